Background: an optimization exercise with open tools, aiming at small area, a short achievable clock period and few clock cycles per item. Do not read the settings as production practice.
RTL that was checked went through simulation tests only; none was proved equivalent to the original.
The runs stand in the order in which they began. Some may have run side by side, so a run need not build on the results above it, and the first need not be the original design.
Not every run is shown, and edits may drop behaviour that the tests do not exercise.
The RTL of runs 2, 4 and 5 was laid out without a check of its function.

$ cat flow/config.mk
export PLATFORM = sky130hd
export DESIGN_NAME = rank_arm
export DESIGN_NICKNAME = rank_arm
export VERILOG_FILES = /design/flow/design.v
export SDC_FILE = /design/flow/constraint.sdc
export NUM_CORES = 4
export LEC_CHECK = 0
export CAP_MARGIN = 20
export CORE_MARGIN = 2
export CORE_UTILIZATION = 40
export SLEW_MARGIN = 20
$ cat flow/constraint.sdc
create_clock -name core_clock -period 26.0 [get_ports {clk}]
set_input_delay 5.2000 -clock core_clock [delete_from_list [all_inputs] [get_ports {clk}]]
set_output_delay 5.2000 -clock core_clock [all_outputs]
set_load 0.01 [all_outputs]
$ cat flow/design.v
module rank_min #(
    parameter NCELL = 32,            
    parameter KW    = 17
) (
    input  wire [NCELL*KW-1:0] key,
    input  wire [NCELL-1:0]    mask,
    output wire                found,
    output wire [KW-1:0]       min_key
);
    wire [KW:0] nd [0:2*NCELL-2];
    genvar i;
    generate
        for (i = 0; i < NCELL; i = i + 1) begin : g_leaf
            assign nd[NCELL-1+i] = {mask[i], key[i*KW +: KW]};
        end
        for (i = 0; i < NCELL-1; i = i + 1) begin : g_node
            wire [KW:0] a = nd[2*i+1];
            wire [KW:0] b = nd[2*i+2];
            assign nd[i] = !a[KW]                 ? b :
                           !b[KW]                 ? a :
                           (a[KW-1:0] < b[KW-1:0]) ? a : b;
        end
    endgenerate
    assign found   = nd[0][KW];
    assign min_key = nd[0][KW-1:0];
endmodule
module rank_popcnt #(
    parameter N = 32,                
    parameter W = 6                  
) (
    input  wire [N-1:0] x,
    output wire [W-1:0] cnt
);
    wire [W-1:0] nd [0:2*N-2];
    genvar i;
    generate
        for (i = 0; i < N; i = i + 1) begin : g_leaf
            assign nd[N-1+i] = {{(W-1){1'b0}}, x[i]};
        end
        for (i = 0; i < N-1; i = i + 1) begin : g_node
            assign nd[i] = nd[2*i+1] + nd[2*i+2];
        end
    endgenerate
    assign cnt = nd[0];
endmodule
module rank_arm #(
    parameter NCELL = 32,            
    parameter VW    = 12             
) (
    input  wire                   clk,
    input  wire                   rst,           
    input  wire                   start,
    output wire                   ready,
    output reg                    done,
    input  wire                   active,        
    input  wire                   fb,            
    input  wire signed [7:0]      n_ins,         
    input  wire                   s_neg,         
    input  wire [NCELL*VW-1:0]    volt,          
    input  wire [NCELL-1:0]       byp,           
    input  wire [NCELL-1:0]       excl,          
    input  wire [VW-1:0]          band,          
    input  wire [6:0]             swap_limit,    
    input  wire [4:0]             dwell,         
    input  wire [7:0]             debt_bound,    
    output wire [2*NCELL-1:0]     pol,           
    output reg  signed [7:0]      level,
    output reg  signed [7:0]      debt,
    output reg  [5:0]             nsw,
    output reg  [4:0]             nswap,
    output reg  [8:0]             discarded,
    output reg                    fault
);
    localparam IW = $clog2(NCELL);
    localparam KW = VW + IW;
    localparam [1:0] S_IDLE = 2'd0,
                     S_PREP = 2'd1,
                     S_SEL  = 2'd2,
                     S_FIN  = 2'd3;
    reg [1:0] state;
    reg [2*NCELL-1:0] pol_r;         
    reg [4*NCELL-1:0] pin_r;         
    reg signed [7:0]  dprev;         
    reg [2*NCELL-1:0] wpol;
    reg [NCELL-1:0]   chg;
    reg signed [7:0]  need;
    reg signed [7:0]  tgt;           
    reg               qn;            
    reg               cs_pos;        
    reg [5:0]         nsw0;          
    reg [8:0]         disc_w;
    reg [4:0]         swaps_w;
    assign ready = (state == S_IDLE);
    assign pol   = pol_r;
    integer ia, ib, ic, id, ie;
    reg [2*NCELL-1:0] p_pol;
    reg [NCELL-1:0]   p_chg;
    reg [NCELL-1:0]   pinned;
    reg [NCELL-1:0]   byp_nz;        
    reg [NCELL-1:0]   avail;         
    reg [NCELL-1:0]   p_pos, p_neg;  
    wire [5:0]        p_nsw0;
    wire [6:0]        nav;
    wire [6:0]        p_npos, p_nneg;
    reg signed [9:0]  raw;
    reg signed [9:0]  lo;
    reg signed [9:0]  p_r;
    reg signed [9:0]  p_disc;
    reg               p_qn;
    reg signed [7:0]  p_level;
    reg signed [7:0]  p_need;
    always @* begin
        for (ia = 0; ia < NCELL; ia = ia + 1) begin
            pinned[ia] = (pin_r[4*ia +: 4] != 4'd0);
            byp_nz[ia] = byp[ia] && pol_r[2*ia];
            avail[ia]  = !byp[ia] && !excl[ia];
            p_pol[2*ia +: 2] = byp[ia] ? 2'b00 : pol_r[2*ia +: 2];
        end
    end
    rank_popcnt #(.N(NCELL), .W(6)) u_cnt_byp (.x(byp_nz), .cnt(p_nsw0));
    rank_popcnt #(.N(NCELL), .W(7)) u_cnt_nav (.x(avail),  .cnt(nav));
    always @* begin
        raw = n_ins + dprev;
        lo  = fb ? -$signed({3'b000, nav}) : 10'sd0;
        if (!active)
            p_r = 10'sd0;
        else if (raw < lo)
            p_r = lo;
        else if (raw > $signed({3'b000, nav}))
            p_r = $signed({3'b000, nav});
        else
            p_r = raw;
        p_disc = active ? ((raw > p_r) ? raw - p_r : p_r - raw) : 10'sd0;
        p_qn   = (p_r < 0);
    end
    reg [2*NCELL-1:0] a_pol;
    always @* begin
        a_pol = p_pol;
        p_chg = {NCELL{1'b0}};
        for (ib = 0; ib < NCELL; ib = ib + 1) begin
            if (!active) begin
                if (p_pol[2*ib]) begin
                    a_pol[2*ib +: 2] = 2'b00;
                    p_chg[ib] = 1'b1;
                end
            end else if (!byp[ib] && !pinned[ib] && p_pol[2*ib]) begin
                if (excl[ib] || (p_pol[2*ib+1] != p_qn)) begin
                    a_pol[2*ib +: 2] = 2'b00;
                    p_chg[ib] = 1'b1;
                end
            end
            p_pos[ib] = a_pol[2*ib] && !a_pol[2*ib+1];
            p_neg[ib] = a_pol[2*ib] &&  a_pol[2*ib+1];
        end
    end
    rank_popcnt #(.N(NCELL), .W(7)) u_cnt_ppos (.x(p_pos), .cnt(p_npos));
    rank_popcnt #(.N(NCELL), .W(7)) u_cnt_pneg (.x(p_neg), .cnt(p_nneg));
    always @* begin
        p_level = $signed({1'b0, p_npos}) - $signed({1'b0, p_nneg});
        p_need  = p_qn ? (p_level - p_r[7:0]) : (p_r[7:0] - p_level);
    end
    wire [NCELL*KW-1:0] ins_key;
    wire [NCELL*KW-1:0] rem_key;
    reg  [NCELL-1:0]    ins_mask;
    reg  [NCELL-1:0]    rem_mask;
    genvar g;
    generate
        for (g = 0; g < NCELL; g = g + 1) begin : g_key
            wire [IW-1:0] idx = g;
            wire [KW-1:0] k   = {volt[g*VW +: VW], idx};
            assign ins_key[g*KW +: KW] = cs_pos ? k : ~k;
            assign rem_key[g*KW +: KW] = cs_pos ? ~k : k;
        end
    endgenerate
    always @* begin
        for (ie = 0; ie < NCELL; ie = ie + 1) begin
            ins_mask[ie] = !pinned[ie] && !excl[ie] && !byp[ie] && !chg[ie] &&
                          (wpol[2*ie +: 2] == 2'b00);
            rem_mask[ie] = !pinned[ie] && !excl[ie] && !byp[ie] && !chg[ie] &&
                          (wpol[2*ie +: 2] == {qn, 1'b1});
        end
    end
    wire          ins_found, rem_found;
    wire [KW-1:0] ins_min, rem_min;
    rank_min #(.NCELL(NCELL), .KW(KW)) u_ins (
        .key(ins_key), .mask(ins_mask), .found(ins_found), .min_key(ins_min));
    rank_min #(.NCELL(NCELL), .KW(KW)) u_rem (
        .key(rem_key), .mask(rem_mask), .found(rem_found), .min_key(rem_min));
    wire [KW-1:0] ins_k = cs_pos ? ins_min : ~ins_min;    
    wire [KW-1:0] rem_k = cs_pos ? ~rem_min : rem_min;
    wire [IW-1:0] ins_c = ins_k[IW-1:0];
    wire [IW-1:0] rem_c = rem_k[IW-1:0];
    wire [VW-1:0] v_in  = ins_k[KW-1:IW];
    wire [VW-1:0] v_out = rem_k[KW-1:IW];
    wire signed [VW+1:0] gap = cs_pos ? $signed({2'b00, v_out}) - $signed({2'b00, v_in})
                                      : $signed({2'b00, v_in})  - $signed({2'b00, v_out});
    wire swap_ok = ins_found && rem_found &&
                   ({2'b00, swaps_w} < swap_limit) &&
                   (gap > $signed({2'b00, band}));
    reg  [NCELL-1:0] f_pos, f_neg;
    wire [6:0]       f_npos, f_nneg;
    wire [5:0]       f_nchg;
    reg signed [7:0] f_level;
    reg signed [7:0] f_debt;
    reg [7:0]        f_absd;
    always @* begin
        for (ic = 0; ic < NCELL; ic = ic + 1) begin
            f_pos[ic] = wpol[2*ic] && !wpol[2*ic+1];
            f_neg[ic] = wpol[2*ic] &&  wpol[2*ic+1];
        end
    end
    rank_popcnt #(.N(NCELL), .W(7)) u_cnt_fpos (.x(f_pos), .cnt(f_npos));
    rank_popcnt #(.N(NCELL), .W(7)) u_cnt_fneg (.x(f_neg), .cnt(f_nneg));
    rank_popcnt #(.N(NCELL), .W(6)) u_cnt_chg  (.x(chg),   .cnt(f_nchg));
    always @* begin
        f_level = $signed({1'b0, f_npos}) - $signed({1'b0, f_nneg});
        f_debt  = tgt - f_level;
        f_absd  = f_debt[7] ? -f_debt : f_debt;
    end
    always @(posedge clk) begin
        if (rst) begin
            state     <= S_IDLE;
            done      <= 1'b0;
            pol_r     <= {2*NCELL{1'b0}};
            pin_r     <= {4*NCELL{1'b0}};
            dprev     <= 8'sd0;
            wpol      <= {2*NCELL{1'b0}};
            chg       <= {NCELL{1'b0}};
            need      <= 8'sd0;
            tgt       <= 8'sd0;
            qn        <= 1'b0;
            cs_pos    <= 1'b1;
            nsw0      <= 6'd0;
            disc_w    <= 9'd0;
            swaps_w   <= 5'd0;
            level     <= 8'sd0;
            debt      <= 8'sd0;
            nsw       <= 6'd0;
            nswap     <= 5'd0;
            discarded <= 9'd0;
            fault     <= 1'b0;
        end else begin
            done <= 1'b0;
            case (state)
                S_IDLE: begin
                    if (start) state <= S_PREP;
                end
                S_PREP: begin
                    wpol    <= a_pol;
                    chg     <= p_chg;
                    need    <= p_need;
                    tgt     <= p_r[7:0];
                    qn      <= p_qn;
                    cs_pos  <= (p_qn == s_neg);
                    nsw0    <= p_nsw0;
                    disc_w  <= p_disc[8:0];
                    swaps_w <= 5'd0;
                    state   <= active ? S_SEL : S_FIN;
                end
                S_SEL: begin
                    if (need > 0) begin
                        if (ins_found) begin
                            wpol[2*ins_c +: 2] <= {qn, 1'b1};
                            chg[ins_c]         <= 1'b1;
                            need               <= need - 8'sd1;
                        end else begin
                            state <= S_FIN;
                        end
                    end else if (need < 0) begin
                        if (rem_found) begin
                            wpol[2*rem_c +: 2] <= 2'b00;
                            chg[rem_c]         <= 1'b1;
                            need               <= need + 8'sd1;
                        end else begin
                            state <= S_FIN;
                        end
                    end else if (swap_ok) begin
                        wpol[2*rem_c +: 2] <= 2'b00;
                        chg[rem_c]         <= 1'b1;
                        wpol[2*ins_c +: 2] <= {qn, 1'b1};
                        chg[ins_c]         <= 1'b1;
                        swaps_w            <= swaps_w + 5'd1;
                    end else begin
                        state <= S_FIN;
                    end
                end
                S_FIN: begin
                    pol_r <= wpol;
                    for (id = 0; id < NCELL; id = id + 1) begin
                        if (byp[id])
                            pin_r[4*id +: 4] <= 4'd0;
                        else if (chg[id])
                            pin_r[4*id +: 4] <= dwell[3:0] - 4'd1;
                        else if (pin_r[4*id +: 4] != 4'd0)
                            pin_r[4*id +: 4] <= pin_r[4*id +: 4] - 4'd1;
                    end
                    fault     <= active && (f_absd > debt_bound);
                    dprev     <= (active && (f_absd > debt_bound)) ? 8'sd0 : f_debt;
                    level     <= f_level;
                    debt      <= f_debt;
                    nsw       <= nsw0 + f_nchg;
                    nswap     <= swaps_w;
                    discarded <= disc_w;
                    done      <= 1'b1;
                    state     <= S_IDLE;
                end
            endcase
        end
    end
endmodule
$ cat flow/run.sh
#!/bin/bash
# synth_recipe.tcl (not shown) runs the flow's synth.tcl, then flattens the netlist and writes it again
# the make line also repeats each setting of config.mk as NAME=value (left out here)
make -C /OpenROAD-flow-scripts/flow DESIGN_CONFIG=/design/flow/config.mk WORK_HOME=/design/flow/orfs CLKGATE_MAP_FILE= SYNTH_SCRIPT=/design/flow/synth_recipe.tcl finish
==> results of run 1 <==
-- metrics by stage --
stage               cell area, um^2  utilization  hold slack (ps)
floorplan                     69000            -              446
global placement              77600        0.452              458
detailed placement            77600        0.452              461
CTS                           79100        0.461              477
global route                  79200        0.461              501
finish                        79200        0.461              473
-- cell usage after synthesis (all sizes together) (70+ instances only) --
library cell,n
ha,1069
nor2,1010
inv,957
a21oi,872
nand2,794
o21ai,620
xnor2,387
clkbuf,383
dfxtp,374
mux2i,309
xor2,238
nand3,186
nor3,185
fa,181
nor2b,167
a21o,157
nand4,152
a211oi,148
buf,107
and2,83
a31oi,81
nand2b,74
o211ai,74
a2111oi,71
o21a,70
-- sequential cells by signal, indices dropped and copies added (netlist names), 2 cells and up --
signal     count
pin_r        128
pol_r         64
wpol          64
chg           32
disc_w         9
discarded      9
debt           8
dprev          8
level          8
need           8
tgt            8
nsw0           6
nsw            6
nswap          5
swaps_w        5
state          2
-- cells by family (layout without fill, tap and decap cells) --
logic type	Yosys count	in the layout	synth area share
simple gates	3022	3022	0.208
compound gates	2547	2547	0.231
buf+inv	1448	1811	0.0803
fa+ha+maj	1250	1250	0.246
xor+xnor	625	625	0.0794
flops	374	374	0.108
mux	324	324	0.0473
other cells	0	6	0
-- how the worst max path moves through the flow --
| stage | start | to | depth (start not counted) | slack [ps] |
|---|---|---|---|---|
| 2_1_floorplan | volt[323] | wpol[32] | 79 | 4570 |
| 3_3_place_gp | volt[19] | wpol[44] | 79 | 1350 |
| 3_5_place_dp | volt[6] | wpol[39] | 78 | 1500 |
| 4_1_cts | volt[6] | wpol[39] | 80 | 2070 |
| 5_1_grt | volt[18] | wpol[39] | 79 | 510 |
| 6_report | volt[19] | wpol[39] | 78 | 1560 |
-- routing by layer --
metal,GRT usage,wire length [um]
met5,0,97
met1,0.427,128000
met3,0.0609,25600
met4,0.219,23600
met2,0.566,142000
-- worst reg2reg max path, delay by kind of cell, from the launching register on --
kind            cells  cell delay, ps
compound gates     41           10130
fa+ha+maj           7            2180
simple gates       21            4890
buf+inv             6            1960
flops               1             750
xor+xnor            3            1080
-- final cells by class --
type | instances | area, um^2
diodes | 6 | 15.0
clock buffers | 63 | 1310
clock inverters | 21 | 233
fillers | 17445 | 92400
inverters | 958 | 3600
multi-input cells | 7768 | 56300
flip-flops and latches | 374 | 7490
well taps | 2310 | 2890
repair buffers | 769 | 7360
==> results.ini, run 1 <==
[status]
outcome = timing/DRC/antenna clean

[yosys]
synth.largest_area_cell = ha_1
synth_edf_count = 0
synth_area_leaders = ha_1 (19%), dfxtp_1 (11%), a21oi_1 (6.3%)
synth_top_area_frac = 0.194
synth-seq-area-share = 0.108
ys_async_sr_fraction = 0
netlist_area_um2 = 69000
ys_warn_count = 4
yosys_register_bits = 374
synth.distinct_cells = 103
synth_fp_nets = 11334
synth.avg_cell_area_um2 = 7.20
syn-instance-count = 9590
ys.flop_type = dfxtp_1

[critical_path]
rr_worst_depth = 78
r2r-start = cs_pos
cp_data_required_time_ps = 26510
path_buf_inv = 5
crit_type = input port to register
end_kind = register
path_common_cell = ha_1
cp_max_fo = 17
r2r_slack_ps = 4900
critPathTopFamily = compound AO/OA/AOI/OAI gates
r2r-end = wpol[39]
critical_path.slowest_cell = o21ai_0
start_kind = input port
max_stage_delay_ps = 930
arrival_ps = 24950

[timing]
rsz0062_at_grt = no
drv_slew = 0
final.period_utilization = 0.940
finClkSkew_ps = 32.5
max_freq_mhz = 40.9
tns_ps = 0
slew_headroom = 0.0918
tightest_slew_ps = 1350
setup_violations = 0
fin_ws_ps = 1560
period_minus_slack_ps = 24440
timing_hold_violations_final = 0

[global_route]
overflow = 0
grt_pass1_vias = 69809
antenna_found_initial = 14
grt_max_degree = 174
grt_usage = 0.349
grt_pass1_wl_um = 457000

[final_layout]
layout_commonest_cell = ha_1
layout-drive-gt1-share = 0.0436
final_cell_mix = ha_1 (1,065), nor2_1 (1,008), inv_1 (955), a21oi_1 (861), nand2_1 (792)
stdcell_count = 12269
finalNetCount = 11660
area_growth_pct = 14.7

[drt]
route.detailed.drc = 0
ant_nets = 0
wire_per_inst_um = 26.0
drt_iter0_drc = 6789
viasPerCell = 5.92
routed_wl_um = 319000
vias = 72672
first_pass_iters = 6

[floorplan]
placementRows = 152
die-area_um2 = 176000
initial_core_util = 0.402
pin_count = 597
die_x_um = 419
core_area_um2 = 172000
die_h_um = 419

[clock_tree]
clock_sinks = 374
clk_pin_slew_worst_paths_ps = 60
cts-buffers-inserted = 45
cts_tree = done
cts_root_buffer = clkbuf_16
postCtsSetupRepairBufs = 0
postCtsHoldBufs = 0
htree_levels = 2
clk_latency_ps = 640
clockBufferDepth = 3
ctsResizeCount = 0

[hold_path]
min_to = debt[7]
hp-start = debt[7]
whs_path_depth = 2
hold_class = register to register

[run]
drv_cap = 0

[placement]
numPortBuffers = 595
dp_slack_ps = 1500
gp_congestion = 1.04
dpl.hpwl_um = 262000
dp_cells = 12178

Testbench counts, summed over its fixed seeds: cycles 20,067, ticks 3,200.
Power of run 1 is left out: the tool's default activity adds up to more than one toggle a clock period on the data nets, which glitch-free logic cannot reach.
==> run 2: changes to the inputs <==
==> flow/design.v (replaced) <==
module rank_min #(
    parameter NCELL = 32,            
    parameter VW    = 12,
    parameter IW    = 5              
) (
    input  wire [NCELL*VW-1:0] volt,
    input  wire [NCELL-1:0]    mask,
    input  wire                dir,
    output wire                found,
    output wire [IW-1:0]       idx,
    output wire [VW-1:0]       vsel
);
    wire [NCELL-1:0]    val [0:IW];
    wire [NCELL*VW-1:0] vv  [0:IW];
    wire [NCELL*IW-1:0] ii  [0:IW];
    assign val[0] = mask;
    assign vv[0]  = volt;
    assign ii[0]  = {NCELL*IW{1'b0}};
    genvar l, n;
    generate
        for (l = 1; l <= IW; l = l + 1) begin : g_lvl
            for (n = 0; n < (NCELL >> l); n = n + 1) begin : g_node
                wire          av = val[l-1][2*n];
                wire          bv = val[l-1][2*n+1];
                wire [VW-1:0] a  = vv[l-1][(2*n)*VW +: VW];
                wire [VW-1:0] b  = vv[l-1][(2*n+1)*VW +: VW];
                wire [IW-1:0] ai = ii[l-1][(2*n)*IW +: IW];
                wire [IW-1:0] bi = ii[l-1][(2*n+1)*IW +: IW];
                wire          gt;
                rank_gt #(.W(VW)) u_gt (.a(a), .b(b), .gt(gt));
                wire          pb = !av || (bv && (gt ^ dir));
                assign val[l][n] = av | bv;
                assign vv[l][n*VW +: VW] = pb ? b : a;
                if (l == 1) begin : g_i1
                    assign ii[l][n*IW +: IW] = {{(IW-1){1'b0}}, pb};
                end else begin : g_in
                    wire [IW-1:0] ci = pb ? bi : ai;
                    assign ii[l][n*IW +: IW] = {{(IW-l){1'b0}}, pb, ci[l-2:0]};
                end
            end
            if ((NCELL >> l) < NCELL) begin : g_pad
                assign val[l][NCELL-1:(NCELL>>l)] = {(NCELL-(NCELL>>l)){1'b0}};
                assign vv[l][NCELL*VW-1:(NCELL>>l)*VW] = {((NCELL-(NCELL>>l))*VW){1'b0}};
                assign ii[l][NCELL*IW-1:(NCELL>>l)*IW] = {((NCELL-(NCELL>>l))*IW){1'b0}};
            end
        end
    endgenerate
    assign found = val[IW][0];
    assign idx   = ii[IW][IW-1:0];
    assign vsel  = vv[IW][VW-1:0];
endmodule
module rank_gt #(
    parameter W = 12
) (
    input  wire [W-1:0] a,
    input  wire [W-1:0] b,
    output wire         gt
);
    localparam K = $clog2(W);
    wire [W-1:0] g [0:K];
    wire [W-1:0] e [0:K];
    assign g[0] = a & ~b;
    assign e[0] = ~(a ^ b);
    genvar k, j;
    generate
        for (k = 1; k <= K; k = k + 1) begin : g_lvl
            localparam NIN  = (W + (1 << (k-1)) - 1) >> (k-1);
            localparam NOUT = (NIN + 1) / 2;
            for (j = 0; j < W; j = j + 1) begin : g_grp
                if (2*j+1 < NIN) begin : g_two
                    assign g[k][j] = g[k-1][2*j+1] | (e[k-1][2*j+1] & g[k-1][2*j]);
                    assign e[k][j] = e[k-1][2*j+1] & e[k-1][2*j];
                end else if (2*j < NIN) begin : g_one
                    assign g[k][j] = g[k-1][2*j];
                    assign e[k][j] = e[k-1][2*j];
                end else begin : g_none
                    assign g[k][j] = 1'b0;
                    assign e[k][j] = 1'b0;
                end
            end
        end
    endgenerate
    assign gt = g[K][0];
endmodule
module rank_popcnt #(
    parameter N = 32,                
    parameter W = 6                  
) (
    input  wire [N-1:0] x,
    output wire [W-1:0] cnt
);
    wire [W-1:0] nd [0:2*N-2];
    genvar i;
    generate
        for (i = 0; i < N; i = i + 1) begin : g_leaf
            assign nd[N-1+i] = {{(W-1){1'b0}}, x[i]};
        end
        for (i = 0; i < N-1; i = i + 1) begin : g_node
            assign nd[i] = nd[2*i+1] + nd[2*i+2];
        end
    endgenerate
    assign cnt = nd[0];
endmodule
module rank_arm #(
    parameter NCELL = 32,            
    parameter VW    = 12             
) (
    input  wire                   clk,
    input  wire                   rst,           
    input  wire                   start,
    output wire                   ready,
    output reg                    done,
    input  wire                   active,        
    input  wire                   fb,            
    input  wire signed [7:0]      n_ins,         
    input  wire                   s_neg,         
    input  wire [NCELL*VW-1:0]    volt,          
    input  wire [NCELL-1:0]       byp,           
    input  wire [NCELL-1:0]       excl,          
    input  wire [VW-1:0]          band,          
    input  wire [6:0]             swap_limit,    
    input  wire [4:0]             dwell,         
    input  wire [7:0]             debt_bound,    
    output wire [2*NCELL-1:0]     pol,           
    output reg  signed [7:0]      level,
    output reg  signed [7:0]      debt,
    output reg  [5:0]             nsw,
    output reg  [4:0]             nswap,
    output reg  [8:0]             discarded,
    output reg                    fault
);
    localparam IW = $clog2(NCELL);
    reg               busy;          
    reg [2*NCELL-1:0] pol_r;         
    reg [4*NCELL-1:0] pin_r;         
    reg [NCELL-1:0]   chg;           
    reg signed [7:0]  tgt;           
    reg               qn;            
    reg               cs_pos;        
    assign ready = !busy;
    assign pol   = pol_r;
    wire [3:0] dm1 = dwell[3:0] - 4'd1;
    integer c;
    reg  [NCELL-1:0]  avail;
    wire [6:0]        nav;
    reg signed [9:0]  raw;
    reg signed [9:0]  a_r;
    reg [8:0]         a_disc;
    reg               a_qn;
    always @* begin
        for (c = 0; c < NCELL; c = c + 1)
            avail[c] = !byp[c] && !excl[c];
    end
    rank_popcnt #(.N(NCELL), .W(7)) u_cnt_nav (.x(avail), .cnt(nav));
    always @* begin
        raw = n_ins + (fault ? 8'sd0 : debt);
        a_qn = fb && raw[9] && (avail != {NCELL{1'b0}});
        if (raw > $signed({3'b000, nav})) begin
            a_r    = $signed({3'b000, nav});
            a_disc = raw - $signed({3'b000, nav});
        end else if (fb && raw < -$signed({3'b000, nav})) begin
            a_r    = -$signed({3'b000, nav});
            a_disc = -$signed({3'b000, nav}) - raw;
        end else if (!fb && raw[9]) begin
            a_r    = 10'sd0;
            a_disc = -raw;
        end else begin
            a_r    = raw;
            a_disc = 9'd0;
        end
    end
    reg [3:0]         a_pin  [0:NCELL-1];
    reg [NCELL-1:0]   a_clr;         
    reg [NCELL-1:0]   a_sw;          
    wire [5:0]        a_nsw;
    always @* begin
        for (c = 0; c < NCELL; c = c + 1) begin
            if (chg[c])
                a_pin[c] = pin_r[4*c +: 4];
            else if (pin_r[4*c +: 4] != 4'd0)
                a_pin[c] = pin_r[4*c +: 4] - 4'd1;
            else
                a_pin[c] = 4'd0;
            a_clr[c] = !byp[c] && pol_r[2*c] &&
                       (!active || (a_pin[c] == 4'd0 &&
                                    (excl[c] || (pol_r[2*c+1] != a_qn))));
            a_sw[c]  = pol_r[2*c] && (byp[c] || a_clr[c]);
        end
    end
    rank_popcnt #(.N(NCELL), .W(6)) u_cnt_sw (.x(a_sw), .cnt(a_nsw));
    reg [NCELL-1:0] pos, neg, free, ins_mask, rem_mask;
    wire [6:0]      npos, nneg;
    always @* begin
        for (c = 0; c < NCELL; c = c + 1) begin
            pos[c]  = pol_r[2*c] && !pol_r[2*c+1];
            neg[c]  = pol_r[2*c] &&  pol_r[2*c+1];
            free[c] = !byp[c] && !excl[c] && !chg[c] && (pin_r[4*c +: 4] == 4'd0);
            ins_mask[c] = free[c] && !pol_r[2*c];
            rem_mask[c] = free[c] &&  pol_r[2*c] && (pol_r[2*c+1] == qn);
        end
    end
    rank_popcnt #(.N(NCELL), .W(7)) u_cnt_pos (.x(pos), .cnt(npos));
    rank_popcnt #(.N(NCELL), .W(7)) u_cnt_neg (.x(neg), .cnt(nneg));
    wire signed [7:0] cur_l = $signed({1'b0, npos}) - $signed({1'b0, nneg});
    wire signed [7:0] cur_d = tgt - cur_l;            
    wire signed [7:0] need  = qn ? -cur_d : cur_d;
    wire          ins_found, rem_found;
    wire [IW-1:0] ins_c, rem_c;
    wire [VW-1:0] v_in, v_out;
    rank_min #(.NCELL(NCELL), .VW(VW), .IW(IW)) u_ins (
        .volt(volt), .mask(ins_mask), .dir(!cs_pos),
        .found(ins_found), .idx(ins_c), .vsel(v_in));
    rank_min #(.NCELL(NCELL), .VW(VW), .IW(IW)) u_rem (
        .volt(volt), .mask(rem_mask), .dir(cs_pos),
        .found(rem_found), .idx(rem_c), .vsel(v_out));
    wire [VW-1:0] gx = cs_pos ? v_out : v_in;
    wire [VW-1:0] gy = cs_pos ? v_in  : v_out;
    wire [VW:0]   gap_lim = {1'b0, gy} + {1'b0, band};
    wire          swap_ok = ins_found && rem_found &&
                            ({2'b00, nswap} < swap_limit) &&
                            ({1'b0, gx} > gap_lim);
    wire need_pos  = !need[7] && (need != 8'sd0);
    wire need_zero = (need == 8'sd0);
    wire do_ins  = (need_pos && ins_found) || (need_zero && swap_ok);
    wire do_rem  = (need[7]  && rem_found) || (need_zero && swap_ok);
    wire do_any  = do_ins || do_rem;
    wire [5:0] cur_d_abs = cur_d[7] ? -cur_d[5:0] : cur_d[5:0];   
    always @(posedge clk) begin
        if (rst) begin
            busy      <= 1'b0;
            done      <= 1'b0;
            pol_r     <= {2*NCELL{1'b0}};
            pin_r     <= {4*NCELL{1'b0}};
            chg       <= {NCELL{1'b0}};
            tgt       <= 8'sd0;
            qn        <= 1'b0;
            cs_pos    <= 1'b1;
            level     <= 8'sd0;
            debt      <= 8'sd0;
            nsw       <= 6'd0;
            nswap     <= 5'd0;
            discarded <= 9'd0;
            fault     <= 1'b0;
        end else begin
            done <= 1'b0;
            if (!busy) begin
                if (start) begin
                    for (c = 0; c < NCELL; c = c + 1) begin
                        if (byp[c] || a_clr[c])
                            pol_r[2*c +: 2] <= 2'b00;
                        chg[c] <= a_clr[c];
                        pin_r[4*c +: 4] <= byp[c] ? 4'd0 : a_clr[c] ? dm1 : a_pin[c];
                    end
                    nsw    <= a_nsw;
                    nswap  <= 5'd0;
                    tgt    <= a_r[7:0];
                    qn     <= a_qn;
                    cs_pos <= (a_qn == s_neg);
                    if (active) begin
                        busy      <= 1'b1;
                        discarded <= a_disc;
                    end else begin
                        done      <= 1'b1;
                        level     <= 8'sd0;
                        debt      <= 8'sd0;
                        fault     <= 1'b0;
                        discarded <= 9'd0;
                    end
                end
            end else begin
                if (do_ins) begin
                    pol_r[2*ins_c +: 2] <= {qn, 1'b1};
                    chg[ins_c]          <= 1'b1;
                    pin_r[4*ins_c +: 4] <= dm1;
                end
                if (do_rem) begin
                    pol_r[2*rem_c +: 2] <= 2'b00;
                    chg[rem_c]          <= 1'b1;
                    pin_r[4*rem_c +: 4] <= dm1;
                end
                if (do_ins && do_rem) begin
                    nsw   <= nsw + 6'd2;
                    nswap <= nswap + 5'd1;
                end else if (do_any) begin
                    nsw   <= nsw + 6'd1;
                end else begin
                    busy  <= 1'b0;
                    done  <= 1'b1;
                    level <= cur_l;
                    debt  <= cur_d;
                    fault <= ({2'b00, cur_d_abs} > debt_bound);
                end
            end
        end
    end
endmodule
==> run 2 against run 1 <==
Net effect: register-to-register slack better by 860 ps; largest cell class unchanged; final cell count is 23% lower; die area is 26% lower; via count is 18% lower; synthesized area is 26% lower; hold slack worse by 10 ps; flip-flop and latch count is 101 lower; utilization is 1.2 points higher; critical path depth is 10 higher; wire length is 23% lower; still clean on timing, DRC and antenna; clock skew is 1.1 ps higher.
==> results.ini, run 2 <==
[hold_path]
hold_class = register to register

[timing]
setup_violations = 0  ; unchanged
drv_slew = 0  ; unchanged
period_minus_slack_ps = 24690  ; +256 ps
tns_ps = 0  ; unchanged
finClkSkew_ps = 33.7  ; +1.14 ps
timing_hold_violations_final = 0  ; unchanged
max_freq_mhz = 40.5  ; -1.0%
slew_headroom = 0.124  ; +0.0319
rsz0062_at_grt = no
final.period_utilization = 0.950  ; +0.00985
tightest_slew_ps = 1310  ; -38.6 ps

[drt]
first_pass_iters = 9  ; +3
route.detailed.drc = 0  ; unchanged
wire_per_inst_um = 25.8  ; -0.74%
viasPerCell = 6.28  ; +6.0%
vias = 59557  ; -18%
routed_wl_um = 245000  ; -23%
drt_iter0_drc = 6989  ; +2.9%
ant_nets = 0  ; unchanged

[global_route]
grt_pass1_wl_um = 353000  ; -23%
overflow = 0  ; unchanged
grt_usage = 0.355  ; +0.00613
antenna_found_initial = 18  ; +4
grt_pass1_vias = 54564  ; -22%
grt_max_degree = 151  ; -13%

[yosys]
synth.most_common_cell = nor2_1
synth-simple-area-share = 0.243  ; +0.0351
synth.distinct_cells = 111  ; +7.8%
netlist_area_um2 = 51100  ; -26%
synth_mux_area_frac = 0.0755  ; +0.0282
synth_comb_area_leader = compound AO/OA/AOI/OAI gates
ys_warn_count = 6  ; +2
ys.flop_type = dfxtp_1
ys_async_sr_fraction = 0  ; unchanged
synth_fp_nets = 8558  ; -24%
synth_common_cells = nor2_1 (843), nand2_1 (708), a21oi_1 (680), ha_1 (610), o21ai_0 (557)
synth.largest_area_cell = ha_1
yosys.area_share.xor_xnor = 0.0305  ; -0.0489
synth-compound-area-share = 0.290  ; +0.0595
yosys_register_bits = 273  ; -27%
synth.avg_cell_area_um2 = 6.96  ; -3.4%
synth-seq-area-share = 0.107  ; -0.00160
synthAdderAreaFrac = 0.190  ; -0.0561
synth_area_leaders = ha_1 (15%), dfxtp_1 (11%), a21oi_1 (6.7%)
synth_edf_count = 0  ; unchanged
synth_top_area_frac = 0.149  ; -0.0445
syn-instance-count = 7352  ; -23%

[floorplan]
die-area_um2 = 131000  ; -26%
core_area_um2 = 127000  ; -26%
placementRows = 131  ; -14%
die_x_um = 362  ; -14%
pin_count = 597  ; unchanged
die_h_um = 362  ; -14%
initial_core_util = 0.402  ; about the same

[final_layout]
reg.largest.list = pin_r: 128 flops, pol_r: 64 flops, chg: 32 flops
final_cell_mix = nor2_1 (839), nand2_1 (706), a21oi_1 (674), ha_1 (610), clkdlybuf4s50_1 (593)
area_growth_pct = 17.9
final_util = 0.474  ; +0.0124
layout_commonest_cell = nor2_1
finalNetCount = 8992  ; -23%
regMostFlops = pin_r
layout-drive-gt1-share = 0.0602  ; +0.0166
largest_register_ffs = 128  ; unchanged

[clock_tree]
cts-buffers-inserted = 35  ; -22%
clock_sinks = 273  ; -27%
ctsResizeCount = 0  ; unchanged
clk_latency_ps = 580  ; -60 ps
postCtsSetupRepairBufs = 0  ; unchanged
htree_levels = 2  ; unchanged
clk_pin_slew_worst_paths_ps = 60  ; about the same
clockBufferDepth = 3  ; unchanged
cts_tree = done
postCtsHoldBufs = 0  ; unchanged
cts_root_buffer = clkbuf_16

[placement]
numPortBuffers = 595  ; unchanged
dpl.hpwl_um = 197000  ; -25%
gp_congestion = 1.05  ; +0.53%

[critical_path]
cp_data_required_time_ps = 26470  ; -40 ps
end_kind = register
start_kind = input port
cp_max_fo = 23  ; +6
critical_path.slowest_cell = clkdlybuf4s50_1
max_stage_delay_ps = 590  ; -340 ps
path_common_cell = a21oi_1
arrival_ps = 25160  ; +210 ps
crit_type = input port to register

[status]
outcome = timing/DRC/antenna clean

[run]
drv_cap = 0  ; unchanged

## run 2: path summary, 6_finish.rpt
path	from	end	slack, ps	cells past startpoint
max	volt[301]	pin_r[107]	1310	88
min	tgt[5]	tgt[5]	460	2
max reg2reg	pin_r[88]	pin_r[107]	5760	78
min reg2reg	tgt[5]	tgt[5]	460	2
## run 2: cell families (layout without fill, tap and decap cells)
group,Yosys count,count (layout)
AO/OA/AOI/OAI,2321,2321
buffers and inverters,857,1318
XOR/XNOR,178,178
AND/OR/NAND/NOR,2637,2637
flip-flops,273,273
multiplexers,369,369
adder cells (fa/ha/maj),717,717
other,0,10
## run 2: metal layers
metal	up-vias	global-route usage	wire length, um
met5	-	0	80
met4	12	0.178	14300
met3	601	0.0619	24500
met2	3190	0.556	105000
met1	28011	0.469	101000
li1	27743	-	-
## run 2: critical path, delay by kind of cell
family | cells | cell delay [ps]
and+or+nand+nor | 21 | 4300
AOI/OAI and AO/OA | 41 | 9260
muxes | 2 | 730
adders and majority gates | 8 | 2330
buffers and inverters | 11 | 2600
xor gates and xnor gates | 5 | 660
## run 2: final cells by class
class,instances,area [um^2]
antenna,10,25.0
clock buffer,55,1060
clock inverter,9,62.6
fill,12896,66900
inverter,523,1970
multi-input combinational,6222,42600
sequential,273,5470
tap,1662,2080
timing repair buffer,731,6990
## run 2: stage by stage
step                hold slack (ps)  worst slack, ps  std cells  cell area, um^2
floorplan                       436             4120       7352            51100
global placement                456              695       9411            59100
finish                          463             1310       9485            60300
CTS                             464             1130       9475            60200
detailed placement              456              621       9411            59100
global route                    483              105       9483            60300
Power of run 2 is left out for the same reason.
==> run 3: changes to the inputs <==
==> flow/design.v (replaced) <==
module rank_min #(
    parameter NCELL = 32,            
    parameter VW    = 12,
    parameter IW    = 5              
) (
    input  wire [NCELL*VW-1:0] volt,
    input  wire [NCELL-1:0]    mask,
    input  wire                dir,
    input  wire [NCELL/2-1:0]  gt1,          
    output wire                found,
    output wire [IW-1:0]       idx,
    output wire [VW-1:0]       vsel
);
    wire [NCELL-1:0]    val [0:IW];
    wire [NCELL*VW-1:0] vv  [0:IW];
    wire [NCELL*IW-1:0] ii  [0:IW];
    assign val[0] = mask;
    assign vv[0]  = volt;
    assign ii[0]  = {NCELL*IW{1'b0}};
    genvar l, n;
    generate
        for (l = 1; l <= IW; l = l + 1) begin : g_lvl
            for (n = 0; n < (NCELL >> l); n = n + 1) begin : g_node
                wire          av = val[l-1][2*n];
                wire          bv = val[l-1][2*n+1];
                wire [VW-1:0] a  = vv[l-1][(2*n)*VW +: VW];
                wire [VW-1:0] b  = vv[l-1][(2*n+1)*VW +: VW];
                wire [IW-1:0] ai = ii[l-1][(2*n)*IW +: IW];
                wire [IW-1:0] bi = ii[l-1][(2*n+1)*IW +: IW];
                wire          gt;
                if (l == 1) begin : g_g1
                    assign gt = gt1[n];
                end else begin : g_gn
                    rank_gt #(.W(VW)) u_gt (.a(a), .b(b), .gt(gt));
                end
                wire          pb = !av || (bv && (gt ^ dir));
                assign val[l][n] = av | bv;
                assign vv[l][n*VW +: VW] = pb ? b : a;
                if (l == 1) begin : g_i1
                    assign ii[l][n*IW +: IW] = {{(IW-1){1'b0}}, pb};
                end else begin : g_in
                    wire [IW-1:0] ci = pb ? bi : ai;
                    assign ii[l][n*IW +: IW] = {{(IW-l){1'b0}}, pb, ci[l-2:0]};
                end
            end
            if ((NCELL >> l) < NCELL) begin : g_pad
                assign val[l][NCELL-1:(NCELL>>l)] = {(NCELL-(NCELL>>l)){1'b0}};
                assign vv[l][NCELL*VW-1:(NCELL>>l)*VW] = {((NCELL-(NCELL>>l))*VW){1'b0}};
                assign ii[l][NCELL*IW-1:(NCELL>>l)*IW] = {((NCELL-(NCELL>>l))*IW){1'b0}};
            end
        end
    endgenerate
    assign found = val[IW][0];
    assign idx   = ii[IW][IW-1:0];
    assign vsel  = vv[IW][VW-1:0];
endmodule
module rank_gt #(
    parameter W = 12
) (
    input  wire [W-1:0] a,
    input  wire [W-1:0] b,
    output wire         gt
);
    assign gt = a > b;
endmodule
module rank_gap #(
    parameter W = 12
) (
    input  wire [W-1:0] x,
    input  wire [W-1:0] y,
    input  wire [W-1:0] band,
    output wire         gt
);
    localparam N = W + 2;
    localparam K = $clog2(N);
    wire [N-1:0] a = {2'b00, x};
    wire [N-1:0] b = ~{2'b00, y};
    wire [N-1:0] d = ~{2'b00, band};
    wire [N-1:0] s = a ^ b ^ d;
    wire [N-1:0] k = (a & b) | (a & d) | (b & d);
    wire [N-1:0] u = s;
    wire [N-1:0] v = {k[N-2:0], 1'b1};   
    wire [N-1:0] gg [0:K];
    wire [N-1:0] pp [0:K];
    assign gg[0] = u & v;
    assign pp[0] = u ^ v;
    genvar l, i;
    generate
        for (l = 1; l <= K; l = l + 1) begin : g_lvl
            for (i = 0; i < N; i = i + 1) begin : g_bit
                if (i >= (1 << (l-1))) begin : g_cmb
                    assign gg[l][i] = gg[l-1][i] | (pp[l-1][i] & gg[l-1][i-(1<<(l-1))]);
                    assign pp[l][i] = pp[l-1][i] & pp[l-1][i-(1<<(l-1))];
                end else begin : g_pas
                    assign gg[l][i] = gg[l-1][i];
                    assign pp[l][i] = pp[l-1][i];
                end
            end
        end
    endgenerate
    wire sign = pp[0][N-1] ^ gg[K][N-2];
    assign gt = !sign;
endmodule
module rank_sel #(
    parameter N  = 4,
    parameter VW = 12,
    parameter IW = 2                 
) (
    input  wire [N*VW-1:0] v,
    input  wire [N-1:0]    mask,
    input  wire            dir,
    output wire            found,
    output reg  [IW-1:0]   idx,
    output reg  [VW-1:0]   vsel,
    output wire [N-1:0]    win           
);
    wire [N*N-1:0] gt;
    genvar i, j;
    generate
        for (i = 0; i < N; i = i + 1) begin : g_i
            for (j = 0; j < N; j = j + 1) begin : g_j
                if (i < j) begin : g_cmp
                    rank_gt #(.W(VW)) u_gt (.a(v[i*VW +: VW]), .b(v[j*VW +: VW]),
                                            .gt(gt[i*N+j]));
                end else begin : g_none
                    assign gt[i*N+j] = 1'b0;
                end
            end
        end
    endgenerate
    reg [N-1:0] w;
    integer a, b;
    always @* begin
        for (a = 0; a < N; a = a + 1) begin
            w[a] = mask[a];
            for (b = 0; b < N; b = b + 1) begin
                if (b < a)           
                    w[a] = w[a] && !(mask[b] && (dir ? gt[b*N+a] : !gt[b*N+a]));
                else if (b > a)      
                    w[a] = w[a] && !(mask[b] && (dir ? !gt[a*N+b] : gt[a*N+b]));
            end
        end
    end
    always @* begin
        idx  = {IW{1'b0}};
        vsel = {VW{1'b0}};
        for (a = 0; a < N; a = a + 1) begin
            if (w[a]) idx = idx | a;
            vsel = vsel | ({VW{w[a]}} & v[a*VW +: VW]);
        end
    end
    assign found = |mask;
    assign win   = w;
endmodule
module rank_popcnt #(
    parameter N = 32,                
    parameter W = 6                  
) (
    input  wire [N-1:0] x,
    output wire [W-1:0] cnt
);
    wire [W-1:0] nd [0:2*N-2];
    genvar i;
    generate
        for (i = 0; i < N; i = i + 1) begin : g_leaf
            assign nd[N-1+i] = {{(W-1){1'b0}}, x[i]};
        end
        for (i = 0; i < N-1; i = i + 1) begin : g_node
            assign nd[i] = nd[2*i+1] + nd[2*i+2];
        end
    endgenerate
    assign cnt = nd[0];
endmodule
module rank_arm #(
    parameter NCELL = 32,            
    parameter VW    = 12             
) (
    input  wire                   clk,
    input  wire                   rst,           
    input  wire                   start,
    output wire                   ready,
    output wire                   done,
    input  wire                   active,        
    input  wire                   fb,            
    input  wire signed [7:0]      n_ins,         
    input  wire                   s_neg,         
    input  wire [NCELL*VW-1:0]    volt,          
    input  wire [NCELL-1:0]       byp,           
    input  wire [NCELL-1:0]       excl,          
    input  wire [VW-1:0]          band,          
    input  wire [6:0]             swap_limit,    
    input  wire [4:0]             dwell,         
    input  wire [7:0]             debt_bound,    
    output wire [2*NCELL-1:0]     pol,           
    output wire signed [7:0]      level,
    output wire signed [7:0]      debt,
    output reg  [5:0]             nsw,
    output reg  [4:0]             nswap,
    output wire [8:0]             discarded,   
    output wire                   fault
);
    localparam IW   = $clog2(NCELL);
    localparam NGRP = 4;
    localparam GW   = $clog2(NGRP);
    localparam GSZ  = NCELL / NGRP;
    localparam LW   = IW - GW;
    reg               busy;          
    reg [2*NCELL-1:0] pol_r;         
    reg [5*NCELL-1:0] pin_r;         
    reg               qn;            
    reg               cs_pos;        
    reg signed [7:0]  tgt;           
    reg [8:0]         disc;          
    reg [6:0]         npos, nneg;    
    reg [VW-1:0]      band_r;
    reg [6:0]         slim_r;
    reg [7:0]         bound_r;
    reg [NGRP-1:0]    gi_ok, go_ok;
    reg [NGRP*LW-1:0] gi_c, go_c;
    reg [NGRP*VW-1:0] gi_v, go_v;
    assign pol = pol_r;
    function [4:0] u_dec(input [4:0] u);
        u_dec = {u[3:0], u[4] ? (!u[0] && (u[3:1] != 3'd0)) : u[0]};
    endfunction
    reg [4:0] u_dw;
    always @* begin
        case (dwell)
            5'd1: u_dw = 5'b10000;
            5'd2: u_dw = 5'b01000;
            5'd3: u_dw = 5'b00100;
            5'd4: u_dw = 5'b00010;
            5'd5: u_dw = 5'b10001;
            5'd6: u_dw = 5'b11000;
            5'd7: u_dw = 5'b01100;
            5'd8: u_dw = 5'b00110;
            5'd9: u_dw = 5'b10011;
            5'd10: u_dw = 5'b01001;
            5'd11: u_dw = 5'b10100;
            5'd12: u_dw = 5'b01010;
            5'd13: u_dw = 5'b10101;
            5'd14: u_dw = 5'b11010;
            5'd15: u_dw = 5'b11101;
            5'd16: u_dw = 5'b11110;
            default: u_dw = 5'b00000;
        endcase
    end
    integer c;
    wire signed [7:0] cur_l = $signed({1'b0, npos}) - $signed({1'b0, nneg});
    wire signed [7:0] cur_d = tgt - cur_l;                          
    wire [6:0]        d_abs = cur_d[7] ? -cur_d[6:0] : cur_d[6:0];  
    assign level     = cur_l;
    assign debt      = cur_d;
    assign discarded = disc;
    assign fault     = ({1'b0, d_abs} > bound_r);
    wire          ci_ok, co_ok;
    wire [GW-1:0] ci_g, co_g;
    wire [VW-1:0] ci_v, co_v;
    wire [NGRP-1:0] ci_w, co_w;
    genvar g;
    rank_sel #(.N(NGRP), .VW(VW), .IW(GW)) u_fi (
        .v(gi_v), .mask(gi_ok), .dir(!cs_pos),
        .found(ci_ok), .idx(ci_g), .vsel(ci_v), .win(ci_w));
    rank_sel #(.N(NGRP), .VW(VW), .IW(GW)) u_fo (
        .v(go_v), .mask(go_ok), .dir(cs_pos),
        .found(co_ok), .idx(co_g), .vsel(co_v), .win(co_w));
    wire [IW-1:0] ci_c = {ci_g, gi_c[ci_g*LW +: LW]};
    wire [IW-1:0] co_c = {co_g, go_c[co_g*LW +: LW]};
    wire d_zero   = (cur_d == 8'sd0);
    wire need_pos = !d_zero && (cur_d[7] == qn);
    wire need_neg = !d_zero && (cur_d[7] != qn);
    wire [VW-1:0] gx = cs_pos ? co_v : ci_v;
    wire [VW-1:0] gy = cs_pos ? ci_v : co_v;
    wire          gap_ok;
    rank_gap #(.W(VW)) u_gap (.x(gx), .y(gy), .band(band_r), .gt(gap_ok));
    wire          swap_ok = ci_ok && co_ok && ({2'b00, nswap} < slim_r) && gap_ok;
    wire do_ins = busy && ((need_pos && ci_ok) || (d_zero && swap_ok));
    wire do_rem = busy && ((need_neg && co_ok) || (d_zero && swap_ok));
    assign done  = busy && !do_ins && !do_rem;
    assign ready = !busy || done;
    wire   acc   = ready && start;
    reg [NCELL-1:0] hit_i, hit_o;    
    always @* begin
        for (c = 0; c < NCELL; c = c + 1) begin
            hit_i[c] = do_ins && (ci_c == c);
            hit_o[c] = do_rem && (co_c == c);
        end
    end
    reg  [NCELL-1:0]  avail;
    wire [6:0]        nav;
    wire signed [7:0] dprev = fault ? 8'sd0 : cur_d;
    wire signed [9:0] raw   = n_ins + dprev;
    wire signed [7:0] ndprev = fault ? 8'sd0 : (cur_l - tgt);
    wire              raw_neg;
    rank_gt #(.W(8)) u_rawneg (.a({~ndprev[7], ndprev[6:0]}), .b({~n_ins[7], n_ins[6:0]}),
                               .gt(raw_neg));
    wire              a_qn = fb && raw_neg && (avail != {NCELL{1'b0}});
    reg signed [9:0]  a_r;
    reg [8:0]         a_disc;
    always @* begin
        if (raw > $signed({3'b000, nav})) begin
            a_r    = $signed({3'b000, nav});
            a_disc = raw - $signed({3'b000, nav});
        end else if (fb && raw < -$signed({3'b000, nav})) begin
            a_r    = -$signed({3'b000, nav});
            a_disc = -$signed({3'b000, nav}) - raw;
        end else if (!fb && raw[9]) begin
            a_r    = 10'sd0;
            a_disc = -raw;
        end else begin
            a_r    = raw;
            a_disc = 9'd0;
        end
    end
    always @* begin
        for (c = 0; c < NCELL; c = c + 1)
            avail[c] = !byp[c] && !excl[c];
    end
    rank_popcnt #(.N(NCELL), .W(7)) u_cnt_nav (.x(avail), .cnt(nav));
    reg [4:0]         a_pin  [0:NCELL-1];
    reg [NCELL-1:0]   a_unp;         
    reg [NCELL-1:0]   a_clr;         
    reg [NCELL-1:0]   a_sw;          
    reg [NCELL-1:0]   a_pos, a_neg;  
    wire [5:0]        a_nsw;
    wire [6:0]        a_npos, a_nneg;
    always @* begin
        for (c = 0; c < NCELL; c = c + 1) begin
            a_pin[c] = u_dec(pin_r[5*c +: 5]);
            a_unp[c] = (pin_r[5*c +: 4] == 4'd0);
            a_clr[c] = !byp[c] && pol_r[2*c] &&
                       (!active || (a_unp[c] &&
                                    (excl[c] || (pol_r[2*c+1] != a_qn))));
            a_sw[c]  = pol_r[2*c] && (byp[c] || a_clr[c]);
            a_pos[c] = pol_r[2*c] && !pol_r[2*c+1] && !byp[c] && !a_clr[c];
            a_neg[c] = pol_r[2*c] &&  pol_r[2*c+1] && !byp[c] && !a_clr[c];
        end
    end
    rank_popcnt #(.N(NCELL), .W(6)) u_cnt_sw  (.x(a_sw),  .cnt(a_nsw));
    rank_popcnt #(.N(NCELL), .W(7)) u_cnt_pos (.x(a_pos), .cnt(a_npos));
    rank_popcnt #(.N(NCELL), .W(7)) u_cnt_neg (.x(a_neg), .cnt(a_nneg));
    reg [NCELL-1:0] ins_mask, rem_mask;
    always @* begin
        for (c = 0; c < NCELL; c = c + 1) begin
            if (ready) begin
                ins_mask[c] = avail[c] && a_unp[c] && !pol_r[2*c];
                rem_mask[c] = avail[c] && a_unp[c] && pol_r[2*c] &&
                              (pol_r[2*c+1] == a_qn);
            end else begin
                ins_mask[c] = avail[c] && (pin_r[5*c +: 5] == 5'd0) &&
                              !pol_r[2*c] && (ci_c != c);
                rem_mask[c] = avail[c] && (pin_r[5*c +: 5] == 5'd0) &&
                              pol_r[2*c] && (pol_r[2*c+1] == qn) && (co_c != c);
            end
        end
    end
    wire s_cs_pos = ready ? (a_qn == s_neg) : cs_pos;
    wire [NCELL/2-1:0] gt1;
    generate
        for (g = 0; g < NCELL/2; g = g + 1) begin : g_l1
            rank_gt #(.W(VW)) u_gt (
                .a(volt[(2*g)*VW +: VW]), .b(volt[(2*g+1)*VW +: VW]), .gt(gt1[g]));
        end
    endgenerate
    wire [NGRP-1:0]    t_ins_ok, t_rem_ok;
    wire [NGRP*LW-1:0] t_ins_c, t_rem_c;
    wire [NGRP*VW-1:0] t_ins_v, t_rem_v;
    generate
        for (g = 0; g < NGRP; g = g + 1) begin : g_grp
            rank_min #(.NCELL(GSZ), .VW(VW), .IW(LW)) u_ins (
                .volt(volt[g*GSZ*VW +: GSZ*VW]), .mask(ins_mask[g*GSZ +: GSZ]),
                .dir(!s_cs_pos), .gt1(gt1[g*GSZ/2 +: GSZ/2]),
                .found(t_ins_ok[g]), .idx(t_ins_c[g*LW +: LW]), .vsel(t_ins_v[g*VW +: VW]));
            rank_min #(.NCELL(GSZ), .VW(VW), .IW(LW)) u_rem (
                .volt(volt[g*GSZ*VW +: GSZ*VW]), .mask(rem_mask[g*GSZ +: GSZ]),
                .dir(s_cs_pos), .gt1(gt1[g*GSZ/2 +: GSZ/2]),
                .found(t_rem_ok[g]), .idx(t_rem_c[g*LW +: LW]), .vsel(t_rem_v[g*VW +: VW]));
        end
    endgenerate
    always @(posedge clk) begin
        if (rst) begin
            busy    <= 1'b0;
            pol_r   <= {2*NCELL{1'b0}};
            pin_r   <= {5*NCELL{1'b0}};
            qn      <= 1'b0;
            cs_pos  <= 1'b1;
            tgt     <= 8'sd0;
            disc    <= 9'd0;
            npos    <= 7'd0;
            nneg    <= 7'd0;
            gi_ok   <= {NGRP{1'b0}};
            go_ok   <= {NGRP{1'b0}};
        end else begin
            for (c = 0; c < NGRP; c = c + 1) begin
                if (acc || do_ins || ci_g != c)
                    gi_ok[c] <= t_ins_ok[c];
                if (acc || do_rem || co_g != c)
                    go_ok[c] <= t_rem_ok[c];
            end
            if (acc) begin
                for (c = 0; c < NCELL; c = c + 1) begin
                    if (byp[c] || a_clr[c])
                        pol_r[2*c +: 2] <= 2'b00;
                    pin_r[5*c +: 5] <= byp[c] ? 5'd0 : a_clr[c] ? u_dw : a_pin[c];
                end
                busy    <= 1'b1;
                if (active) begin
                    qn     <= a_qn;
                    cs_pos <= (a_qn == s_neg);
                    tgt    <= a_r[7:0];
                    disc   <= a_disc;
                    npos   <= a_npos;
                    nneg   <= a_nneg;
                    gi_ok  <= t_ins_ok;
                    go_ok  <= t_rem_ok;
                end else begin
                    qn     <= 1'b0;
                    cs_pos <= 1'b1;
                    tgt    <= 8'sd0;
                    disc   <= 9'd0;
                    npos   <= 7'd0;
                    nneg   <= 7'd0;
                    gi_ok  <= {NGRP{1'b0}};
                    go_ok  <= {NGRP{1'b0}};
                end
            end else begin
                if (done)
                    busy <= 1'b0;
                for (c = 0; c < NCELL; c = c + 1) begin
                    if (hit_i[c])
                        pol_r[2*c +: 2] <= {qn, 1'b1};
                    if (hit_o[c])
                        pol_r[2*c +: 2] <= 2'b00;
                    if (hit_i[c] || hit_o[c])
                        pin_r[5*c +: 5] <= u_dw;
                end
                if (do_ins && !do_rem) begin
                    if (qn) nneg <= nneg + 7'd1;
                    else    npos <= npos + 7'd1;
                end else if (do_rem && !do_ins) begin
                    if (qn) nneg <= nneg - 7'd1;
                    else    npos <= npos - 7'd1;
                end
            end
        end
    end
    always @(posedge clk) begin
        for (c = 0; c < NGRP; c = c + 1) begin
            if (acc || do_ins || ci_g != c) begin
                gi_c[c*LW +: LW] <= t_ins_c[c*LW +: LW];
                gi_v[c*VW +: VW] <= t_ins_v[c*VW +: VW];
            end
            if (acc || do_rem || co_g != c) begin
                go_c[c*LW +: LW] <= t_rem_c[c*LW +: LW];
                go_v[c*VW +: VW] <= t_rem_v[c*VW +: VW];
            end
        end
        if (acc) begin
            nsw     <= a_nsw;
            nswap   <= 5'd0;
            band_r  <= band;
            slim_r  <= swap_limit;
            bound_r <= debt_bound;
        end else if (do_ins && do_rem) begin
            nsw   <= nsw + 6'd2;
            nswap <= nswap + 5'd1;
        end else if (do_ins || do_rem) begin
            nsw   <= nsw + 6'd1;
        end
    end
endmodule
==> flow/flow/run.sh (new file) <==
#!/bin/bash
set -euo pipefail
export BUFFER_PORTS_ARGS="-buffer_cell sky130_fd_sc_hd__buf_1"
export SETUP_SLACK_MARGIN=13
bash standard.sh > standard.log 2>&1
==> flow/standard.sh (new file) <==
#!/bin/bash
# synth_recipe.tcl (not shown) runs the flow's synth.tcl, then flattens the netlist and writes it again
# the make line also repeats each setting of config.mk as NAME=value (left out here)
make -C /OpenROAD-flow-scripts/flow DESIGN_CONFIG=/design/flow/config.mk WORK_HOME=/design/flow/orfs CLKGATE_MAP_FILE= SYNTH_SCRIPT=/design/flow/synth_recipe.tcl "${@:-finish}"
==> flow/config.mk (replaced) <==
export PLATFORM = sky130hd
export DESIGN_NAME = rank_arm
export DESIGN_NICKNAME = rank_arm
export VERILOG_FILES = /design/flow/design.v
export SDC_FILE = /design/flow/constraint.sdc
export NUM_CORES = 4
export LEC_CHECK = 0
export CAP_MARGIN = 10
export CORE_MARGIN = 2
export CORE_UTILIZATION = 45
export PLACE_DENSITY = 0.65
export SLEW_MARGIN = 10
export TNS_END_PERCENT = 20
removed: flow/run.sh
==> run 3 against run 2 <==
Net effect: clock skew fell by 0.79 ps; hold slack worse by 1.4 ps; synthesized area up 8.7%; synthesized cell count fell by 9.3%; clock-buffer cell count increased by 28; critical endpoint is now gi_v[9]; global-route usage down 0.52 points; register-to-register slack better by 7600 ps; critical path type unchanged; maximum frequency up 92%; non-clock buffer count rose by 140.
==> results.ini, run 3 <==
[status]
outcome = timing/DRC/antenna clean

[clock_tree]
htree_levels = 2  ; unchanged
cts_root_buffer = clkbuf_16
clockBufferDepth = 3  ; unchanged
clk_pin_slew_worst_paths_ps = 60  ; about the same
cts_tree = done
clock_sinks = 424  ; +55%
clk_latency_ps = 690  ; +110 ps
cts-buffers-inserted = 55  ; +57%
postCtsHoldBufs = 0  ; unchanged

[critical_path]
cp.depth = 40  ; -55%
r2r_slack_ps = 13350  ; +7590 ps
path_buf_inv = 11  ; unchanged
crit_end = gi_v[9]
max_stage_delay_ps = 390  ; -200 ps
cp_max_fo = 9  ; -61%
path_common_cell = buf_4
r2r-end = gi_v[9]
critPathTopFamily = simple AND/OR/NAND/NOR gates
cp_data_required_time_ps = 26410  ; -60 ps
worstSetupStartpoint = excl[26]
rr_worst_depth = 67  ; -14%
r2r-start = npos[0]
arrival_ps = 13240  ; -11,920 ps
crit_type = input port to register
start_kind = input port
end_kind = register
critical_path.slowest_cell = nor4_2

[timing]
rsz0062_at_grt = yes
setup_violations = 0  ; unchanged
final.period_utilization = 0.493  ; -0.456
period_minus_slack_ps = 12830  ; -11,860 ps
drv_slew = 0  ; unchanged
max_freq_mhz = 77.9  ; +92%
tightest_slew_ps = 1280  ; -28.3 ps
slew_headroom = 0.139  ; +0.0150
tns_ps = 0  ; unchanged
timing_hold_violations_final = 0  ; unchanged
finClkSkew_ps = 32.9  ; -0.786 ps
fin_ws_ps = 13170  ; +11,860 ps

[drt]
viasPerCell = 6.17  ; -1.8%
first_pass_iters = 6  ; -3
wire_per_inst_um = 26.0  ; +0.73%
drt_iter0_drc = 5778  ; -17%
route.detailed.drc = 0  ; unchanged
routed_wl_um = 235000  ; -4.1%
vias = 55690  ; -6.5%
ant_nets = 0  ; unchanged

[placement]
gp_congestion = 1.01  ; -3.4%
numPortBuffers = 596  ; +0.17%
dpl.hpwl_um = 183000  ; -7.1%
dp_slack_ps = 10430  ; +9810 ps

[yosys]
synth_common_cells = inv_1 (825), ha_1 (756), mux2i_1 (589), nor2_1 (556), o21ai_0 (345)
synth_area_leaders = ha_1 (17%), mux2i_1 (11%), dfxtp_1 (9.8%)
synth_fp_nets = 8033  ; -6.1%
synth_top_area_frac = 0.170  ; +0.0209
netlist_area_um2 = 55600  ; +8.7%
synth.largest_area_cell = ha_1
ys_warn_count = 7  ; +1
syn-instance-count = 6667  ; -9.3%
synth.most_common_cell = inv_1
yosys_register_bits = 424  ; +55%
synth.distinct_cells = 119  ; +7.2%
ys_async_sr_fraction = 0  ; unchanged
ys.flop_type = dfxtp_1
synth.avg_cell_area_um2 = 8.34  ; +20%
synth-seq-area-share = 0.180  ; +0.0733
synth_edf_count = 153  ; +153

[global_route]
grt_usage = 0.350  ; -0.00521
overflow = 0  ; unchanged
antenna_found_initial = 30  ; +12
grt_pass1_vias = 52310  ; -4.1%
grt_max_degree = 88  ; -42%
grt_pass1_wl_um = 335000  ; -5.1%

[hold_path]
hold_class = register to register

[floorplan]
die-area_um2 = 126000  ; -3.3%
pin_count = 597  ; unchanged
die_x_um = 356  ; -1.7%
core_area_um2 = 122000  ; -3.9%
initial_core_util = 0.455  ; +0.0529
die_h_um = 356  ; -1.7%
placementRows = 128  ; -2.3%

[final_layout]
layout_commonest_cell = inv_1
final_cell_mix = inv_1 (822), ha_1 (753), buf_1 (584), mux2i_1 (566), nor2_1 (551)
reg.largest.list = pin_r: 160 flops, pol_r: 64 flops
finalNetCount = 8703  ; -3.2%
regMostFlops = pin_r
largest_register_ffs = 160  ; +25%
area_growth_pct = 16.0
layout-drive-gt1-share = 0.115  ; +0.0550

[run]
drv_cap = 0  ; unchanged

## run 3: cell count changes in the layout (fill, tap and decap cells not counted), sizes merged, moves of 91 or more
cell	delta
clkdlybuf4s50	-593
buf	+718
inv	+312
a21oi	-345
mux2i	+330
mux2	+91
nand2	-507
ha	+146
edfxtp	+153
nor2	-284
o21ai	-201
## run 3: cell families (layout without fill, tap and decap cells)
family | count (synthesis) | after routing | share of synthesized area
buffers and inverters | 1097 | 1807 | 0.0809
adder cells (fa/ha/maj) | 872 | 872 | 0.212
AND/OR/NAND/NOR | 1655 | 1657 | 0.152
other | 0 | 21 | 0
flip-flops | 424 | 424 | 0.180
multiplexers | 790 | 790 | 0.147
XOR/XNOR | 188 | 188 | 0.0300
AO/OA/AOI/OAI | 1641 | 1645 | 0.198
## run 3: layout make-up
class | count | area, um^2
flip-flops and latches | 424 | 10000
diodes | 21 | 52.6
multi-input cells | 5152 | 42600
repair buffers | 871 | 4820
fillers | 11626 | 57700
inverters | 833 | 3140
well taps | 1625 | 2030
clock buffers | 83 | 1650
clock inverters | 20 | 209
## run 3: worst min path at each step
stage	to	depth (start not counted)	start
2_1_floorplan	nneg[2]	2	nneg[2]
3_3_place_gp	disc[2]	2	disc[2]
3_5_place_dp	disc[1]	2	disc[1]
4_1_cts	disc[1]	2	disc[1]
5_1_grt	disc[1]	2	disc[1]
6_report	disc[1]	2	disc[1]
## run 3: per-stage QoR
stage	hold WS (ps)	area, um^2	util	cells
2_1_floorplan	449	55600	-	6667
3_3_place_gp	449	59000	0.483	8674
3_5_place_dp	461	59000	0.483	8674
4_1_cts	469	62300	0.510	8860
5_1_grt	484	64500	0.528	9024
6_report	461	64500	0.528	9029
## run 3: repair_timing
item | 4_1_cts | 5_1_grt
setup buffers | 79 | 141
setup endpoints to repair | 137 | 150
gates cloned | 4 | 7
gates resized for setup | 117 | 181
pin swaps | 24 | 42
## run 3: metal layers
layer | track usage | wire length [um] | vias to the layer above
met4 | 0.198 | 15100 | 14
li1 | - | - | 25639
met3 | 0.0674 | 22200 | 699
met5 | 0 | 232 | -
met1 | 0.437 | 91800 | 26675
met2 | 0.564 | 105000 | 2663
## run 3: worst min-delay path, delay by kind of cell, from the launching register on
family | cells | cell delay (ps)
and+or+nand+nor | 1 | 50
DFF | 1 | 310
AOI/OAI and AO/OA | 1 | 50
Testbench counts for the RTL of run 3, summed over its fixed seeds: cycles 10,467, ticks 3,200.
Power of run 3 is left out for the same reason.
==> run 4: changes to the inputs <==
--- a/flow/design.v
+++ b/flow/design.v
@@ -61,7 +61,30 @@
     input  wire [W-1:0] b,
     output wire         gt
 );
-    assign gt = a > b;
+    localparam K = $clog2(W);
+    wire [W-1:0] g [0:K];
+    wire [W-1:0] p [0:K];
+    assign g[0] = a & ~b;
+    assign p[0] = a | ~b;
+    genvar k, j;
+    generate
+        for (k = 1; k <= K; k = k + 1) begin : g_lvl
+            localparam NIN = (W + (1 << (k-1)) - 1) >> (k-1);
+            for (j = 0; j < W; j = j + 1) begin : g_grp
+                if (2*j+1 < NIN) begin : g_two
+                    assign g[k][j] = g[k-1][2*j+1] | (p[k-1][2*j+1] & g[k-1][2*j]);
+                    assign p[k][j] = p[k-1][2*j+1] & p[k-1][2*j];
+                end else if (2*j < NIN) begin : g_one
+                    assign g[k][j] = g[k-1][2*j];
+                    assign p[k][j] = p[k-1][2*j];
+                end else begin : g_none
+                    assign g[k][j] = 1'b0;
+                    assign p[k][j] = 1'b0;
+                end
+            end
+        end
+    endgenerate
+    assign gt = g[K][0];
 endmodule
 module rank_gap #(
     parameter W = 12
@@ -194,9 +217,9 @@
     output wire [2*NCELL-1:0]     pol,           
     output wire signed [7:0]      level,
     output wire signed [7:0]      debt,
-    output reg  [5:0]             nsw,
+    output wire [5:0]             nsw,
     output reg  [4:0]             nswap,
-    output wire [8:0]             discarded,   
+    output wire [8:0]             discarded,
     output wire                   fault
 );
     localparam IW   = $clog2(NCELL);
@@ -209,8 +232,8 @@
     reg [5*NCELL-1:0] pin_r;         
     reg               qn;            
     reg               cs_pos;        
+    reg signed [9:0]  raw_r;         
     reg signed [7:0]  tgt;           
-    reg [8:0]         disc;          
     reg [6:0]         npos, nneg;    
     reg [VW-1:0]      band_r;
     reg [6:0]         slim_r;
@@ -245,6 +268,8 @@
         endcase
     end
     integer c;
+    wire signed [9:0] disc_d = raw_r - tgt;
+    wire [8:0]        disc   = disc_d[9] ? -disc_d[8:0] : disc_d[8:0];
     wire signed [7:0] cur_l = $signed({1'b0, npos}) - $signed({1'b0, nneg});
     wire signed [7:0] cur_d = tgt - cur_l;                          
     wire [6:0]        d_abs = cur_d[7] ? -cur_d[6:0] : cur_d[6:0];  
@@ -273,9 +298,10 @@
     wire          gap_ok;
     rank_gap #(.W(VW)) u_gap (.x(gx), .y(gy), .band(band_r), .gt(gap_ok));
     wire          swap_ok = ci_ok && co_ok && ({2'b00, nswap} < slim_r) && gap_ok;
-    wire do_ins = busy && ((need_pos && ci_ok) || (d_zero && swap_ok));
-    wire do_rem = busy && ((need_neg && co_ok) || (d_zero && swap_ok));
-    assign done  = busy && !do_ins && !do_rem;
+    reg  stale;
+    wire do_ins = busy && !stale && ((need_pos && ci_ok) || (d_zero && swap_ok));
+    wire do_rem = busy && !stale && ((need_neg && co_ok) || (d_zero && swap_ok));
+    assign done  = busy && !stale && !do_ins && !do_rem;
     assign ready = !busy || done;
     wire   acc   = ready && start;
     reg [NCELL-1:0] hit_i, hit_o;    
@@ -294,23 +320,11 @@
     rank_gt #(.W(8)) u_rawneg (.a({~ndprev[7], ndprev[6:0]}), .b({~n_ins[7], n_ins[6:0]}),
                                .gt(raw_neg));
     wire              a_qn = fb && raw_neg && (avail != {NCELL{1'b0}});
-    reg signed [9:0]  a_r;
-    reg [8:0]         a_disc;
-    always @* begin
-        if (raw > $signed({3'b000, nav})) begin
-            a_r    = $signed({3'b000, nav});
-            a_disc = raw - $signed({3'b000, nav});
-        end else if (fb && raw < -$signed({3'b000, nav})) begin
-            a_r    = -$signed({3'b000, nav});
-            a_disc = -$signed({3'b000, nav}) - raw;
-        end else if (!fb && raw[9]) begin
-            a_r    = 10'sd0;
-            a_disc = -raw;
-        end else begin
-            a_r    = raw;
-            a_disc = 9'd0;
-        end
-    end
+    wire              p_qn = fb && n_ins[7];
+    wire signed [9:0] nav_s = $signed({3'b000, nav});
+    wire signed [9:0] a_r   = (raw > nav_s)                ? nav_s :
+                              (fb && raw < -nav_s)         ? -nav_s :
+                              (!fb && raw[9])              ? 10'sd0 : raw;
     always @* begin
         for (c = 0; c < NCELL; c = c + 1)
             avail[c] = !byp[c] && !excl[c];
@@ -319,10 +333,8 @@
     reg [4:0]         a_pin  [0:NCELL-1];
     reg [NCELL-1:0]   a_unp;         
     reg [NCELL-1:0]   a_clr;         
-    reg [NCELL-1:0]   a_sw;          
-    reg [NCELL-1:0]   a_pos, a_neg;  
-    wire [5:0]        a_nsw;
-    wire [6:0]        a_npos, a_nneg;
+    reg [NCELL-1:0]   a_p0, a_px, a_n0, a_nx;
+    wire [6:0]        c_p0, c_px, c_n0, c_nx;
     always @* begin
         for (c = 0; c < NCELL; c = c + 1) begin
             a_pin[c] = u_dec(pin_r[5*c +: 5]);
@@ -330,30 +342,38 @@
             a_clr[c] = !byp[c] && pol_r[2*c] &&
                        (!active || (a_unp[c] &&
                                     (excl[c] || (pol_r[2*c+1] != a_qn))));
-            a_sw[c]  = pol_r[2*c] && (byp[c] || a_clr[c]);
-            a_pos[c] = pol_r[2*c] && !pol_r[2*c+1] && !byp[c] && !a_clr[c];
-            a_neg[c] = pol_r[2*c] &&  pol_r[2*c+1] && !byp[c] && !a_clr[c];
+            a_p0[c]  = pol_r[2*c] && !pol_r[2*c+1] && !byp[c] && !a_unp[c];
+            a_px[c]  = pol_r[2*c] && !pol_r[2*c+1] && !byp[c] && a_unp[c] && !excl[c];
+            a_n0[c]  = pol_r[2*c] &&  pol_r[2*c+1] && !byp[c] && !a_unp[c];
+            a_nx[c]  = pol_r[2*c] &&  pol_r[2*c+1] && !byp[c] && a_unp[c] && !excl[c];
         end
     end
-    rank_popcnt #(.N(NCELL), .W(6)) u_cnt_sw  (.x(a_sw),  .cnt(a_nsw));
-    rank_popcnt #(.N(NCELL), .W(7)) u_cnt_pos (.x(a_pos), .cnt(a_npos));
-    rank_popcnt #(.N(NCELL), .W(7)) u_cnt_neg (.x(a_neg), .cnt(a_nneg));
+    reg  [5:0] nz0;
+    reg  [4:0] nins;
+    assign nsw = nz0 - npos[5:0] - nneg[5:0] + {nins, 1'b0};
+    rank_popcnt #(.N(NCELL), .W(7)) u_cnt_p0 (.x(a_p0), .cnt(c_p0));
+    rank_popcnt #(.N(NCELL), .W(7)) u_cnt_px (.x(a_px), .cnt(c_px));
+    rank_popcnt #(.N(NCELL), .W(7)) u_cnt_n0 (.x(a_n0), .cnt(c_n0));
+    rank_popcnt #(.N(NCELL), .W(7)) u_cnt_nx (.x(a_nx), .cnt(c_nx));
+    wire [6:0] a_npos = c_p0 + (a_qn ? 7'd0 : c_px);
+    wire [6:0] a_nneg = c_n0 + (a_qn ? c_nx : 7'd0);
     reg [NCELL-1:0] ins_mask, rem_mask;
     always @* begin
         for (c = 0; c < NCELL; c = c + 1) begin
             if (ready) begin
                 ins_mask[c] = avail[c] && a_unp[c] && !pol_r[2*c];
                 rem_mask[c] = avail[c] && a_unp[c] && pol_r[2*c] &&
-                              (pol_r[2*c+1] == a_qn);
+                              (pol_r[2*c+1] == p_qn);
             end else begin
                 ins_mask[c] = avail[c] && (pin_r[5*c +: 5] == 5'd0) &&
-                              !pol_r[2*c] && (ci_c != c);
+                              !pol_r[2*c] && (stale || ci_c != c);
                 rem_mask[c] = avail[c] && (pin_r[5*c +: 5] == 5'd0) &&
-                              pol_r[2*c] && (pol_r[2*c+1] == qn) && (co_c != c);
+                              pol_r[2*c] && (pol_r[2*c+1] == qn) &&
+                              (stale || co_c != c);
             end
         end
     end
-    wire s_cs_pos = ready ? (a_qn == s_neg) : cs_pos;
+    wire s_cs_pos = ready ? (p_qn == s_neg) : cs_pos;
     wire [NCELL/2-1:0] gt1;
     generate
         for (g = 0; g < NCELL/2; g = g + 1) begin : g_l1
@@ -379,21 +399,22 @@
     always @(posedge clk) begin
         if (rst) begin
             busy    <= 1'b0;
+            stale   <= 1'b0;
             pol_r   <= {2*NCELL{1'b0}};
             pin_r   <= {5*NCELL{1'b0}};
             qn      <= 1'b0;
             cs_pos  <= 1'b1;
+            raw_r   <= 10'sd0;
             tgt     <= 8'sd0;
-            disc    <= 9'd0;
             npos    <= 7'd0;
             nneg    <= 7'd0;
             gi_ok   <= {NGRP{1'b0}};
             go_ok   <= {NGRP{1'b0}};
         end else begin
             for (c = 0; c < NGRP; c = c + 1) begin
-                if (acc || do_ins || ci_g != c)
+                if (acc || stale || do_ins || ci_g != c)
                     gi_ok[c] <= t_ins_ok[c];
-                if (acc || do_rem || co_g != c)
+                if (acc || stale || do_rem || co_g != c)
                     go_ok[c] <= t_rem_ok[c];
             end
             if (acc) begin
@@ -403,11 +424,12 @@
                     pin_r[5*c +: 5] <= byp[c] ? 5'd0 : a_clr[c] ? u_dw : a_pin[c];
                 end
                 busy    <= 1'b1;
+                stale   <= active && (a_qn != p_qn);
                 if (active) begin
                     qn     <= a_qn;
                     cs_pos <= (a_qn == s_neg);
+                    raw_r  <= raw;
                     tgt    <= a_r[7:0];
-                    disc   <= a_disc;
                     npos   <= a_npos;
                     nneg   <= a_nneg;
                     gi_ok  <= t_ins_ok;
@@ -415,14 +437,15 @@
                 end else begin
                     qn     <= 1'b0;
                     cs_pos <= 1'b1;
+                    raw_r  <= 10'sd0;
                     tgt    <= 8'sd0;
-                    disc   <= 9'd0;
                     npos   <= 7'd0;
                     nneg   <= 7'd0;
                     gi_ok  <= {NGRP{1'b0}};
                     go_ok  <= {NGRP{1'b0}};
                 end
             end else begin
+                stale <= 1'b0;
                 if (done)
                     busy <= 1'b0;
                 for (c = 0; c < NCELL; c = c + 1) begin
@@ -445,26 +468,27 @@
     end
     always @(posedge clk) begin
         for (c = 0; c < NGRP; c = c + 1) begin
-            if (acc || do_ins || ci_g != c) begin
+            if (acc || stale || do_ins || ci_g != c) begin
                 gi_c[c*LW +: LW] <= t_ins_c[c*LW +: LW];
                 gi_v[c*VW +: VW] <= t_ins_v[c*VW +: VW];
             end
-            if (acc || do_rem || co_g != c) begin
+            if (acc || stale || do_rem || co_g != c) begin
                 go_c[c*LW +: LW] <= t_rem_c[c*LW +: LW];
                 go_v[c*VW +: VW] <= t_rem_v[c*VW +: VW];
             end
         end
         if (acc) begin
-            nsw     <= a_nsw;
+            nz0     <= npos[5:0] + nneg[5:0];
+            nins    <= 5'd0;
             nswap   <= 5'd0;
             band_r  <= band;
             slim_r  <= swap_limit;
             bound_r <= debt_bound;
-        end else if (do_ins && do_rem) begin
-            nsw   <= nsw + 6'd2;
-            nswap <= nswap + 5'd1;
-        end else if (do_ins || do_rem) begin
-            nsw   <= nsw + 6'd1;
+        end else begin
+            if (do_ins)
+                nins  <= nins + 5'd1;
+            if (do_ins && do_rem)
+                nswap <= nswap + 5'd1;
         end
     end
 endmodule
==> flow/flow/run.sh (replaced) <==
#!/bin/bash
set -euo pipefail
export BUFFER_PORTS_ARGS="-buffer_cell sky130_fd_sc_hd__buf_1"
export SETUP_SLACK_MARGIN=13.5
bash standard.sh > standard.log 2>&1
==> run 4 against run 3 <==
Net effect: non-clock buffer count shrank 62; sequential share of layout area grew 0.64 points; final cell count grew 3.0%; still clean; register-to-register slack gained 350 ps; hold slack lost 3.4 ps; largest cell class unchanged; global-route usage grew 4.5 points.
==> results.ini, run 4 <==
[status]
outcome = timing/DRC/antenna clean

[run]
drv_cap = 0  ; unchanged

[yosys]
synth.largest_area_cell = dfxtp_1
netlist_area_um2 = 54700  ; -1.6%
synth_top_area_frac = 0.101  ; -0.0688
synth.distinct_cells = 138  ; +16%
synth-seq-area-share = 0.185  ; +0.00513
synth.avg_cell_area_um2 = 7.73  ; -7.3%
synth_common_cells = nor2_1 (721), inv_1 (578), nand2_1 (513), a21oi_1 (478), o21ai_0 (424)
synth_fp_nets = 7882  ; -1.9%
synth_area_leaders = dfxtp_1 (10%), edfxtp_1 (8.4%), mux2i_1 (6.9%)
ys.flop_type = dfxtp_1
ys_async_sr_fraction = 0  ; unchanged
synth_edf_count = 153  ; unchanged
yosys_register_bits = 430  ; +1.4%
syn-instance-count = 7078  ; +6.2%
synth.most_common_cell = nor2_1
ys_warn_count = 8  ; +1

[drt]
ant_nets = 0  ; unchanged
vias = 60754  ; +9.1%
route.detailed.drc = 0  ; unchanged
drt_iter0_drc = 7526  ; +30%
wire_per_inst_um = 28.0  ; +7.9%
viasPerCell = 6.53  ; +5.9%
routed_wl_um = 261000  ; +11%
first_pass_iters = 8  ; +2

[critical_path]
path_common_cell = maj3_1
start_kind = input port
max_stage_delay_ps = 420  ; +30 ps
crit_type = input port to register
critical_path.slowest_cell = maj3_1
r2r-start = go_v[24]
cp_data_required_time_ps = 26420  ; about the same
arrival_ps = 12840  ; -400 ps
r2r_slack_ps = 13700  ; +350 ps
cp_max_fo = 12  ; +3
rr_worst_depth = 42  ; -37%
end_kind = register
r2r-end = go_v[18]

[placement]
dp_cells = 9068  ; +4.5%
gp_congestion = 1.09  ; +7.6%
dp_slack_ps = 11450  ; +1020 ps
numPortBuffers = 596  ; unchanged
dpl.hpwl_um = 204000  ; +12%

[clock_tree]
cts-buffers-inserted = 54  ; -1.8%
clock_sinks = 430  ; +1.4%
clk_latency_ps = 680  ; about the same
cts_tree = done
cts_root_buffer = clkbuf_16
clockBufferDepth = 3  ; unchanged
clk_pin_slew_worst_paths_ps = 60  ; about the same
htree_levels = 2  ; unchanged

[floorplan]
initial_core_util = 0.455  ; about the same
pin_count = 597  ; unchanged
die-area_um2 = 124000  ; -1.6%
die_x_um = 353  ; -0.80%
die_h_um = 353  ; -0.80%
placementRows = 127  ; -0.78%
core_area_um2 = 120000  ; -1.6%

[timing]
final.period_utilization = 0.478  ; -0.0157
period_minus_slack_ps = 12420  ; -407 ps
finClkSkew_ps = 47.5  ; +14.6 ps
setup_violations = 0  ; unchanged
rsz0062_at_grt = yes
slew_headroom = 0.0891  ; -0.0495
tns_ps = 0  ; unchanged
tightest_slew_ps = 1350  ; +69.7 ps
fin_ws_ps = 13580  ; +407 ps
max_freq_mhz = 80.5  ; +3.3%
drv_slew = 0  ; unchanged
timing_hold_violations_final = 0  ; unchanged

[hold_path]
whs_path_depth = 2  ; unchanged
hold_class = register to register
hp-start = raw_r[7]
min_to = raw_r[7]

[final_layout]
final_cell_mix = nor2_1 (710), buf_1 (585), inv_1 (578), nand2_1 (501), a21oi_1 (466)
reg.largest.list = pin_r: 160 flops, pol_r: 64 flops
regMostFlops = pin_r
layout-drive-gt1-share = 0.109  ; -0.00603
layout_commonest_cell = nor2_1
finalNetCount = 8436  ; -3.1%
largest_register_ffs = 160  ; unchanged
stdcell_count = 9297  ; +3.0%
area_growth_pct = 14.5

[global_route]
overflow = 0  ; unchanged
grt_usage = 0.395  ; +0.0452
grt_pass1_vias = 55776  ; +6.6%
grt_pass1_wl_um = 373000  ; +11%
grt_max_degree = 83  ; -5.7%
antenna_found_initial = 24  ; -20%

[run 4: changes by cell type in the layout (fill, tap and decap cells not counted), sizes merged, moves of 169 or more]
cell,delta
mux2i,-207
nor2,+169
a22oi,+198
ha,-596
nand2,+316
inv,-241
[run 4: per-layer routing]
layer	GRT usage	vias to the layer above	wire length, um
li1	-	27198	-
met1	0.500	29104	102000
met2	0.628	3628	115000
met3	0.0870	808	27600
met4	0.205	16	16300
met5	0	-	94
[run 4: kinds of logic (layout without fill, tap and decap cells)]
group / after synthesis / in the layout / synth area share
other: 0 / 13 / 0
muxes: 578 / 578 / 0.112
AOI/OAI and AO/OA: 2257 / 2259 / 0.283
adders and majority gates: 478 / 478 / 0.123
xor gates and xnor gates: 211 / 211 / 0.0345
and+or+nand+nor: 2218 / 2220 / 0.195
DFF: 430 / 430 / 0.185
buffers and inverters: 906 / 1496 / 0.0683
[run 4: stage by stage]
step                instance area (um^2)  hold WS, ps  utilization
floorplan                          54700          432            -
global placement                   58300          444        0.485
detailed placement                 58400          451        0.485
CTS                                61000          461        0.507
global route                       62600          470        0.521
finish                             62700          458        0.521
[run 4: worst max-delay path, delay by kind of cell]
kind / cells / cell delay [ps]
buffers and inverters: 3 / 470
multiplexers: 3 / 1050
adder cells (fa/ha/maj): 9 / 3350
AO/OA/AOI/OAI: 9 / 1480
XOR/XNOR: 2 / 500
AND/OR/NAND/NOR: 4 / 770
[run 4: layout make-up]
cell class              count  area [um^2]
flip-flops and latches    430        10100
multi-input cells        5746        42200
repair buffers            809         4190
clock buffers              80         1600
clock inverters            16          209
diodes                     13         32.5
inverters                 591         2230
well taps                1612         2020
fillers                 11784        57600
[run 4: worst max-delay path by stage]
stage | startpoint | end | slack (ps) | depth (start not counted)
6_report | volt[264] | gi_v[31] | 13580 | 30
5_1_grt | excl[27] | tgt[1] | 13300 | 35
4_1_cts | volt[264] | gi_v[33] | 13380 | 30
3_5_place_dp | go_v[14] | gi_v[11] | 11450 | 44
3_3_place_gp | gi_v[21] | go_v[18] | 11350 | 39
2_1_floorplan | volt[264] | gi_v[32] | 13510 | 28
[run 4: repair_timing]
action	4_1_cts	5_1_grt
setup endpoints to repair	128	128
endpoints found under the hold margin	0	0
pin swaps	13	56
hold buffers	0	0
cloned	1	7
resized for setup	71	201
setup buffers	45	67
Power of run 4 is not shown: the default activity estimate is doubtful for this run.
==> run 5: changes to the inputs <==
--- a/flow/design.v
+++ b/flow/design.v
@@ -175,6 +175,15 @@
     assign found = |mask;
     assign win   = w;
 endmodule
+module rank_gtf #(
+    parameter W = 8
+) (
+    input  wire [W-1:0] a,
+    input  wire [W-1:0] b,
+    output wire         gt
+);
+    assign gt = a > b;
+endmodule
 module rank_popcnt #(
     parameter N = 32,                
     parameter W = 6                  
@@ -315,10 +324,11 @@
     wire [6:0]        nav;
     wire signed [7:0] dprev = fault ? 8'sd0 : cur_d;
     wire signed [9:0] raw   = n_ins + dprev;
-    wire signed [7:0] ndprev = fault ? 8'sd0 : (cur_l - tgt);
-    wire              raw_neg;
-    rank_gt #(.W(8)) u_rawneg (.a({~ndprev[7], ndprev[6:0]}), .b({~n_ins[7], n_ins[6:0]}),
-                               .gt(raw_neg));
+    wire signed [7:0] ndd = cur_l - tgt;                   
+    wire              n_lt_ndd;
+    rank_gtf #(.W(8)) u_rawneg (.a({~ndd[7], ndd[6:0]}), .b({~n_ins[7], n_ins[6:0]}),
+                               .gt(n_lt_ndd));
+    wire              raw_neg = fault ? n_ins[7] : n_lt_ndd;
     wire              a_qn = fb && raw_neg && (avail != {NCELL{1'b0}});
     wire              p_qn = fb && n_ins[7];
     wire signed [9:0] nav_s = $signed({3'b000, nav});
@@ -333,8 +343,8 @@
     reg [4:0]         a_pin  [0:NCELL-1];
     reg [NCELL-1:0]   a_unp;         
     reg [NCELL-1:0]   a_clr;         
-    reg [NCELL-1:0]   a_p0, a_px, a_n0, a_nx;
-    wire [6:0]        c_p0, c_px, c_n0, c_nx;
+    reg [NCELL-1:0]   a_pos, a_neg;  
+    wire [6:0]        a_npos, a_nneg;
     always @* begin
         for (c = 0; c < NCELL; c = c + 1) begin
             a_pin[c] = u_dec(pin_r[5*c +: 5]);
@@ -342,21 +352,15 @@
             a_clr[c] = !byp[c] && pol_r[2*c] &&
                        (!active || (a_unp[c] &&
                                     (excl[c] || (pol_r[2*c+1] != a_qn))));
-            a_p0[c]  = pol_r[2*c] && !pol_r[2*c+1] && !byp[c] && !a_unp[c];
-            a_px[c]  = pol_r[2*c] && !pol_r[2*c+1] && !byp[c] && a_unp[c] && !excl[c];
-            a_n0[c]  = pol_r[2*c] &&  pol_r[2*c+1] && !byp[c] && !a_unp[c];
-            a_nx[c]  = pol_r[2*c] &&  pol_r[2*c+1] && !byp[c] && a_unp[c] && !excl[c];
+            a_pos[c] = pol_r[2*c] && !pol_r[2*c+1] && !byp[c] && !a_clr[c];
+            a_neg[c] = pol_r[2*c] &&  pol_r[2*c+1] && !byp[c] && !a_clr[c];
         end
     end
     reg  [5:0] nz0;
     reg  [4:0] nins;
     assign nsw = nz0 - npos[5:0] - nneg[5:0] + {nins, 1'b0};
-    rank_popcnt #(.N(NCELL), .W(7)) u_cnt_p0 (.x(a_p0), .cnt(c_p0));
-    rank_popcnt #(.N(NCELL), .W(7)) u_cnt_px (.x(a_px), .cnt(c_px));
-    rank_popcnt #(.N(NCELL), .W(7)) u_cnt_n0 (.x(a_n0), .cnt(c_n0));
-    rank_popcnt #(.N(NCELL), .W(7)) u_cnt_nx (.x(a_nx), .cnt(c_nx));
-    wire [6:0] a_npos = c_p0 + (a_qn ? 7'd0 : c_px);
-    wire [6:0] a_nneg = c_n0 + (a_qn ? c_nx : 7'd0);
+    rank_popcnt #(.N(NCELL), .W(7)) u_cnt_pos (.x(a_pos), .cnt(a_npos));
+    rank_popcnt #(.N(NCELL), .W(7)) u_cnt_neg (.x(a_neg), .cnt(a_nneg));
     reg [NCELL-1:0] ins_mask, rem_mask;
     always @* begin
         for (c = 0; c < NCELL; c = c + 1) begin
==> run 5 against run 4 <==
Net effect: still clean on timing, DRC and antenna; wire length fell by 4.9%; clock skew rose by 47 ps; sequential share of layout area rose by 0.38 points; critical endpoint is now ready.
==> results.ini, run 5 <==
[status]
outcome = timing/DRC/antenna clean

[yosys]
ys_async_sr_fraction = 0  ; unchanged
synth-seq-area-share = 0.193  ; +0.00751
synth.largest_area_cell = dfxtp_1
synth_mux_area_frac = 0.104  ; -0.00773
synth_fp_nets = 7623  ; -3.3%
synth_comb_area_leader = compound AO/OA/AOI/OAI gates
ys.flop_type = dfxtp_1
synthAdderAreaFrac = 0.0994  ; -0.0232
yosys_register_bits = 430  ; unchanged
synth_area_leaders = dfxtp_1 (11%), edfxtp_1 (8.7%), mux2i_1 (6.3%)
synth_top_area_frac = 0.105  ; +0.00411
synth-compound-area-share = 0.285  ; +0.00245
synth-simple-area-share = 0.214  ; +0.0197
netlist_area_um2 = 52600  ; -3.9%
syn-instance-count = 6888  ; -2.7%
synth.most_common_cell = nor2_1
ys_warn_count = 7  ; -1
synth.avg_cell_area_um2 = 7.63  ; -1.2%
synth.distinct_cells = 138  ; unchanged
synth_common_cells = nor2_1 (722), nand2_1 (564), inv_1 (554), a21oi_1 (465), o21ai_0 (414)
yosys.area_share.xor_xnor = 0.0353  ; +0.000826
synth_edf_count = 153  ; unchanged

[clock_tree]
htree_levels = 2  ; unchanged
cts_root_buffer = clkbuf_16
cts-buffers-inserted = 56  ; +3.7%
cts_tree = done
clk_pin_slew_worst_paths_ps = 60  ; about the same
clk_latency_ps = 720  ; +40 ps
clock_sinks = 430  ; unchanged
clockBufferDepth = 3  ; unchanged

[drt]
ant_nets = 0  ; unchanged
vias = 59775  ; -1.6%
wire_per_inst_um = 27.2  ; -2.8%
route.detailed.drc = 0  ; unchanged
viasPerCell = 6.57  ; +0.58%
first_pass_iters = 9  ; +1
drt_iter0_drc = 7753  ; +3.0%
routed_wl_um = 248000  ; -4.9%

[timing]
drv_slew = 0  ; unchanged
period_minus_slack_ps = 12460  ; +35.5 ps
slew_headroom = 0.0658  ; -0.0233
rsz0062_at_grt = yes
holdWs_ps = 449  ; -8.73 ps
setup_violations = 0  ; unchanged
timing_hold_violations_final = 0  ; unchanged
final.period_utilization = 0.479  ; +0.00137
finClkSkew_ps = 94.2  ; +46.7 ps
tightest_slew_ps = 1390  ; +35.8 ps
tns_ps = 0  ; unchanged
max_freq_mhz = 80.3  ; -0.28%

[final_layout]
layout-drive-gt1-share = 0.130  ; +0.0207
largest_register_ffs = 160  ; unchanged
finalNetCount = 8251  ; -2.2%
final_cell_mix = nor2_1 (713), buf_1 (582), nand2_1 (558), inv_1 (553), a21oi_1 (445)
layout_commonest_cell = nor2_1
area_growth_pct = 16.5
fillCellCount = 11303  ; -4.1%
regMostFlops = pin_r
final_util = 0.528  ; +0.00674
reg.largest.list = pin_r: 160 flops, pol_r: 64 flops

[critical_path]
start_kind = register
cp_data_required_time_ps = 20800  ; -5620 ps
end_kind = output port
cp_max_fo = 47  ; +35
arrival_ps = 7260  ; -5580 ps
crit_type = register to output port

[global_route]
grt_usage = 0.386  ; -0.00914
grt_max_degree = 85  ; +2.4%
overflow = 0  ; unchanged
antenna_found_initial = 22  ; -8.3%
grt_pass1_vias = 53800  ; -3.5%
grt_pass1_wl_um = 352000  ; -5.7%

[floorplan]
die-area_um2 = 120000  ; -3.9%
die_x_um = 346  ; -1.9%
pin_count = 597  ; unchanged
placementRows = 125  ; -1.6%
initial_core_util = 0.453  ; -0.00175
die_h_um = 346  ; -1.9%
core_area_um2 = 116000  ; -3.5%

[placement]
gp_congestion = 1.04  ; -4.6%
dpl.hpwl_um = 192000  ; -6.2%
numPortBuffers = 596  ; unchanged

[run]
drv_cap = 0  ; unchanged

[hold_path]
hold_class = register to register

==> run 5: cell count changes after synthesis, sizes merged, moves of 49 or more <==
cell and delta:
a22oi -158, o211ai -93, a31oi +88, a211oi +67, nand3 +64, nand2 +57, fa -49
==> run 5: cell type report <==
cell class                 count  area (um^2)  area share
clock inverter                43          519     0.00848
tap                         1524         1910      0.0311
sequential                   430        10100       0.166
clock buffer                  63         1450      0.0236
inverter                     563         2120      0.0346
timing repair buffer         849         4420      0.0721
antenna                        6         15.0    0.000245
multi-input combinational   5616        40700       0.664
==> run 5: what timing repair did <==
| item | in CTS | in global routing |
|---|---|---|
| setup buffers | 56 | 110 |
| hold buffers | 0 | 0 |
| endpoints found under the setup margin | 134 | 138 |
| resized for setup | 155 | 244 |
| gates cloned | 11 | 10 |
| pin swaps | 29 | 82 |
==> run 5: routing by layer <==
layer | up-vias | track usage | wire [um]
li1 | 26841 | - | -
met1 | 28380 | 0.492 | 96600
met2 | 3676 | 0.595 | 106000
met3 | 864 | 0.0839 | 26200
met4 | 14 | 0.235 | 18500
met5 | - | 0 | 104
==> run 5: cells by family after synthesis <==
| family | after synthesis |
|---|---|
| and+or+nand+nor | 2323 |
| AOI/OAI and AO/OA | 2163 |
| buffers and inverters | 860 |
| muxes | 518 |
| DFF | 430 |
| adders and majority gates | 383 |
| xor gates and xnor gates | 211 |
==> run 5: worst paths after layout <==
| kind | from | to | slack, ps | depth (start not counted) |
|---|---|---|---|---|
| setup / recovery | go_v[34] | ready | 13540 | 24 |
| hold / removal | raw_r[0] | raw_r[0] | 450 | 2 |
| setup reg to reg | go_v[34] | gi_v[10] | 13600 | 43 |
| hold reg to reg | raw_r[0] | raw_r[0] | 450 | 2 |
==> run 5: worst max-delay path: stages, from the launching register on <==
cell and delay (ps):
edfxtp_1 570, nor2b_1 90, maj3_1 360, nor4_1 370, o21ai_0 260, nand4_1 160
nand3_1 290, nor3_4 510, a222oi_1 170, o21ai_1 370, nor2_1 120, a31o_2 250
fa_1 430, ha_1 320, o21a_1 110, o21ai_0 250, o22ai_1 150, a21oi_2 330
or3_4 230, nand4b_1 110, buf_4 190, and2_4 180, inv_4 220, buf_12 280
clkbuf_2 240
==> run 5: per-stage QoR <==
step | worst slack, ps | cells | cell area, um^2
after floorplan | 13530 | 6888 | 52600
after global placement | 11270 | 8793 | 55900
after detailed placement | 11240 | 8793 | 55900
after CTS | 13440 | 8966 | 59100
after global routing | 13350 | 9090 | 61200
final | 13540 | 9094 | 61200
Power of run 5 is not shown: the default activity estimate is doubtful for this run.
==> run 6: changes to the inputs <==
--- a/flow/design.v
+++ b/flow/design.v
@@ -324,11 +324,10 @@
     wire [6:0]        nav;
     wire signed [7:0] dprev = fault ? 8'sd0 : cur_d;
     wire signed [9:0] raw   = n_ins + dprev;
-    wire signed [7:0] ndd = cur_l - tgt;                   
-    wire              n_lt_ndd;
-    rank_gtf #(.W(8)) u_rawneg (.a({~ndd[7], ndd[6:0]}), .b({~n_ins[7], n_ins[6:0]}),
-                               .gt(n_lt_ndd));
-    wire              raw_neg = fault ? n_ins[7] : n_lt_ndd;
+    wire signed [7:0] ndprev = fault ? 8'sd0 : (cur_l - tgt);
+    wire              raw_neg;
+    rank_gtf #(.W(8)) u_rawneg (.a({~ndprev[7], ndprev[6:0]}), .b({~n_ins[7], n_ins[6:0]}),
+                               .gt(raw_neg));
     wire              a_qn = fb && raw_neg && (avail != {NCELL{1'b0}});
     wire              p_qn = fb && n_ins[7];
     wire signed [9:0] nav_s = $signed({3'b000, nav});
==> run 6 against run 5 <==
Net effect: still clean; wire length increased by 0.76%; utilization decreased by 0.45 points; clock-buffer cell count increased by 11; maximum frequency increased by 0.33%; synthesized area decreased by 1.6%; sequential share of layout area increased by 0.43 points; critical endpoint unchanged.
==> results.ini, run 6 <==
[final_layout]
regArea_um2 = 10200  ; about the same
area_growth_pct = 15.5
finalNetCount = 8158  ; -1.1%
fillCellCount = 11279  ; -0.21%
layout-drive-gt1-share = 0.108  ; -0.0216
fin_area_um2 = 59700  ; -2.4%
final_util = 0.523  ; -0.00451
largest_register_ffs = 160  ; unchanged
final_cell_mix = nor2_1 (676), buf_1 (592), inv_1 (565), nand2_1 (488), o21ai_0 (480)
reg.largest.list = pin_r: 160 flops, pol_r: 64 flops
multiInputGateArea_um2 = 39400  ; -3.1%
regMostFlops = pin_r
layout_commonest_cell = nor2_1

[timing]
slew_headroom = 0.0845  ; +0.0187
finClkSkew_ps = 22.2  ; -72.0 ps
max_freq_mhz = 80.5  ; +0.33%
final.period_utilization = 0.478  ; -0.00160
setup_violations = 0  ; unchanged
rsz0062_at_grt = yes
holdWs_ps = 453  ; +4.37 ps
drv_slew = 0  ; unchanged
period_minus_slack_ps = 12420  ; -41.5 ps
timing_hold_violations_final = 0  ; unchanged
tns_ps = 0  ; unchanged
tightest_slew_ps = 1360  ; -27.8 ps

[yosys]
netlist_area_um2 = 51700  ; -1.6%
synth.most_common_cell = nor2_1
synth_edf_count = 153  ; unchanged
ys_async_sr_fraction = 0  ; unchanged
syn-instance-count = 6810  ; -1.1%
ys_warn_count = 7  ; unchanged
synth.distinct_cells = 130  ; -5.8%
synth_fp_nets = 7546  ; -1.0%
synth_area_leaders = dfxtp_1 (11%), edfxtp_1 (8.9%), mux2i_1 (6.9%)
ys.flop_type = dfxtp_1
synth.largest_area_cell = dfxtp_1
synth.avg_cell_area_um2 = 7.59  ; -0.52%
synth-seq-area-share = 0.196  ; +0.00322
synth_top_area_frac = 0.107  ; +0.00176
synth_common_cells = nor2_1 (693), inv_1 (569), nand2_1 (499), o21ai_0 (496), a21oi_1 (476)
yosys_register_bits = 430  ; unchanged

[clock_tree]
postCtsHoldBufs = 0  ; unchanged
cts-buffers-inserted = 53  ; -5.4%
cts_tree = done
cts_root_buffer = clkbuf_16
clockBufferDepth = 3  ; unchanged
clk_latency_ps = 690  ; -30 ps
clk_pin_slew_worst_paths_ps = 60  ; about the same
htree_levels = 2  ; unchanged
clock_sinks = 430  ; unchanged

[global_route]
use_met3 = 0.0838  ; about the same
grt_pass1_wl_um = 354000  ; +0.49%
grt_max_degree = 174  ; +100%
top_usage_layer = met2
overflow = 0  ; unchanged
use_met2 = 0.619  ; +0.0236
grt_pass1_vias = 53059  ; -1.4%
grt_usage = 0.401  ; +0.0152
antenna_found_initial = 27  ; +23%
grt_use_met1 = 0.511  ; +0.0187

[critical_path]
cp.depth = 22  ; -8.3%
end_kind = output port
critPathTopFamily = compound AO/OA/AOI/OAI gates
path_buf_inv = 4  ; unchanged
crit_type = register to output port
critical_path.slowest_cell = edfxtp_1
cp_max_fo = 53  ; +13%
cp_data_required_time_ps = 20800  ; about the same
max_stage_delay_ps = 720  ; +150 ps
rr_worst_depth = 45  ; +4.7%
critical_path.cell_chain = or3b_1 > o2111ai_1 > a21oi_1 > o2bb2ai_1 > o21bai_1 > a2111oi_2 > and2_4 > buf_4 > a222oi_1 > a31oi_1 > fa_1 > ha_1 > a21oi_1 > a21oi_1 > o211ai_1 > a221oi_4 > o211ai_1 > nand4_1 > and2_4 > inv_2 > buf_12 > buf_1
path_common_cell = a21oi_1
start_kind = register
arrival_ps = 7220  ; -40 ps

[drt]
drt_iter0_drc = 7781  ; +0.36%
vias = 58797  ; -1.6%
wire_per_inst_um = 27.8  ; +1.9%
first_pass_iters = 10  ; +1
ant_nets = 0  ; unchanged
route.detailed.drc = 0  ; unchanged
routed_wl_um = 250000  ; +0.76%
viasPerCell = 6.54  ; -0.53%

[status]
outcome = timing/DRC/antenna clean

[placement]
placed_cell_area_um2 = 55400  ; -0.92%
dpl.hpwl_um = 196000  ; +2.4%
numPortBuffers = 596  ; unchanged
gp_congestion = 1.10  ; +5.9%

[floorplan]
placementRows = 124  ; -0.80%
die_x_um = 343  ; -0.82%
die-area_um2 = 118000  ; -1.6%
pin_count = 597  ; unchanged
die_h_um = 343  ; -0.82%
initial_core_util = 0.453  ; about the same
core_area_um2 = 114000  ; -1.6%

[hold_path]
hold_class = register to register
whs_path_depth = 2  ; unchanged

[run]
drv_cap = 0  ; unchanged

## run 6: cell count changes after synthesis, moves of 30 or more
| cell | change |
|---|---|
| nand2_1 | -65 |
| o211ai_1 | +64 |
| a221oi_1 | -30 |
| a211oi_1 | -72 |
| a31oi_1 | -36 |
| nand3_1 | +63 |
| o21ai_0 | +82 |
## run 6: worst min-delay path, cell delays in order, from the launching register on
cell and delay, ps:
dfxtp_1 310, nand2_1 50, a21oi_1 50
## run 6: layout make-up
class | count | area share
multi-input cells | 5540 | 0.660
flip-flops and latches | 430 | 0.170
repair buffers | 822 | 0.0695
inverters | 575 | 0.0363
well taps | 1512 | 0.0317
clock buffers | 74 | 0.0257
clock inverters | 26 | 0.00683
diodes | 14 | 0.000586
## run 6: repair_timing
action                     4_1_cts  5_1_grt
setup endpoints to repair      131      138
setup buffers                   46       93
resized for setup               75      181
pin swaps                       21       42
cloned                           4        8
## run 6: layer usage
layer / part of all wire / vias to the layer above / wire (um)
met2: 0.43 / 3674 / 107000
li1: - / 26373 / -
met3: 0.11 / 772 / 27700
met4: 0.076 / 20 / 18900
met1: 0.38 / 27958 / 95900
met5: 0.00052 / - / 129
## run 6: path summary, 6_finish.rpt
| check | start | to | slack [ps] |
|---|---|---|---|
| setup / recovery | gi_v[38] | ready | 13580 |
| hold / removal | raw_r[0] | raw_r[0] | 450 |
| setup reg to reg | gi_v[38] | gi_v[25] | 13650 |
| hold reg to reg | raw_r[0] | raw_r[0] | 450 |
## run 6: cells by family (layout without fill, tap and decap cells)
family	Yosys count	count (layout)	synth area share
flip-flops	430	430	0.196
buffers and inverters	849	1497	0.0661
XOR/XNOR	212	212	0.0360
AND/OR/NAND/NOR	2249	2254	0.211
multiplexers	529	529	0.107
other	0	14	0
AO/OA/AOI/OAI	2148	2152	0.281
adder cells (fa/ha/maj)	393	393	0.103
## run 6: stage by stage
step | cells | worst slack, ps
detailed placement | 8728 | 11620
global placement | 8728 | 11720
CTS | 8878 | 13430
global route | 8989 | 13420
floorplan | 6810 | 13510
finish | 8993 | 13580
Testbench counts for the RTL of run 6, summed over its fixed seeds: cycles 10,468, ticks 3,200.
Power of run 6 is not shown: the default activity estimate is doubtful for this run.
==> run 7: changes to the inputs <==
==> flow/config.mk (replaced) <==
export PLATFORM = sky130hd
export DESIGN_NAME = rank_arm
export DESIGN_NICKNAME = rank_arm
export VERILOG_FILES = /design/flow/design.v
export SDC_FILE = /design/flow/constraint.sdc
export NUM_CORES = 4
export LEC_CHECK = 0
export CAP_MARGIN = 2
export CORE_MARGIN = 2
export CORE_UTILIZATION = 52
export PLACE_DENSITY = 0.7
export SLEW_MARGIN = 2
export TNS_END_PERCENT = 20
==> run 7 against run 6 <==
Net effect: critical path type is now input port to register; wire length decreased by 6.3%; setup slack got worse by 11 ps; clock-buffer cell count unchanged; highest routed layer unchanged; flip-flop and latch count is the same; hold slack better by 7.9 ps; final area decreased by 1.0%; utilization grew 7.8 points; first-iteration DRC count shrank 3.8%; via count is essentially flat; maximum frequency about the same.
==> results.ini, run 7 <==
[global_route]
grt_usage = 0.433  ; +0.0319
antenna_found_initial = 14  ; -48%
grt_pass1_vias = 52349  ; -1.3%
grt_pass1_wl_um = 337000  ; -4.6%
overflow = 0  ; unchanged
grt_max_degree = 88  ; -49%

[timing]
setup_violations = 0  ; unchanged
finClkSkew_ps = 42.0  ; +19.8 ps
timing_hold_violations_final = 0  ; unchanged
fin_ws_ps = 13570  ; -10.6 ps
drv_slew = 0  ; unchanged
max_freq_mhz = 80.5  ; about the same
rsz0062_at_grt = yes
final.period_utilization = 0.478  ; about the same
slew_headroom = 0.159  ; +0.0742
tightest_slew_ps = 1250  ; -114 ps
period_minus_slack_ps = 12430  ; +10.6 ps
tns_ps = 0  ; unchanged
holdWs_ps = 461  ; +7.94 ps

[final_layout]
layout-drive-gt1-share = 0.102  ; -0.00592
stdcell_count = 8730  ; -2.9%
reg.largest.list = pin_r: 160 flops, pol_r: 64 flops
regArea_um2 = 10200  ; unchanged
fillCellCount = 9210  ; -18%
layout_commonest_cell = nor2_1
regMostFlops = pin_r
largest_register_ffs = 160  ; unchanged
finalNetCount = 8123  ; -0.43%
final_cell_mix = nor2_1 (673), buf_1 (594), inv_1 (566), nand2_1 (489), o21ai_0 (481)
multiInputGateArea_um2 = 39400  ; about the same
area_growth_pct = 14.3

[critical_path]
arrival_ps = 12820  ; +5600 ps
critPathTopFamily = compound AO/OA/AOI/OAI gates
r2r-end = go_v[41]
r2r-start = go_v[37]
max_stage_delay_ps = 480  ; -240 ps
critical_path.slowest_cell = a2111oi_2
crit_type = input port to register
path_buf_inv = 4  ; unchanged
cp.depth = 32  ; +45%
cp_max_fo = 14  ; -74%
rr_worst_depth = 45  ; unchanged
start_kind = input port
end_kind = register
path_common_cell = maj3_1
r2r_slack_ps = 13690  ; +40 ps
cp_data_required_time_ps = 26390  ; +5590 ps

[clock_tree]
clk_pin_slew_worst_paths_ps = 60  ; about the same
cts_tree = done
clock_sinks = 430  ; unchanged
htree_levels = 2  ; unchanged
clk_latency_ps = 680  ; about the same
cts-buffers-inserted = 54  ; +1.9%
clockBufferDepth = 3  ; unchanged
cts_root_buffer = clkbuf_16

[yosys]
synth.distinct_cells = 130  ; unchanged
synth_common_cells = nor2_1 (693), inv_1 (569), nand2_1 (499), o21ai_0 (496), a21oi_1 (476)
synth-seq-area-share = 0.196  ; unchanged
synth_area_leaders = dfxtp_1 (11%), edfxtp_1 (8.9%), mux2i_1 (6.9%)
ys_async_sr_fraction = 0  ; unchanged
ys_warn_count = 7  ; unchanged
syn-instance-count = 6810  ; unchanged
netlist_area_um2 = 51700  ; unchanged
synth.largest_area_cell = dfxtp_1
synth_fp_nets = 7546  ; unchanged
synth_edf_count = 153  ; unchanged
synth_top_area_frac = 0.107  ; unchanged
ys.flop_type = dfxtp_1
yosys_register_bits = 430  ; unchanged
synth.avg_cell_area_um2 = 7.59  ; unchanged
synth.most_common_cell = nor2_1

[placement]
dp_cells = 8505  ; -2.6%
dp_slack_ps = 11560  ; -64.9 ps
gp_congestion = 1.06  ; -4.1%
numPortBuffers = 596  ; unchanged
dpl.hpwl_um = 183000  ; -7.0%

[drt]
drt_iter0_drc = 7485  ; -3.8%
viasPerCell = 6.74  ; +3.1%
routed_wl_um = 234000  ; -6.3%
wire_per_inst_um = 26.8  ; -3.5%
first_pass_iters = 10  ; unchanged
route.detailed.drc = 0  ; unchanged
vias = 58835  ; +0.065%
ant_nets = 0  ; unchanged

[floorplan]
die_x_um = 319  ; -6.9%
pin_count = 597  ; unchanged
initial_core_util = 0.525  ; +0.0726
core_area_um2 = 98400  ; -14%
die-area_um2 = 102000  ; -13%
placementRows = 115  ; -7.3%
die_h_um = 319  ; -6.9%

[run]
drv_cap = 0  ; unchanged

[hold_path]
whs_path_depth = 2  ; unchanged
hold_class = register to register
hp-start = raw_r[4]
min_to = raw_r[4]

[status]
outcome = timing/DRC/antenna clean

[run 7: repair_timing]
action / in CTS / in global routing
gates resized for setup: 52 / 208
cloned: 0 / 9
hold endpoints to repair: 0 / 0
setup buffers: 37 / 67
endpoints found under the setup margin: 135 / 138
pin swaps: 14 / 46
hold buffers: 0 / 0
[run 7: worst reg2reg max path: cells and delay by family, from the launching register on]
family                   cells  cell delay [ps]
AO/OA/AOI/OAI               19             4600
AND/OR/NAND/NOR              9             2050
adder cells (fa/ha/maj)      5             1900
multiplexers                 5             1790
buffers and inverters        6             1080
flip-flops                   1              550
XOR/XNOR                     1              160
[run 7: per-stage QoR]
stage | utilization | instance area, um^2
2_1_floorplan | - | 51700
3_3_place_gp | 0.560 | 55100
3_5_place_dp | 0.560 | 55100
4_1_cts | 0.584 | 57500
5_1_grt | 0.601 | 59100
6_report | 0.601 | 59100
[run 7: cell families after synthesis]
kind of cell / after synthesis / synth area share
AO/OA/AOI/OAI: 2148 / 0.281
XOR/XNOR: 212 / 0.0360
adder cells (fa/ha/maj): 393 / 0.103
buffers and inverters: 849 / 0.0661
flip-flops: 430 / 0.196
multiplexers: 529 / 0.107
AND/OR/NAND/NOR: 2249 / 0.211
[run 7: worst max path at each step]
stage / startpoint / to
after floorplan: volt[336] / go_v[43]
after global placement: volt[312] / gi_c[10]
after detailed placement: volt[312] / gi_v[38]
after CTS: volt[372] / go_v[40]
after global routing: excl[27] / tgt[1]
final: volt[192] / gi_v[26]
[run 7: area by class of cell]
cell class,count,area share
Multi-Input combinational cell,5537,0.666
Sequential cell,430,0.172
Timing Repair Buffer,789,0.0672
Inverter,575,0.0366
Tap cell,1287,0.0272
Clock buffer,74,0.0262
Clock inverter,25,0.00444
Antenna cell,13,0.000550
[run 7: per-layer routing]
layer  wire (um)  track usage  vias up
met5          40     0.000946        -
met4       17700        0.277        6
met3       27100        0.101      851
met2       99300        0.653     3825
met1       89800        0.555    27827
li1            -            -    26326
Power of run 7 is not shown: the default activity estimate is doubtful for this run.
==> run 8: changes to the inputs <==
--- a/flow/design.v
+++ b/flow/design.v
@@ -186,22 +186,68 @@
 endmodule
 module rank_popcnt #(
     parameter N = 32,                
-    parameter W = 6                  
+    parameter W = 7
 ) (
     input  wire [N-1:0] x,
     output wire [W-1:0] cnt
 );
-    wire [W-1:0] nd [0:2*N-2];
-    genvar i;
-    generate
-        for (i = 0; i < N; i = i + 1) begin : g_leaf
-            assign nd[N-1+i] = {{(W-1){1'b0}}, x[i]};
-        end
-        for (i = 0; i < N-1; i = i + 1) begin : g_node
-            assign nd[i] = nd[2*i+1] + nd[2*i+2];
-        end
-    endgenerate
-    assign cnt = nd[0];
+    wire t1, t2, t3, t4, t5, t6, t7, t8, t9, t10, t11, t12, t13, t14, t15, t16, t17, t18, t19, t20, t21, t22, t23, t24, t25, t26, t27, t28, t29, t30, t31, t32, t33, t34, t35, t36, t37, t38, t39, t40, t41, t42, t43, t44, t45, t46, t47, t48, t49, t50, t51, t52;
+    assign t1 = x[0] ^ x[1] ^ x[2];
+    assign t2 = (x[0] & x[1]) | (x[0] & x[2]) | (x[1] & x[2]);
+    assign t3 = x[3] ^ x[4] ^ x[5];
+    assign t4 = (x[3] & x[4]) | (x[3] & x[5]) | (x[4] & x[5]);
+    assign t5 = x[6] ^ x[7] ^ x[8];
+    assign t6 = (x[6] & x[7]) | (x[6] & x[8]) | (x[7] & x[8]);
+    assign t7 = x[9] ^ x[10] ^ x[11];
+    assign t8 = (x[9] & x[10]) | (x[9] & x[11]) | (x[10] & x[11]);
+    assign t9 = x[12] ^ x[13] ^ x[14];
+    assign t10 = (x[12] & x[13]) | (x[12] & x[14]) | (x[13] & x[14]);
+    assign t11 = x[15] ^ x[16] ^ x[17];
+    assign t12 = (x[15] & x[16]) | (x[15] & x[17]) | (x[16] & x[17]);
+    assign t13 = x[18] ^ x[19] ^ x[20];
+    assign t14 = (x[18] & x[19]) | (x[18] & x[20]) | (x[19] & x[20]);
+    assign t15 = x[21] ^ x[22] ^ x[23];
+    assign t16 = (x[21] & x[22]) | (x[21] & x[23]) | (x[22] & x[23]);
+    assign t17 = x[24] ^ x[25] ^ x[26];
+    assign t18 = (x[24] & x[25]) | (x[24] & x[26]) | (x[25] & x[26]);
+    assign t19 = x[27] ^ x[28] ^ x[29];
+    assign t20 = (x[27] & x[28]) | (x[27] & x[29]) | (x[28] & x[29]);
+    assign t21 = t1 ^ t3 ^ t5;
+    assign t22 = (t1 & t3) | (t1 & t5) | (t3 & t5);
+    assign t23 = t7 ^ t9 ^ t11;
+    assign t24 = (t7 & t9) | (t7 & t11) | (t9 & t11);
+    assign t25 = t13 ^ t15 ^ t17;
+    assign t26 = (t13 & t15) | (t13 & t17) | (t15 & t17);
+    assign t27 = t19 ^ x[30] ^ x[31];
+    assign t28 = (t19 & x[30]) | (t19 & x[31]) | (x[30] & x[31]);
+    assign t29 = t2 ^ t4 ^ t6;
+    assign t30 = (t2 & t4) | (t2 & t6) | (t4 & t6);
+    assign t31 = t8 ^ t10 ^ t12;
+    assign t32 = (t8 & t10) | (t8 & t12) | (t10 & t12);
+    assign t33 = t14 ^ t16 ^ t18;
+    assign t34 = (t14 & t16) | (t14 & t18) | (t16 & t18);
+    assign t35 = t21 ^ t23 ^ t25;
+    assign t36 = (t21 & t23) | (t21 & t25) | (t23 & t25);
+    assign t37 = t22 ^ t24 ^ t26;
+    assign t38 = (t22 & t24) | (t22 & t26) | (t24 & t26);
+    assign t39 = t28 ^ t29 ^ t31;
+    assign t40 = (t28 & t29) | (t28 & t31) | (t29 & t31);
+    assign t41 = t30 ^ t32 ^ t34;
+    assign t42 = (t30 & t32) | (t30 & t34) | (t32 & t34);
+    assign t43 = t36 ^ t37 ^ t39;
+    assign t44 = (t36 & t37) | (t36 & t39) | (t37 & t39);
+    assign t45 = t38 ^ t40 ^ t41;
+    assign t46 = (t38 & t40) | (t38 & t41) | (t40 & t41);
+    assign t47 = t43 ^ t33 ^ t20;
+    assign t48 = (t43 & t33) | (t43 & t20) | (t33 & t20);
+    assign t49 = t48 ^ t44 ^ t45;
+    assign t50 = (t48 & t44) | (t48 & t45) | (t44 & t45);
+    assign t51 = t50 ^ t46 ^ t42;
+    assign t52 = (t50 & t46) | (t50 & t42) | (t46 & t42);
+    wire [4:0] ra = {t52, t51, t49, t47, t35};
+    wire [4:0] rb = {1'b0, 1'b0, 1'b0, 1'b0, t27};
+    wire [5:0] sum = ra + rb;
+    assign cnt = {{(W-6){1'b0}}, sum};
 endmodule
 module rank_arm #(
     parameter NCELL = 32,            
==> run 8 against run 7 <==
Net effect: now fails the layout checks on max-capacitance violations, max-slew violations; maximum frequency is 0.46% lower; register-to-register slack worse by 180 ps; final cell count rose by 1.2%; sequential share of layout area shrank 0.20 points; largest cell class unchanged; non-clock buffer count rose by 2.
==> results.ini, run 8 <==
[drt]
routed_wl_um = 229000  ; -2.3%
vias = 59153  ; +0.54%
route.detailed.drc = 0  ; unchanged
wire_per_inst_um = 25.9  ; -3.4%
ant_nets = 0  ; unchanged
first_pass_iters = 9  ; -1
drt_iter0_drc = 7305  ; -2.4%
viasPerCell = 6.70  ; -0.62%

[timing]
final.period_utilization = 0.480  ; +0.00220
period_minus_slack_ps = 12490  ; +57.1 ps
max_freq_mhz = 80.1  ; -0.46%
drv_slew = 4  ; +4
tns_ps = 0  ; unchanged
slew_headroom = -0.0245  ; -0.183
timing_hold_violations_final = 0  ; unchanged
setup_violations = 0  ; unchanged
tightest_slew_ps = 1530  ; +279 ps
finClkSkew_ps = 38.0  ; -4.03 ps
rsz0062_at_grt = yes

[final_layout]
layout_commonest_cell = nor2_1
fin_area_um2 = 59800  ; +1.1%
regMostFlops = pin_r
stdcell_count = 8832  ; +1.2%
finalNetCount = 8206  ; +1.0%
fillCellCount = 9400  ; +2.1%
area_growth_pct = 14.0
final_util = 0.598  ; -0.00312
largest_register_ffs = 160  ; unchanged
layout-drive-gt1-share = 0.0974  ; -0.00493
reg.largest.list = pin_r: 160 flops, pol_r: 64 flops
final_cell_mix = nor2_1 (668), buf_1 (594), inv_1 (587), nand2_1 (519), o21ai_0 (447)

[yosys]
ys.flop_type = dfxtp_1
synth_mux_area_frac = 0.126  ; +0.0196
synth.avg_cell_area_um2 = 7.58  ; -0.20%
synth_comb_area_leader = compound AO/OA/AOI/OAI gates
synth_area_leaders = dfxtp_1 (11%), edfxtp_1 (8.8%), mux2i_1 (8.6%)
ys_async_sr_fraction = 0  ; unchanged
yosys.area_share.xor_xnor = 0.0347  ; -0.00137
synth_edf_count = 153  ; unchanged
syn-instance-count = 6917  ; +1.6%
synth_common_cells = nor2_1 (674), inv_1 (589), nand2_1 (526), o21ai_0 (462), mux2i_1 (451)
yosys_register_bits = 430  ; unchanged
synth-seq-area-share = 0.193  ; -0.00264
synth-compound-area-share = 0.271  ; -0.0107
netlist_area_um2 = 52400  ; +1.4%
synthAdderAreaFrac = 0.0876  ; -0.0149
synth.largest_area_cell = dfxtp_1
synth_top_area_frac = 0.106  ; -0.00145
synth.distinct_cells = 114  ; -12%
synth-simple-area-share = 0.220  ; +0.00892
synth_fp_nets = 7647  ; +1.3%
ys_warn_count = 6  ; -1
synth.most_common_cell = nor2_1

[placement]
gp_congestion = 1.05  ; -0.74%
placed_cell_area_um2 = 55800  ; +1.2%
dp_cells = 8602  ; +1.1%
numPortBuffers = 596  ; unchanged
dpl.hpwl_um = 177000  ; -3.0%

[hold_path]
hold_class = register to register
whs_path_depth = 2  ; unchanged

[critical_path]
cp_data_required_time_ps = 26430  ; +40 ps
end_kind = register
start_kind = register
r2r_slack_ps = 13510  ; -180 ps
crit_type = register to register
rr_worst_depth = 42  ; -6.7%
cp_max_fo = 36  ; +22
arrival_ps = 12920  ; +100 ps
critical_path.slowest_cell = a2111oi_2
max_stage_delay_ps = 740  ; +260 ps

[status]
so_faults = max-capacitance violations, max-slew violations
outcome = failed layout checks

[run]
drv_cap = 1  ; +1

[global_route]
antenna_found_initial = 12  ; -2
grt_usage = 0.414  ; -0.0188
overflow = 0  ; unchanged
grt_pass1_vias = 51952  ; -0.76%
grt_max_degree = 87  ; -1.1%
grt_pass1_wl_um = 328000  ; -2.7%

[clock_tree]
cts_tree = done
clk_pin_slew_worst_paths_ps = 60  ; about the same
clockBufferDepth = 3  ; unchanged
cts-buffers-inserted = 52  ; -3.7%
clock_sinks = 430  ; unchanged
htree_levels = 2  ; unchanged
cts_root_buffer = clkbuf_16
clk_latency_ps = 670  ; about the same
postCtsHoldBufs = 0  ; unchanged

[floorplan]
core_area_um2 = 100000  ; +1.6%
die_h_um = 322  ; +0.67%
die_x_um = 322  ; +0.67%
die-area_um2 = 103000  ; +1.4%
placementRows = 116  ; +0.87%
pin_count = 597  ; unchanged
initial_core_util = 0.524  ; -0.00124

[run 8: changes by cell type after synthesis, moves of 28 or more]
cell and change:
mux2_2 +30, a211oi_1 +30, mux2i_1 +95, o22ai_1 +28, maj3_1 -60, o21ai_0 -34, a21oi_1 -82, xor2_1 -32
nand2b_1 +40
[run 8: area by class of cell]
| cell class | instances | area, um^2 | area share |
|---|---|---|---|
| tap | 1298 | 1620 | 0.0272 |
| clock buffer | 76 | 1550 | 0.0260 |
| inverter | 591 | 2240 | 0.0374 |
| clock inverter | 21 | 298 | 0.00498 |
| sequential | 430 | 10100 | 0.170 |
| timing repair buffer | 791 | 3960 | 0.0663 |
| multi-input combinational | 5610 | 39900 | 0.668 |
| antenna | 15 | 37.5 | 0.000628 |
[run 8: final timing paths]
path | startpoint | to
worst max-delay path | go_v[29] | go_v[17]
worst max register to register | go_v[29] | go_v[17]
worst min register to register | raw_r[4] | raw_r[4]
worst min-delay path | raw_r[4] | raw_r[4]
[run 8: logic make-up (layout without fill, tap and decap cells)]
logic type	after synthesis	count (layout)
compound gates	2088	2091
xor+xnor	205	205
fa+ha+maj	320	320
buf+inv	880	1479
flops	430	430
mux	637	637
other cells	0	15
simple gates	2357	2357
[run 8: routing by layer]
layer / vias to the layer above / GRT usage / share of wire
met3: 711 / 0.0758 / 0.11
li1: 26684 / - / -
met5: - / 0 / 0.000092
met2: 3799 / 0.627 / 0.42
met4: 4 / 0.249 / 0.071
met1: 27955 / 0.548 / 0.39
[run 8: metrics by stage]
| stage | hold WS (ps) | setup WS (ps) |
|---|---|---|
| finish | 456 | 13510 |
| global route | 488 | 13380 |
| CTS | 456 | 13340 |
| detailed placement | 449 | 11100 |
| global placement | 440 | 11170 |
| floorplan | 432 | 13610 |
[run 8: critical path, delay by kind of cell (launching register included)]
family                   cells  cell delay [ps]
adder cells (fa/ha/maj)      2              690
flip-flops                   1              620
buffers and inverters        6             1330
multiplexers                 3             1120
AO/OA/AOI/OAI               24             7190
AND/OR/NAND/NOR              5              890
XOR/XNOR                     2              360
[run 8: what timing repair did]
| action | CTS | global route |
|---|---|---|
| endpoints found under the setup margin | 121 | 137 |
| pin swaps | 12 | 29 |
| setup buffers | 41 | 71 |
| gates cloned | 2 | 3 |
| gates resized for setup | 79 | 175 |
Testbench counts for the RTL of run 8, summed over its fixed seeds: cycles 10,468, ticks 3,200.
Power of run 8 is not shown: the default activity estimate is doubtful for this run.
==> run 9: changes to the inputs <==
--- a/flow/design.v
+++ b/flow/design.v
@@ -186,68 +186,22 @@
 endmodule
 module rank_popcnt #(
     parameter N = 32,                
-    parameter W = 7
+    parameter W = 6                  
 ) (
     input  wire [N-1:0] x,
     output wire [W-1:0] cnt
 );
-    wire t1, t2, t3, t4, t5, t6, t7, t8, t9, t10, t11, t12, t13, t14, t15, t16, t17, t18, t19, t20, t21, t22, t23, t24, t25, t26, t27, t28, t29, t30, t31, t32, t33, t34, t35, t36, t37, t38, t39, t40, t41, t42, t43, t44, t45, t46, t47, t48, t49, t50, t51, t52;
-    assign t1 = x[0] ^ x[1] ^ x[2];
-    assign t2 = (x[0] & x[1]) | (x[0] & x[2]) | (x[1] & x[2]);
-    assign t3 = x[3] ^ x[4] ^ x[5];
-    assign t4 = (x[3] & x[4]) | (x[3] & x[5]) | (x[4] & x[5]);
-    assign t5 = x[6] ^ x[7] ^ x[8];
-    assign t6 = (x[6] & x[7]) | (x[6] & x[8]) | (x[7] & x[8]);
-    assign t7 = x[9] ^ x[10] ^ x[11];
-    assign t8 = (x[9] & x[10]) | (x[9] & x[11]) | (x[10] & x[11]);
-    assign t9 = x[12] ^ x[13] ^ x[14];
-    assign t10 = (x[12] & x[13]) | (x[12] & x[14]) | (x[13] & x[14]);
-    assign t11 = x[15] ^ x[16] ^ x[17];
-    assign t12 = (x[15] & x[16]) | (x[15] & x[17]) | (x[16] & x[17]);
-    assign t13 = x[18] ^ x[19] ^ x[20];
-    assign t14 = (x[18] & x[19]) | (x[18] & x[20]) | (x[19] & x[20]);
-    assign t15 = x[21] ^ x[22] ^ x[23];
-    assign t16 = (x[21] & x[22]) | (x[21] & x[23]) | (x[22] & x[23]);
-    assign t17 = x[24] ^ x[25] ^ x[26];
-    assign t18 = (x[24] & x[25]) | (x[24] & x[26]) | (x[25] & x[26]);
-    assign t19 = x[27] ^ x[28] ^ x[29];
-    assign t20 = (x[27] & x[28]) | (x[27] & x[29]) | (x[28] & x[29]);
-    assign t21 = t1 ^ t3 ^ t5;
-    assign t22 = (t1 & t3) | (t1 & t5) | (t3 & t5);
-    assign t23 = t7 ^ t9 ^ t11;
-    assign t24 = (t7 & t9) | (t7 & t11) | (t9 & t11);
-    assign t25 = t13 ^ t15 ^ t17;
-    assign t26 = (t13 & t15) | (t13 & t17) | (t15 & t17);
-    assign t27 = t19 ^ x[30] ^ x[31];
-    assign t28 = (t19 & x[30]) | (t19 & x[31]) | (x[30] & x[31]);
-    assign t29 = t2 ^ t4 ^ t6;
-    assign t30 = (t2 & t4) | (t2 & t6) | (t4 & t6);
-    assign t31 = t8 ^ t10 ^ t12;
-    assign t32 = (t8 & t10) | (t8 & t12) | (t10 & t12);
-    assign t33 = t14 ^ t16 ^ t18;
-    assign t34 = (t14 & t16) | (t14 & t18) | (t16 & t18);
-    assign t35 = t21 ^ t23 ^ t25;
-    assign t36 = (t21 & t23) | (t21 & t25) | (t23 & t25);
-    assign t37 = t22 ^ t24 ^ t26;
-    assign t38 = (t22 & t24) | (t22 & t26) | (t24 & t26);
-    assign t39 = t28 ^ t29 ^ t31;
-    assign t40 = (t28 & t29) | (t28 & t31) | (t29 & t31);
-    assign t41 = t30 ^ t32 ^ t34;
-    assign t42 = (t30 & t32) | (t30 & t34) | (t32 & t34);
-    assign t43 = t36 ^ t37 ^ t39;
-    assign t44 = (t36 & t37) | (t36 & t39) | (t37 & t39);
-    assign t45 = t38 ^ t40 ^ t41;
-    assign t46 = (t38 & t40) | (t38 & t41) | (t40 & t41);
-    assign t47 = t43 ^ t33 ^ t20;
-    assign t48 = (t43 & t33) | (t43 & t20) | (t33 & t20);
-    assign t49 = t48 ^ t44 ^ t45;
-    assign t50 = (t48 & t44) | (t48 & t45) | (t44 & t45);
-    assign t51 = t50 ^ t46 ^ t42;
-    assign t52 = (t50 & t46) | (t50 & t42) | (t46 & t42);
-    wire [4:0] ra = {t52, t51, t49, t47, t35};
-    wire [4:0] rb = {1'b0, 1'b0, 1'b0, 1'b0, t27};
-    wire [5:0] sum = ra + rb;
-    assign cnt = {{(W-6){1'b0}}, sum};
+    wire [W-1:0] nd [0:2*N-2];
+    genvar i;
+    generate
+        for (i = 0; i < N; i = i + 1) begin : g_leaf
+            assign nd[N-1+i] = {{(W-1){1'b0}}, x[i]};
+        end
+        for (i = 0; i < N-1; i = i + 1) begin : g_node
+            assign nd[i] = nd[2*i+1] + nd[2*i+2];
+        end
+    endgenerate
+    assign cnt = nd[0];
 endmodule
 module rank_arm #(
     parameter NCELL = 32,            
@@ -302,24 +256,23 @@
     endfunction
     reg [4:0] u_dw;
     always @* begin
-        case (dwell)
-            5'd1: u_dw = 5'b10000;
-            5'd2: u_dw = 5'b01000;
-            5'd3: u_dw = 5'b00100;
-            5'd4: u_dw = 5'b00010;
-            5'd5: u_dw = 5'b10001;
-            5'd6: u_dw = 5'b11000;
-            5'd7: u_dw = 5'b01100;
-            5'd8: u_dw = 5'b00110;
-            5'd9: u_dw = 5'b10011;
-            5'd10: u_dw = 5'b01001;
-            5'd11: u_dw = 5'b10100;
-            5'd12: u_dw = 5'b01010;
-            5'd13: u_dw = 5'b10101;
-            5'd14: u_dw = 5'b11010;
-            5'd15: u_dw = 5'b11101;
-            5'd16: u_dw = 5'b11110;
-            default: u_dw = 5'b00000;
+        case (dwell[3:0])
+            4'd1: u_dw = 5'b10000;
+            4'd2: u_dw = 5'b01000;
+            4'd3: u_dw = 5'b00100;
+            4'd4: u_dw = 5'b00010;
+            4'd5: u_dw = 5'b10001;
+            4'd6: u_dw = 5'b11000;
+            4'd7: u_dw = 5'b01100;
+            4'd8: u_dw = 5'b00110;
+            4'd9: u_dw = 5'b10011;
+            4'd10: u_dw = 5'b01001;
+            4'd11: u_dw = 5'b10100;
+            4'd12: u_dw = 5'b01010;
+            4'd13: u_dw = 5'b10101;
+            4'd14: u_dw = 5'b11010;
+            4'd15: u_dw = 5'b11101;
+            default: u_dw = 5'b11110;
         endcase
     end
     integer c;
==> run 9 against run 8 <==
Net effect: global-route usage is 0.82 points higher; clock-buffer cell count rose by 3; hold slack worse by 5.6 ps; wire length increased by 0.92%; die area is 1.1% lower; setup slack improved by 55 ps; first-iteration DRC count increased by 7.4%; sequential share of layout area down 0.18 points; flip-flop and latch count unchanged; now clean on timing, DRC and antenna.
==> results.ini, run 9 <==
[timing]
tightest_slew_ps = 1420  ; -109 ps
final.period_utilization = 0.478  ; -0.00213
finClkSkew_ps = 19.5  ; -18.5 ps
slew_headroom = 0.0442  ; +0.0687
timing_hold_violations_final = 0  ; unchanged
rsz0062_at_grt = yes
holdWs_ps = 450  ; -5.64 ps
drv_slew = 0  ; -4
period_minus_slack_ps = 12430  ; -55.3 ps
max_freq_mhz = 80.4  ; +0.44%
setup_violations = 0  ; unchanged
tns_ps = 0  ; unchanged

[critical_path]
path_common_cell = maj3_2
cp_data_required_time_ps = 26380  ; -50 ps
start_kind = input port
crit_type = input port to register
cp_max_fo = 9  ; -75%
cp.depth = 33  ; -21%
path_buf_inv = 6  ; unchanged
max_stage_delay_ps = 610  ; -130 ps
arrival_ps = 12810  ; -110 ps
r2r_slack_ps = 13610  ; +100 ps
critPathTopFamily = adder cells
r2r-end = go_v[31]
end_kind = register
rr_worst_depth = 51  ; +21%
critical_path.slowest_cell = or4_4
r2r-start = go_v[24]

[drt]
first_pass_iters = 10  ; +1
route.met2.wl_um = 97400  ; +0.35%
viasPerCell = 6.64  ; -0.92%
drt_iter0_drc = 7847  ; +7.4%
wire_per_inst_um = 26.2  ; +1.1%
wirelength_met1_um = 87700  ; -2.8%
route.detailed.drc = 0  ; unchanged
vias = 58517  ; -1.1%
routed-wl-met3_um = 28300  ; +14%
topRoutingLayerUsed = met5
routed_wl_um = 231000  ; +0.92%
ant_nets = 0  ; unchanged

[yosys]
netlist_area_um2 = 51800  ; -1.1%
synth_top_area_frac = 0.107  ; +0.00121
synth.distinct_cells = 137  ; +20%
synth_comb_area_leader = compound AO/OA/AOI/OAI gates
synthAdderAreaFrac = 0.102  ; +0.0142
synth_edf_count = 153  ; unchanged
ys_warn_count = 7  ; +1
synth-simple-area-share = 0.213  ; -0.00724
ys.flop_type = dfxtp_1
synth-compound-area-share = 0.270  ; -0.000949
ys_async_sr_fraction = 0  ; unchanged
synth.most_common_cell = nor2_1
synth_fp_nets = 7557  ; -1.2%
yosys.area_share.xor_xnor = 0.0359  ; +0.00126
synth-seq-area-share = 0.196  ; +0.00220
synth_mux_area_frac = 0.116  ; -0.0104
synth.largest_area_cell = dfxtp_1
synth.avg_cell_area_um2 = 7.60  ; +0.28%
yosys_register_bits = 430  ; unchanged
syn-instance-count = 6820  ; -1.4%
synth_common_cells = nor2_1 (773), inv_1 (556), nand2_1 (510), a21oi_1 (460), o21ai_0 (424)
synth_area_leaders = dfxtp_1 (11%), edfxtp_1 (8.9%), mux2i_1 (7.2%)

[clock_tree]
clk_pin_slew_worst_paths_ps = 70  ; about the same
cts_tree = done
clock_sinks = 430  ; unchanged
clk_latency_ps = 660  ; about the same
cts-buffers-inserted = 54  ; +3.8%
clockBufferDepth = 3  ; unchanged
htree_levels = 2  ; unchanged
cts_root_buffer = clkbuf_16
postCtsHoldBufs = 0  ; unchanged

[floorplan]
die_x_um = 320  ; -0.56%
core_area_um2 = 98600  ; -1.4%
pin_count = 597  ; unchanged
die_h_um = 320  ; -0.56%
die-area_um2 = 102000  ; -1.1%
placementRows = 115  ; -0.86%
initial_core_util = 0.526  ; +0.00165

[global_route]
grt_max_degree = 88  ; +1.1%
antenna_found_initial = 48  ; +36
overflow = 0  ; unchanged
grt_pass1_vias = 52222  ; +0.52%
grt_pass1_wl_um = 329000  ; +0.22%
grt_usage = 0.422  ; +0.00820

[placement]
numPortBuffers = 595  ; -0.17%
dp_cells = 8492  ; -1.3%
gp_congestion = 1.07  ; +2.0%
dpl.hpwl_um = 177000  ; about the same

[final_layout]
finalNetCount = 8191  ; -0.18%
layout-drive-gt1-share = 0.131  ; +0.0334
reg.largest.list = pin_r: 160 flops, pol_r: 64 flops
area_growth_pct = 16.6
stdcell_count = 8818  ; -0.16%
final_cell_mix = nor2_1 (756), buf_1 (579), inv_1 (552), nand2_1 (494), a21oi_1 (433)
largest_register_ffs = 160  ; unchanged
regMostFlops = pin_r
layout_commonest_cell = nor2_1

[status]
outcome = timing/DRC/antenna clean

[hold_path]
min_to = raw_r[0]
hold_class = register to register
hp-start = raw_r[0]
whs_path_depth = 2  ; unchanged

[run]
drv_cap = 0  ; -1

-- run 9: cell count changes in the layout (fill, tap and decap cells not counted), moves of 30 or more --
cell and change:
mux2i_1 -83, nand2b_1 -30, nor2_1 +88, inv_1 -35, a21oi_1 +47, o22ai_1 -33, a211oi_1 +33, maj3_1 +34
o21ai_0 -46, buf_4 +66, o211ai_1 -58, a31oi_1 +30, nand3_1 -52
-- run 9: how the worst max path moves through the flow --
stage	slack, ps	start	endpoint
6_report	13570	volt[265]	go_v[31]
5_1_grt	13340	go_v[24]	go_v[31]
4_1_cts	13420	volt[36]	go_v[0]
3_5_place_dp	11250	volt[229]	gi_v[25]
3_3_place_gp	11360	volt[217]	gi_v[25]
2_1_floorplan	13650	volt[180]	gi_v[23]
-- run 9: metrics by stage --
step                      instance area [um^2]  setup slack [ps]   util
after CTS                                58000             13420  0.589
final                                    60500             13570  0.613
after global placement                   55000             11360  0.558
after global routing                     60400             13340  0.613
after floorplan                          51800             13650      -
after detailed placement                 55000             11250  0.558
-- run 9: kinds of logic (layout without fill, tap and decap cells) --
kind of cell / Yosys count / after routing
AO/OA/AOI/OAI: 2063 / 2066
XOR/XNOR: 211 / 211
adder cells (fa/ha/maj): 389 / 389
buffers and inverters: 863 / 1532
flip-flops: 430 / 430
multiplexers: 573 / 573
other: 0 / 35
AND/OR/NAND/NOR: 2291 / 2295
-- run 9: final cells by class --
cell class / instances / area (um^2)
multi-input combinational: 5534 / 40100
inverter: 571 / 2180
antenna: 35 / 87.6
timing repair buffer: 863 / 4590
fill: 9112 / 38100
clock inverter: 19 / 253
sequential: 430 / 10100
tap: 1287 / 1610
clock buffer: 79 / 1540
-- run 9: worst min-delay path, cell delays in order, from the launching register on --
cell and delay (ps):
dfxtp_1 310, nand2_1 50, a21oi_1 50
-- run 9: routing by layer --
metal,up-vias,track usage
met5,-,0.00426
met4,34,0.254
met3,787,0.113
met2,3781,0.645
met1,27581,0.533
li1,26334,-
-- run 9: what timing repair did --
action | 4_1_cts | 5_1_grt
gates cloned | 2 | 7
gates resized for setup | 161 | 300
setup endpoints to repair | 133 | 140
setup buffers | 66 | 118
pin swaps | 29 | 86
Testbench counts for the RTL of run 9, summed over its fixed seeds: cycles 10,468, ticks 3,200.
Power of run 9 is not shown: the default activity estimate is doubtful for this run.

## static timing again, ports no longer ideal
The flow's constraints put no driver on any port. The routed layouts listed below were extracted and timed again, unchanged, in two steps.
Step 1 sets driving cells, clkbuf_16 on the clock port and buf_2 on the other inputs (assumed; they add their load-dependent delay and slew).
Step 2 adds t to the input delays and takes it off the output delays; t is the mean of the earliest and latest rising clock arrival at the registers after step 1. Input paths then give back, and output paths get back, about the clock's delay inside the block.
Slacks: no drivers / after step 1 / after step 2; pairs: no drivers / after step 1.
| run | shift t [ns] | setup slack, ns | latest minus earliest clock arrival (ns) |
|---|---|---|---|
| run 1 | 0.701 | 1.564 / 1.595 / 0.894 | 0.032 / 0.032 |
| run 2 | 0.631 | 1.308 / 1.336 / 0.705 | 0.033 / 0.034 |
| run 3 | 0.745 | 13.169 / 13.138 / 12.393 | 0.033 / 0.034 |
| run 4 | 0.734 | 13.576 / 13.635 / 12.902 | 0.047 / 0.047 |
| run 5 | 0.746 | 13.541 / 13.470 / 12.879 | 0.094 / 0.095 |
| run 6 | 0.754 | 13.582 / 13.502 / 12.888 | 0.022 / 0.023 |
| run 7 | 0.743 | 13.572 / 13.628 / 12.885 | 0.042 / 0.042 |
| run 8 | 0.720 | 13.515 / 13.515 / 12.873 | 0.038 / 0.038 |
| run 9 | 0.736 | 13.570 / 13.612 / 12.893 | 0.019 / 0.019 |
The setup slack of run 3, which loses most, moves by -0.031 ns with the drivers and by -0.776 ns with both steps.
